Background: an optimization exercise with open tools, aiming at small area, a short achievable clock period and few clock cycles per item. Do not read the settings as production practice. The RTL was checked by simulation tests, not by an equivalence proof against the original design. Runs are listed by start time; runs that overlapped did not see each other's results, and the first one shown may already differ from the original design. Not every run is shown, and edits may drop behaviour that the tests do not exercise.

## design.v

```verilog
module comp_blend (
    input  wire        clk,
    input  wire        rst,           
    input  wire        in_valid,
    output wire        in_ready,
    input  wire        in_last,       
    input  wire        in_l0,         
    input  wire [1:0]  in_mode,       
    input  wire        in_safety,
    input  wire [19:0] in_src_r,      
    input  wire [19:0] in_src_g,
    input  wire [19:0] in_src_b,
    input  wire [1:0]  in_akind,      
    input  wire [7:0]  in_acode,
    input  wire [15:0] in_alpha,      
    input  wire [15:0] in_daylight,   
    input  wire [15:0] in_tw_r,       
    input  wire [15:0] in_tw_g,
    input  wire [15:0] in_tw_b,
    output reg         out_valid,
    input  wire        out_ready,
    output reg  [63:0] out_word
);
    localparam [19:0] FULL = 20'hFFFFF;
    localparam [20:0] ONE  = 21'h100000;
    wire adv = !out_valid || out_ready;
    assign in_ready = adv;
    reg [19:0] a20;
    always @(*) begin
        case (in_akind)
            2'd0:    a20 = FULL;
            2'd1:    a20 = in_acode[1:0] * 20'h55555;
            default: a20 = {in_acode, 12'd0} | {8'd0, in_acode, 4'd0} | {16'd0, in_acode[7:4]};
        endcase
    end
    wire [16:0] alpha_a  = {1'b0, in_alpha} + {16'd0, in_alpha[15]};
    wire [36:0] a_prod   = a20 * alpha_a;
    wire [20:0] a_rnd    = (a_prod + 37'h8000) >> 16;
    wire [19:0] a_sat    = (a_rnd > {1'b0, FULL}) ? FULL : a_rnd[19:0];
    wire [20:0] a21      = {1'b0, a_sat} + {20'd0, a_sat[19]};
    function [19:0] topup;
        input [19:0] s;
        input [15:0] day;
        input [15:0] tw;
        reg [35:0] p;
        reg [20:0] r;
        begin
            p = {day, 4'd0} * tw;
            r = (p + 36'h4000) >> 15;
            topup = (r > {1'b0, s}) ? 20'd0 : s - r[19:0];
        end
    endfunction
    wire [19:0] s_r = in_l0 ? topup(in_src_r, in_daylight, in_tw_r) : in_src_r;
    wire [19:0] s_g = in_l0 ? topup(in_src_g, in_daylight, in_tw_g) : in_src_g;
    wire [19:0] s_b = in_l0 ? topup(in_src_b, in_daylight, in_tw_b) : in_src_b;
    reg        v1, last1, l01, safety1;
    reg [1:0]  mode1;
    reg [19:0] s1_r, s1_g, s1_b;
    reg [20:0] a21_1;
    always @(posedge clk) begin
        if (rst) begin
            v1 <= 1'b0;
        end else if (adv) begin
            v1 <= in_valid;
        end
        if (adv) begin
            last1   <= in_last;
            l01     <= in_l0;
            safety1 <= in_safety;
            mode1   <= in_mode;
            s1_r    <= s_r;
            s1_g    <= s_g;
            s1_b    <= s_b;
            a21_1   <= a21;
        end
    end
    wire [40:0] sa_r = s1_r * a21_1;
    wire [40:0] sa_g = s1_g * a21_1;
    wire [40:0] sa_b = s1_b * a21_1;
    wire [20:0] inv  = ONE - a21_1;
    wire [20:0] sv_r = (sa_r + 41'h80000) >> 20;
    wire [20:0] sv_g = (sa_g + 41'h80000) >> 20;
    wire [20:0] sv_b = (sa_b + 41'h80000) >> 20;
    reg        v2, last2, l02, safety2, anz2;
    reg [1:0]  mode2;
    reg [40:0] sa2_r, sa2_g, sa2_b;
    reg [20:0] v2_r, v2_g, v2_b;      
    reg [20:0] m2_r, m2_g, m2_b;      
    reg [20:0] inv2;
    always @(posedge clk) begin
        if (rst) begin
            v2 <= 1'b0;
        end else if (adv) begin
            v2 <= v1;
        end
        if (adv) begin
            last2   <= last1;
            l02     <= l01;
            safety2 <= safety1;
            anz2    <= (a21_1 != 21'd0);
            mode2   <= mode1;
            sa2_r   <= sa_r;
            sa2_g   <= sa_g;
            sa2_b   <= sa_b;
            v2_r    <= sv_r;
            v2_g    <= sv_g;
            v2_b    <= sv_b;
            m2_r    <= sv_r + inv;
            m2_g    <= sv_g + inv;
            m2_b    <= sv_b + inv;
            inv2    <= inv;
        end
    end
    function [39:0] blend;
        input [1:0]  mode;
        input [40:0] sa;       
        input [20:0] v;        
        input [20:0] m;        
        input [20:0] inv;      
        input [19:0] d;
        input [19:0] t;
        reg   [41:0] acc;
        reg   [40:0] pd, pt;
        reg   [20:0] sum;
        reg   [19:0] nd, nt;
        begin
            case (mode)
                2'd0: begin                                    
                    pd  = d * inv;
                    pt  = t * inv;
                    acc = {1'b0, sa} + {1'b0, pd} + 42'h80000;
                    nd  = acc[39:20];
                    nt  = (pt + 41'h80000) >> 20;
                end
                2'd1: begin                                    
                    sum = {1'b0, d} + v;
                    nd  = (sum > {1'b0, FULL}) ? FULL : sum[19:0];
                    nt  = t;
                end
                2'd2: begin                                    
                    pd  = d * m;
                    pt  = t * m;
                    nd  = (pd + 41'h80000) >> 20;
                    nt  = (pt + 41'h80000) >> 20;
                end
                default: begin                                 
                    if (v > {1'b0, d}) begin
                        nd = v[19:0];
                        nt = 20'd0;
                    end else begin
                        nd = d;
                        nt = t;
                    end
                end
            endcase
            blend = {nt, nd};
        end
    endfunction
    reg [19:0] d_r, d_g, d_b, t_r, t_g, t_b;
    reg        safe;
    wire [39:0] bl_r = blend(mode2, sa2_r, v2_r, m2_r, inv2, d_r, t_r);
    wire [39:0] bl_g = blend(mode2, sa2_g, v2_g, m2_g, inv2, d_g, t_g);
    wire [39:0] bl_b = blend(mode2, sa2_b, v2_b, m2_b, inv2, d_b, t_b);
    wire [19:0] nd_r = bl_r[19:0];
    wire [19:0] nd_g = bl_g[19:0];
    wire [19:0] nd_b = bl_b[19:0];
    wire [19:0] nt_r = l02 ? bl_r[19:0] : bl_r[39:20];
    wire [19:0] nt_g = l02 ? bl_g[19:0] : bl_g[39:20];
    wire [19:0] nt_b = l02 ? bl_b[19:0] : bl_b[39:20];
    wire        nsafe = safe | (safety2 & anz2);
    reg        fin_v, fin_safe;
    reg [19:0] fd_r, fd_g, fd_b, ft_r, ft_g, ft_b;
    always @(posedge clk) begin
        if (rst) begin
            fin_v <= 1'b0;
            safe  <= 1'b0;
            d_r <= 20'd0; d_g <= 20'd0; d_b <= 20'd0;
            t_r <= 20'd0; t_g <= 20'd0; t_b <= 20'd0;
        end else if (adv) begin
            fin_v <= v2 && last2;
            if (v2) begin
                if (last2) begin
                    safe <= 1'b0;
                    d_r <= 20'd0; d_g <= 20'd0; d_b <= 20'd0;
                    t_r <= 20'd0; t_g <= 20'd0; t_b <= 20'd0;
                end else begin
                    safe <= nsafe;
                    d_r <= nd_r; d_g <= nd_g; d_b <= nd_b;
                    t_r <= nt_r; t_g <= nt_g; t_b <= nt_b;
                end
            end
        end
        if (adv) begin
            fin_safe <= nsafe;
            fd_r <= nd_r; fd_g <= nd_g; fd_b <= nd_b;
            ft_r <= nt_r; ft_g <= nt_g; ft_b <= nt_b;
        end
    end
    wire [21:0] sum_d = fd_r + fd_g + fd_b;
    wire [21:0] sum_t = ft_r + ft_g + ft_b;
    wire [26:0] num   = {sum_t, 4'd0} + sum_d;
    reg [3:0] share;
    integer k;
    always @(*) begin
        share = 4'd0;
        if (sum_d != 22'd0)
            for (k = 1; k <= 8; k = k + 1)
                if (num >= 2 * k * sum_d)
                    share = share + 4'd1;
    end
    wire [3:0] tag = fin_safe ? 4'hF : share;
    always @(posedge clk) begin
        if (rst) begin
            out_valid <= 1'b0;
        end else if (adv) begin
            out_valid <= fin_v;
        end
        if (adv && fin_v)
            out_word <= {tag, fd_b, fd_g, fd_r};
    end
endmodule
```

## run.sh

```bash
#!/bin/bash
# synth_recipe.tcl (not shown) runs the flow's synth.tcl, then flattens the netlist and writes it again
# the make line also repeats each setting of config.mk as NAME=value (left out here)
make -C /OpenROAD-flow-scripts/flow DESIGN_CONFIG=/design/flow/config.mk WORK_HOME=/design/flow/orfs CLKGATE_MAP_FILE= SYNTH_SCRIPT=/design/flow/synth_recipe.tcl finish
```

## config.mk

```make
export PLATFORM = sky130hd
export DESIGN_NAME = comp_blend
export DESIGN_NICKNAME = comp_blend
export VERILOG_FILES = /design/flow/design.v
export SDC_FILE = /design/flow/constraint.sdc
export NUM_CORES = 4
export LEC_CHECK = 0
export CAP_MARGIN = 20
export CORE_MARGIN = 2
export CORE_UTILIZATION = 40
export SLEW_MARGIN = 20
```

## constraint.sdc

```tcl
create_clock -name core_clock -period 13.0 [get_ports {clk}]
set_input_delay 2.6000 -clock core_clock [delete_from_list [all_inputs] [get_ports {clk}]]
set_output_delay 2.6000 -clock core_clock [all_outputs]
set_load 0.01 [all_outputs]
```

==> results of run 1 <==
[per-stage QoR]
step / std cells / cell area [um2] / util (%) / setup WS, ns / hold slack (ns)
global route: 40670 / 302000 / 42.38 / 0.3477 / 0.4238
finish: 40690 / 302000 / 42.39 / 0.9292 / 0.4201
global placement: 40500 / 298700 / 41.92 / 0.2264 / 0.4031
floorplan: 31900 / 286100 / - / 1.555 / 0.4003
detailed placement: 40500 / 298700 / 41.92 / 0.1978 / 0.4052
CTS: 40670 / 301900 / 42.38 / 0.9962 / 0.4204
[cell usage after synthesis, types with 30 or more instances]
| master | n |
|---|---|
| inv_1 | 7124 |
| fa_1 | 6021 |
| nand2_1 | 5094 |
| ha_1 | 3409 |
| and2_1 | 2515 |
| clkbuf_1 | 1603 |
| a21oi_1 | 664 |
| nor2_1 | 614 |
| xnor2_1 | 603 |
| edfxtp_1 | 544 |
| o21ai_0 | 434 |
| a21o_1 | 366 |
| xor2_1 | 293 |
| nand3_1 | 208 |
| nor3_1 | 185 |
| nand2b_1 | 126 |
| dfxtp_1 | 125 |
| o21a_1 | 125 |
| o21bai_1 | 125 |
| nand4_1 | 110 |
| nor2b_1 | 108 |
| and3_1 | 95 |
| a211oi_1 | 90 |
| a31oi_1 | 81 |
| a22o_1 | 80 |
| buf_1 | 74 |
| or3_1 | 71 |
| o22ai_1 | 58 |
| o211ai_1 | 55 |
| mux2i_1 | 52 |
| a22oi_1 | 44 |
| o31ai_1 | 43 |
| nor4_1 | 38 |
| a221oi_1 | 37 |
| or2_2 | 36 |
| a2111oi_0 | 35 |
| and4_1 | 35 |
| a21boi_0 | 31 |
| a211o_1 | 30 |
[cell type report]
cell class / count / area (um2) / area share, %
Antenna cell: 23 / 57.56 / 0.01906
Clock buffer: 93 / 2262 / 0.7490
Clock inverter: 73 / 975.9 / 0.3231
Inverter: 7126 / 26750 / 8.856
Multi-Input combinational cell: 22420 / 234400 / 77.60
Sequential cell: 669 / 18930 / 6.266
Tap cell: 9516 / 11910 / 3.942
Timing Repair Buffer: 777 / 6779 / 2.244
[sequential cells by signal, summed over array words and instances, names as in the netlist, 40 cells and up]
register  cells
out_word     64
sa2_b        40
sa2_g        40
sa2_r        40
[worst reg2reg max path, delay by kind of cell, from the launching register on]
kind	cells	cell delay, ns
buf+inv	4	0.81
fa+ha+maj	9	4.32
compound gates	14	3.08
xor+xnor	4	1.20
flops	1	0.96
simple gates	6	1.48
[kinds of logic (layout without fill, tap and decap cells)]
group | count (synthesis) | in the layout | share of synthesized area [%]
other | 0 | 23 | 0
adders and majority gates | 9431 | 9431 | 57.04
xor gates and xnor gates | 901 | 901 | 2.784
AOI/OAI and AO/OA | 2642 | 2642 | 6.219
buffers and inverters | 8811 | 8069 | 11.57
DFF | 669 | 669 | 6.584
and+or+nand+nor | 9349 | 9349 | 15.40
muxes | 93 | 93 | 0.4102
[layer usage]
metal  up-vias  global-route usage [%]  routed length (um)
met5         -                       0                 205
met4        30                   8.003               34940
met3      1436                   3.695               69930
met2      7954                   40.67              409100
met1    110900                   32.87              367200
li1      94590                       -                   -
[path summary, 6_finish.rpt]
kind / from / to / slack [ns] / cells past startpoint
min: mode1[1] / mode2[1] / 0.42 / 0
max reg2reg: a21_1[13] / m2_b[20] / 0.93 / 37
max: a21_1[13] / m2_b[20] / 0.93 / 37
min reg2reg: mode1[1] / mode2[1] / 0.42 / 0
==> key figures, run 1 <==
Finish
  – Most frequent cells in the layout: inv_1, fa_1, nand2_1
  – Number of nets in the layout: about 41000
  – Area Growth Syn to Fin: 5.561%
  – Commonest non-fill, non-tap cell in the layout: inv_1
  – Filler instances: around 70000
  – Share of cells above drive strength 1: under 10%

Critical path
  – Most used cell, CP: fa_1
  – Setup Crit Path Kind: flip-flop to flip-flop
  – CP arrival: 12.59 ns
  – CP peak stage delay: ~0.96 ns
  – CP max FO: 37
  – Worst setup EP type: flip-flop
  – Data required time at the worst endpoint: around 14 ns
  – Sum of buffers and inverters on the critical path: 4
  – Slowest cell on crit path: edfxtp_1
  – CP Launch Type: flip-flop
  – Crit path max-delay family: adder cells

Synth
  – Yosys top cell by area: fa_1
  – Post-Syn Nets: 41490
  – Post-synthesis sequential element count: around 670
  – Post-synth ARST share: 0%
  – Syn avg cell area: about 9 um2
  – Top cells by area, synth: fa_1, ha_1, inv_1
  – Top cell type's share of synthesized area: 42.13%
  – Post-synthesis sequential area ratio: 6.584%
  – Synth cell types: ~110
  – Warning count from the yosys run: 1
  – Number of flops mapped to enable cells by yosys: 544
  – Synth Cell Area: between 200000 and 300000 um2
  – Synth Instances: ~32000
  – Top FF cell, synth: edfxtp_1

Timing
  – RSZ-0062 raised after global routing: no
  – Final Skew: about 0.064 ns
  – Pins over their slew limit: 0
  – Fin crit share: approximately 93%
  – Final hold violation count: 0
  – Slew margin rel.: 18.13%
  – Endpoints failing setup: 0
  – Max Freq: 0.08284 GHz
  – Worst slew pin tran: about 1.2 ns
  – Setup TNS: 0 ns
  – Final min period: between 10 and 15 ns

Worst hold path
  – Worst min path class: flip-flop to flip-flop

Global routing
  – First-pass GRT wire length: around 1400000 um
  – Total Routing Usage GR: 24.48%
  – Number of global-route vias before repair: about 230k
  – Initial antenna violation count: 76
  – Largest net degree at the start of global routing: 120
  – GR Overflow Total: 0

CTS
  – Num CTS Buffers: about 90
  – Clk pin slew, worst setup/hold paths: 0.07 ns
  – Cts repair resizes: 0
  – Hold_buf cts: 0
  – Worst skew pair latency: around 0.80 ns
  – Max H-tree Level: 3
  – Clk sinks: between 600 and 700
  – Root Buffer: clkbuf_16
  – CTS tree: done
  – Clock Path Buffers: 3
  – Postcts setup bufs: 0

Route
  – Via-per-instance ratio: 5.281
  – DR iter-0 viols: roughly 16000
  – Final ANT Viol Nets: 0
  – DRC: 0
  – DR pass1 iterations: 8
  – Wirelength per Cell: 21.66 um
  – Detailed Route WL: about 880000 um
  – Via count: between 200k and 250k

Status
  – Status: no timing/DRC/antenna violations

Placement
  – PortBufs: between 200 and 250
  – Gpl congestion: 0.9270
  – Final HPWL DP: approximately 680000 um

Floorplanning
  – Core area: ~710000 um2
  – Die area: 722100 um2
  – Die Ht: 849.8 um
  – Row cnt: 310
  – Io pins: 225
  – Initial Util: 40.16%
  – Die W: 849.8 um

Flow run
  – Maximum Capacitance Violations: 0
Testbench counts, summed over its fixed seeds: cycles 45,854, planes 45,830.
Power of run 1 is not shown: default switching activity piles up to over one toggle a cycle in this logic, so the estimate is an artifact.
==> run 2: too many edits to list; what changed since run 1 <==
design.v: 221 -> 3586 lines; modules unchanged: 0
  comp_blend: edited, 221 -> 327 lines
  cb_fa: new, 4 lines
  cb_ha: new, 4 lines
  cb_enc20: new, 33 lines
  cb_enc16: new, 27 lines
  cb_enc16n: new, 28 lines
  cb_alpha: new, 567 lines, not shown
  cb_topup: new, 493 lines, not shown
  cb_sa: new, 701 lines, not shown
  cb_loop: new, 741 lines, shown in part
  cb_loopc: new, 661 lines, not shown
==> module comp_blend as of run 2 <==
module comp_blend (
    input  wire        clk,
    input  wire        rst,           
    input  wire        in_valid,
    output wire        in_ready,
    input  wire        in_last,       
    input  wire        in_l0,         
    input  wire [1:0]  in_mode,       
    input  wire        in_safety,
    input  wire [19:0] in_src_r,      
    input  wire [19:0] in_src_g,
    input  wire [19:0] in_src_b,
    input  wire [1:0]  in_akind,      
    input  wire [7:0]  in_acode,
    input  wire [15:0] in_alpha,      
    input  wire [15:0] in_daylight,   
    input  wire [15:0] in_tw_r,       
    input  wire [15:0] in_tw_g,
    input  wire [15:0] in_tw_b,
    output reg         out_valid,
    input  wire        out_ready,
    output reg  [63:0] out_word
);
    localparam [1:0] OVER = 2'd0, ADD = 2'd1, MUL = 2'd2, MAX = 2'd3;
    reg        rdy;
    assign in_ready = rdy || out_ready;
    wire       acc = in_valid && in_ready;
    wire       adv;                   
    reg        nfirst;
    always @(posedge clk) begin
        if (rst)
            nfirst <= 1'b1;
        else if (acc)
            nfirst <= in_last;
    end
    reg [19:0] a20;
    always @(*) begin
        case (in_akind)
            2'd0:    a20 = 20'hFFFFF;
            2'd1:    a20 = {10{in_acode[1:0]}};
            default: a20 = {in_acode, in_acode, in_acode[7:4]};
        endcase
    end
    wire [8:0] al_o, dy_o, dy_n;
    wire [7:0] al_t, al_n, dy_t;
    cb_enc16  u_eal (.y(in_alpha), .o(al_o), .t(al_t), .n(al_n));
    cb_enc16n u_edy (.y(in_daylight), .o(dy_o), .t(dy_t), .n(dy_n));
    reg        v1, last1, l01, safety1, first1;
    reg [1:0]  mode1;
    reg [19:0] a20_1;
    reg [8:0]  al_o1, dy_o1, dy_n1;
    reg [7:0]  al_t1, al_n1, dy_t1;
    reg [15:0] twr1, twg1, twb1;
    reg [19:0] sr1, sg1, sb1;
    always @(posedge clk) begin
        if (rst)
            v1 <= 1'b0;
        else if (adv)
            v1 <= acc;
        if (adv) begin
            last1   <= in_last;
            l01     <= in_l0;
            safety1 <= in_safety;
            first1  <= nfirst;
            mode1   <= in_mode;
            a20_1   <= a20;
            al_o1   <= al_o;
            al_t1   <= al_t;
            al_n1   <= al_n;
            dy_o1   <= dy_o;
            dy_t1   <= dy_t;
            dy_n1   <= dy_n;
            twr1    <= in_tw_r;
            twg1    <= in_tw_g;
            twb1    <= in_tw_b;
            sr1     <= in_src_r;
            sg1     <= in_src_g;
            sb1     <= in_src_b;
        end
    end
    wire [19:0] a_c;
    cb_alpha u_alpha (.a20(a20_1), .o(al_o1), .t(al_t1), .n(al_n1), .a(a_c));
    wire [10:0] a_o;
    wire [9:0]  a_t, a_n;
    cb_enc20 u_ea (.y(a_c), .o(a_o), .t(a_t), .n(a_n));
    wire [19:0] tr_c, tg_c, tb_c;
    cb_topup u_tr (.s(sr1), .tw(twr1), .o(dy_o1), .t(dy_t1), .n(dy_n1), .so(tr_c));
    cb_topup u_tg (.s(sg1), .tw(twg1), .o(dy_o1), .t(dy_t1), .n(dy_n1), .so(tg_c));
    cb_topup u_tb (.s(sb1), .tw(twb1), .o(dy_o1), .t(dy_t1), .n(dy_n1), .so(tb_c));
    reg        v2, last2, l02, safety2, first2;
    reg [1:0]  mode2;
    reg [19:0] a2, sr2, sg2, sb2;
    reg [10:0] a_o2;
    reg [9:0]  a_t2, a_n2;
    always @(posedge clk) begin
        if (rst)
            v2 <= 1'b0;
        else if (adv)
            v2 <= v1;
        if (adv) begin
            last2   <= last1;
            l02     <= l01;
            safety2 <= safety1;
            first2  <= first1;
            mode2   <= mode1;
            a2      <= a_c;
            a_o2    <= a_o;
            a_t2    <= a_t;
            a_n2    <= a_n;
            sr2     <= l01 ? tr_c : sr1;
            sg2     <= l01 ? tg_c : sg1;
            sb2     <= l01 ? tb_c : sb1;
        end
    end
    wire [39:0] pr, pg, pb;
    cb_sa u_sar (.s(sr2), .o(a_o2), .t(a_t2), .n(a_n2), .p(pr));
    cb_sa u_sag (.s(sg2), .o(a_o2), .t(a_t2), .n(a_n2), .p(pg));
    cb_sa u_sab (.s(sb2), .o(a_o2), .t(a_t2), .n(a_n2), .p(pb));
    reg        vq, lastq, l0q, sfq, firstq;
    reg [1:0]  modeq;
    reg [20:0] invq;
    reg [39:0] prq, pgq, pbq;
    always @(posedge clk) begin
        if (rst)
            vq <= 1'b0;
        else if (adv)
            vq <= v2;
        if (adv) begin
            lastq  <= last2;
            l0q    <= l02;
            sfq    <= safety2 && a2 != 20'd0;
            firstq <= first2;
            modeq  <= mode2;
            invq   <= 21'h100000 - ({1'b0, a2} + {20'd0, a2[19]});
            prq    <= pr;
            pgq    <= pg;
            pbq    <= pb;
        end
    end
    wire [20:0] mr   = {1'b0, prq[39:20]} + invq;
    wire [20:0] mg   = {1'b0, pgq[39:20]} + invq;
    wire [20:0] mb   = {1'b0, pbq[39:20]} + invq;
    wire        over = firstq || modeq == OVER;
    function [20:0] xsel;
        input        first;
        input [1:0]  mode;
        input [20:0] inv;
        input [20:0] m;
        begin
            if (first)
                xsel = 21'd0;
            else if (mode == OVER)
                xsel = inv;
            else if (mode == MUL)
                xsel = m;
            else
                xsel = 21'd0;
        end
    endfunction
    function [39:0] addsel;
        input        over;
        input [1:0]  mode;
        input [39:0] p;
        begin
            if (mode == MUL)
                addsel = 40'h80000;
            else if (over)
                addsel = p;
            else
                addsel = {20'd0, p[39:20]};
        end
    endfunction
    wire [20:0] xr_c = xsel(firstq, modeq, invq, mr);
    wire [20:0] xg_c = xsel(firstq, modeq, invq, mg);
    wire [20:0] xb_c = xsel(firstq, modeq, invq, mb);
    wire [10:0] xr_o, xg_o, xb_o;
    wire [9:0]  xr_t, xg_t, xb_t, xr_n, xg_n, xb_n;
    cb_enc20 u_exr (.y(xr_c[19:0]), .o(xr_o), .t(xr_t), .n(xr_n));
    cb_enc20 u_exg (.y(xg_c[19:0]), .o(xg_o), .t(xg_t), .n(xg_n));
    cb_enc20 u_exb (.y(xb_c[19:0]), .o(xb_o), .t(xb_t), .n(xb_n));
    reg        v3, last3, l03, sf3, first3;
    reg [1:0]  mode3;
    reg        idr3, idg3, idb3;      
    reg [10:0] xr_o3, xg_o3, xb_o3;
    reg [9:0]  xr_t3, xg_t3, xb_t3, xr_n3, xg_n3, xb_n3;
    reg [39:0] ar3, ag3, ab3;
    always @(posedge clk) begin
        if (rst)
            v3 <= 1'b0;
        else if (adv)
            v3 <= vq;
        if (adv) begin
            last3  <= lastq;
            l03    <= l0q;
            sf3    <= sfq;
            first3 <= firstq;
            mode3  <= over ? {modeq[1] & !modeq[0], 1'b0} : modeq;
            idr3   <= xr_c[20];
            idg3   <= xg_c[20];
            idb3   <= xb_c[20];
            xr_o3  <= xr_o;
            xg_o3  <= xg_o;
            xb_o3  <= xb_o;
            xr_t3  <= xr_t;
            xg_t3  <= xg_t;
            xb_t3  <= xb_t;
            xr_n3  <= xr_n;
            xg_n3  <= xg_n;
            xb_n3  <= xb_n;
            ar3    <= addsel(over, modeq, prq);
            ag3    <= addsel(over, modeq, pgq);
            ab3    <= addsel(over, modeq, pbq);
        end
    end
    reg [19:0] dr, dg, db, tr, tg, tb;
    reg        safe, fin;
    wire [19:0] qdr, qdg, qdb, qtr, qtg, qtb;
    cb_loop  u_ldr (.d(dr), .o(xr_o3), .t(xr_t3), .n(xr_n3), .addend(ar3), .r(qdr));
    cb_loop  u_ldg (.d(dg), .o(xg_o3), .t(xg_t3), .n(xg_n3), .addend(ag3), .r(qdg));
    cb_loop  u_ldb (.d(db), .o(xb_o3), .t(xb_t3), .n(xb_n3), .addend(ab3), .r(qdb));
    cb_loopc u_ltr (.d(tr), .o(xr_o3), .t(xr_t3), .n(xr_n3), .r(qtr));
    cb_loopc u_ltg (.d(tg), .o(xg_o3), .t(xg_t3), .n(xg_n3), .r(qtg));
    cb_loopc u_ltb (.d(tb), .o(xb_o3), .t(xb_t3), .n(xb_n3), .r(qtb));
    function [39:0] blend;
        input [1:0]  mode;
        input        l0;
        input        ident;       
        input [19:0] qd;
        input [19:0] qt;
        input [19:0] v;
        input [19:0] d;
        input [19:0] t;
        reg   [20:0] sum;
        reg   [19:0] nd, nt;
        begin
            case (mode)
                ADD: begin
                    sum = {1'b0, d} + {1'b0, v};
                    nd  = sum[20] ? 20'hFFFFF : sum[19:0];
                    nt  = t;
                end
                MAX: begin
                    if (v > d) begin
                        nd = v;
                        nt = 20'd0;
                    end else begin
                        nd = d;
                        nt = t;
                    end
                end
                default: begin
                    nd = ident ? d : qd;
                    nt = ident ? t : qt;
                end
            endcase
            blend = {l0 ? nd : nt, nd};
        end
    endfunction
    wire [39:0] br = blend(mode3, l03, idr3, qdr, qtr, ar3[19:0], dr, tr);
    wire [39:0] bg = blend(mode3, l03, idg3, qdg, qtg, ag3[19:0], dg, tg);
    wire [39:0] bb = blend(mode3, l03, idb3, qdb, qtb, ab3[19:0], db, tb);
    reg        pv, psafe;
    reg [59:0] pd;
    reg [21:0] psd;
    reg [25:0] ph;
    wire        space = !pv || !out_valid || out_ready;
    wire        push  = fin && space;
    wire        lacc  = v3 && (!fin || push);
    assign      adv   = !v3 || lacc;
    wire        pmove = pv && (!out_valid || out_ready);
    wire [25:0] sd1 = {4'd0, psd};
    wire [25:0] sd3 = sd1 + {3'd0, psd, 1'b0};
    wire [25:0] sd5 = sd1 + {2'd0, psd, 2'b0};
    wire [25:0] sd7 = {1'd0, psd, 3'b0} - sd1;
    wire [8:1]  ge;
    assign ge[1] = ph >= sd1;
    assign ge[2] = ph >= {3'd0, psd, 1'b0};
    assign ge[3] = ph >= sd3;
    assign ge[4] = ph >= {2'd0, psd, 2'b0};
    assign ge[5] = ph >= sd5;
    assign ge[6] = ph >= {sd3[24:0], 1'b0};
    assign ge[7] = ph >= sd7;
    assign ge[8] = ph >= {1'd0, psd, 3'b0};
    reg [3:0] share;
    always @(*) begin
        if (psd == 22'd0)
            share = 4'd0;
        else
            share = ge[8] ? 4'd8 : ge[7] ? 4'd7 : ge[6] ? 4'd6 : ge[5] ? 4'd5 :
                    ge[4] ? 4'd4 : ge[3] ? 4'd3 : ge[2] ? 4'd2 : ge[1] ? 4'd1 : 4'd0;
    end
    wire [21:0] sum_d = dr + dg + db;
    wire [21:0] sum_t = tr + tg + tb;
    wire fin_n = lacc ? last3 : (fin && !push);
    wire pv_n  = push || (pv && !pmove);
    wire ov_n  = pmove || (out_valid && !out_ready);
    always @(posedge clk) begin
        if (rst) begin
            fin       <= 1'b0;
            pv        <= 1'b0;
            out_valid <= 1'b0;
            rdy       <= 1'b1;
        end else begin
            fin       <= fin_n;
            pv        <= pv_n;
            out_valid <= ov_n;
            rdy       <= !(fin_n && pv_n && ov_n);
        end
        if (lacc) begin
            dr   <= br[19:0];
            dg   <= bg[19:0];
            db   <= bb[19:0];
            tr   <= br[39:20];
            tg   <= bg[39:20];
            tb   <= bb[39:20];
            safe <= (safe && !first3) || sf3;
        end
        if (push) begin
            pd    <= {db, dg, dr};
            psafe <= safe;
            psd   <= sum_d;
            ph    <= {1'b0, sum_t, 3'd0} + {5'd0, sum_d[21:1]};
        end
        if (pmove)
            out_word <= {psafe ? 4'hF : share, pd};
    end
endmodule
==> module cb_fa as of run 2 <==
module cb_fa (input wire a, input wire b, input wire c, output wire s, output wire co);
  assign s  = a ^ b ^ c;
  assign co = (a & b) | (a & c) | (b & c);
endmodule
==> module cb_ha as of run 2 <==
module cb_ha (input wire a, input wire b, output wire s, output wire co);
  assign s  = a ^ b;
  assign co = a & b;
endmodule
==> module cb_enc20 as of run 2 <==
module cb_enc20 (input wire [19:0] y, output wire [10:0] o, output wire [9:0] t, output wire [9:0] n);
  assign o[0] = y[0] ^ 1'b0;
  assign t[0] = (y[1] & ~y[0] & ~1'b0) | (~y[1] & y[0] & 1'b0);
  assign n[0] = y[1];
  assign o[1] = y[2] ^ y[1];
  assign t[1] = (y[3] & ~y[2] & ~y[1]) | (~y[3] & y[2] & y[1]);
  assign n[1] = y[3];
  assign o[2] = y[4] ^ y[3];
  assign t[2] = (y[5] & ~y[4] & ~y[3]) | (~y[5] & y[4] & y[3]);
  assign n[2] = y[5];
  assign o[3] = y[6] ^ y[5];
  assign t[3] = (y[7] & ~y[6] & ~y[5]) | (~y[7] & y[6] & y[5]);
  assign n[3] = y[7];
  assign o[4] = y[8] ^ y[7];
  assign t[4] = (y[9] & ~y[8] & ~y[7]) | (~y[9] & y[8] & y[7]);
  assign n[4] = y[9];
  assign o[5] = y[10] ^ y[9];
  assign t[5] = (y[11] & ~y[10] & ~y[9]) | (~y[11] & y[10] & y[9]);
  assign n[5] = y[11];
  assign o[6] = y[12] ^ y[11];
  assign t[6] = (y[13] & ~y[12] & ~y[11]) | (~y[13] & y[12] & y[11]);
  assign n[6] = y[13];
  assign o[7] = y[14] ^ y[13];
  assign t[7] = (y[15] & ~y[14] & ~y[13]) | (~y[15] & y[14] & y[13]);
  assign n[7] = y[15];
  assign o[8] = y[16] ^ y[15];
  assign t[8] = (y[17] & ~y[16] & ~y[15]) | (~y[17] & y[16] & y[15]);
  assign n[8] = y[17];
  assign o[9] = y[18] ^ y[17];
  assign t[9] = (y[19] & ~y[18] & ~y[17]) | (~y[19] & y[18] & y[17]);
  assign n[9] = y[19];
  assign o[10] = y[19];
endmodule
==> module cb_enc16 as of run 2 <==
module cb_enc16 (input wire [15:0] y, output wire [8:0] o, output wire [7:0] t, output wire [7:0] n);
  assign o[0] = y[0] ^ 1'b0;
  assign t[0] = (y[1] & ~y[0] & ~1'b0) | (~y[1] & y[0] & 1'b0);
  assign n[0] = y[1];
  assign o[1] = y[2] ^ y[1];
  assign t[1] = (y[3] & ~y[2] & ~y[1]) | (~y[3] & y[2] & y[1]);
  assign n[1] = y[3];
  assign o[2] = y[4] ^ y[3];
  assign t[2] = (y[5] & ~y[4] & ~y[3]) | (~y[5] & y[4] & y[3]);
  assign n[2] = y[5];
  assign o[3] = y[6] ^ y[5];
  assign t[3] = (y[7] & ~y[6] & ~y[5]) | (~y[7] & y[6] & y[5]);
  assign n[3] = y[7];
  assign o[4] = y[8] ^ y[7];
  assign t[4] = (y[9] & ~y[8] & ~y[7]) | (~y[9] & y[8] & y[7]);
  assign n[4] = y[9];
  assign o[5] = y[10] ^ y[9];
  assign t[5] = (y[11] & ~y[10] & ~y[9]) | (~y[11] & y[10] & y[9]);
  assign n[5] = y[11];
  assign o[6] = y[12] ^ y[11];
  assign t[6] = (y[13] & ~y[12] & ~y[11]) | (~y[13] & y[12] & y[11]);
  assign n[6] = y[13];
  assign o[7] = y[14] ^ y[13];
  assign t[7] = (y[15] & ~y[14] & ~y[13]) | (~y[15] & y[14] & y[13]);
  assign n[7] = y[15];
  assign o[8] = y[15];
endmodule
==> module cb_enc16n as of run 2 <==
module cb_enc16n (input wire [15:0] y, output wire [8:0] o, output wire [7:0] t, output wire [8:0] n);
  assign o[0] = y[0] ^ 1'b0;
  assign t[0] = (y[1] & ~y[0] & ~1'b0) | (~y[1] & y[0] & 1'b0);
  assign n[0] = ~y[1] & (y[0] | 1'b0);
  assign o[1] = y[2] ^ y[1];
  assign t[1] = (y[3] & ~y[2] & ~y[1]) | (~y[3] & y[2] & y[1]);
  assign n[1] = ~y[3] & (y[2] | y[1]);
  assign o[2] = y[4] ^ y[3];
  assign t[2] = (y[5] & ~y[4] & ~y[3]) | (~y[5] & y[4] & y[3]);
  assign n[2] = ~y[5] & (y[4] | y[3]);
  assign o[3] = y[6] ^ y[5];
  assign t[3] = (y[7] & ~y[6] & ~y[5]) | (~y[7] & y[6] & y[5]);
  assign n[3] = ~y[7] & (y[6] | y[5]);
  assign o[4] = y[8] ^ y[7];
  assign t[4] = (y[9] & ~y[8] & ~y[7]) | (~y[9] & y[8] & y[7]);
  assign n[4] = ~y[9] & (y[8] | y[7]);
  assign o[5] = y[10] ^ y[9];
  assign t[5] = (y[11] & ~y[10] & ~y[9]) | (~y[11] & y[10] & y[9]);
  assign n[5] = ~y[11] & (y[10] | y[9]);
  assign o[6] = y[12] ^ y[11];
  assign t[6] = (y[13] & ~y[12] & ~y[11]) | (~y[13] & y[12] & y[11]);
  assign n[6] = ~y[13] & (y[12] | y[11]);
  assign o[7] = y[14] ^ y[13];
  assign t[7] = (y[15] & ~y[14] & ~y[13]) | (~y[15] & y[14] & y[13]);
  assign n[7] = ~y[15] & (y[14] | y[13]);
  assign o[8] = y[15];
  assign n[8] = y[15];
endmodule
==> module cb_loop as of run 2, first 32 of 741 lines <==
module cb_loop (input wire [19:0] d, input wire [10:0] o, input wire [9:0] t, input wire [9:0] n, input wire [39:0] addend, output wire [19:0] r);
  wire [39:0] p;
  wire hl_w1 = ((o[0] & d[0])) ^ n[0];
  wire hl_w2 = ((o[0] & d[1]) | (t[0] & d[0])) ^ n[0];
  wire hl_w3 = ((o[0] & d[2]) | (t[0] & d[1])) ^ n[0];
  wire hl_w4 = ((o[0] & d[3]) | (t[0] & d[2])) ^ n[0];
  wire hl_w5 = ((o[0] & d[4]) | (t[0] & d[3])) ^ n[0];
  wire hl_w6 = ((o[0] & d[5]) | (t[0] & d[4])) ^ n[0];
  wire hl_w7 = ((o[0] & d[6]) | (t[0] & d[5])) ^ n[0];
  wire hl_w8 = ((o[0] & d[7]) | (t[0] & d[6])) ^ n[0];
  wire hl_w9 = ((o[0] & d[8]) | (t[0] & d[7])) ^ n[0];
  wire hl_w10 = ((o[0] & d[9]) | (t[0] & d[8])) ^ n[0];
  wire hl_w11 = ((o[0] & d[10]) | (t[0] & d[9])) ^ n[0];
  wire hl_w12 = ((o[0] & d[11]) | (t[0] & d[10])) ^ n[0];
  wire hl_w13 = ((o[0] & d[12]) | (t[0] & d[11])) ^ n[0];
  wire hl_w14 = ((o[0] & d[13]) | (t[0] & d[12])) ^ n[0];
  wire hl_w15 = ((o[0] & d[14]) | (t[0] & d[13])) ^ n[0];
  wire hl_w16 = ((o[0] & d[15]) | (t[0] & d[14])) ^ n[0];
  wire hl_w17 = ((o[0] & d[16]) | (t[0] & d[15])) ^ n[0];
  wire hl_w18 = ((o[0] & d[17]) | (t[0] & d[16])) ^ n[0];
  wire hl_w19 = ((o[0] & d[18]) | (t[0] & d[17])) ^ n[0];
  wire hl_w20 = ((o[0] & d[19]) | (t[0] & d[18])) ^ n[0];
  wire hl_w21 = ((t[0] & d[19])) ^ n[0];
  wire hl_w22 = ~n[0];
  wire hl_w23 = ((o[1] & d[0])) ^ n[1];
  wire hl_w24 = ((o[1] & d[1]) | (t[1] & d[0])) ^ n[1];
  wire hl_w25 = ((o[1] & d[2]) | (t[1] & d[1])) ^ n[1];
  wire hl_w26 = ((o[1] & d[3]) | (t[1] & d[2])) ^ n[1];
  wire hl_w27 = ((o[1] & d[4]) | (t[1] & d[3])) ^ n[1];
  wire hl_w28 = ((o[1] & d[5]) | (t[1] & d[4])) ^ n[1];
  wire hl_w29 = ((o[1] & d[6]) | (t[1] & d[5])) ^ n[1];
  wire hl_w30 = ((o[1] & d[7]) | (t[1] & d[6])) ^ n[1];
--- a/config.mk
+++ b/config.mk
@@ -8,4 +8,8 @@
 export CAP_MARGIN = 20
 export CORE_MARGIN = 2
 export CORE_UTILIZATION = 40
+export PLACE_DENSITY = 0.5
+export SETUP_SLACK_MARGIN = 5
 export SLEW_MARGIN = 20
+export SYNTH_HIERARCHICAL = 1
+export SYNTH_MINIMUM_KEEP_SIZE = 0
==> run 2 against run 1 <==
- cell count is 43% lower
- die area decreased by 38%
- still clean on timing, DRC and antenna
- non-clock buffer count down 122
==> key figures, run 2 <==
Status
  – Status: no timing/DRC/antenna violations (unchanged)

Route
  – DRC: 0 (unchanged)
  – Via-per-instance ratio: 6.059 (was 5.281)
  – Met2 routed WL: 298000 um (was 409100 um)
  – Via count: 139900 (was 214900)
  – DR pass1 iterations: 8 (unchanged)
  – Detailed Route WL: 654600 um (was 881400 um)
  – DR iter-0 viols: 13540 (was 16200)
  – Met3 wire length: 48580 um (was 69930 um)
  – Top Metal Used: met5 (unchanged)
  – Met1 wire length: 277800 um (was 367200 um)
  – Wirelength per Cell: 28.34 um (was 21.66 um)
  – Final ANT Viol Nets: 0 (unchanged)

Timing
  – RSZ-0062 raised after global routing: no (unchanged)
  – Fin crit share: 58.46% (was 92.85%)
  – Setup TNS: 0 ns (unchanged)
  – Endpoints failing setup: 0 (unchanged)
  – Pins over their slew limit: 0 (unchanged)
  – Final min period: 7.600 ns (was 12.07 ns)
  – Max Freq: 0.1316 GHz (was 0.08284 GHz)
  – Worst slew pin tran: 1.262 ns (was 1.228 ns)
  – Final hold violation count: 0 (unchanged)
  – Slew margin rel.: 15.86% (was 18.13%)
  – Final Skew: 0.08381 ns (was 0.06398 ns)

Global routing
  – Total Routing Usage GR: 28.39% (was 24.48%)
  – First-pass GRT wire length: 973700 um (was 1373000 um)
  – Number of global-route vias before repair: 144900 (was 229900)
  – Largest net degree at the start of global routing: 137 (was 120)
  – Initial antenna violation count: 8 (was 76)
  – GR Overflow Total: 0 (unchanged)

Critical path
  – Worst-path cell chain: buf_4 > xnor2_1 > fa_1 > fa_1 > fa_1 > fa_1 > fa_1 > ha_1 > a21oi_1 > nand2_1 > o21bai_1 > a31oi_1 > nor3_2 > o21ai_4 > a2111o_1 > o311ai_2 > mux2i_1 > a221oi_2 > a22o_1
  – CP peak stage delay: 0.77 ns (was 0.96 ns)
  – Sum of buffers and inverters on the critical path: 1 (was 4)
  – Setup Crit Path Kind: flip-flop to flip-flop (unchanged)
  – Flop2flop setup slack: 5.40 ns (was 0.93 ns)
  – CP max FO: 40 (was 37)
  – CP Launch Type: flip-flop (unchanged)
  – Slowest cell on crit path: buf_4 (was edfxtp_1)
  – CP arrival: 8.37 ns (was 12.59 ns)
  – Worst R2R Start: xb_n3[4] (was a21_1[13])
  – Data required time at the worst endpoint: 13.77 ns (was 13.51 ns)
  – Worst reg2reg path endpoint: tb[18] (was m2_b[20])
  – Crit path max-delay family: adder cells (unchanged)
  – Worst R2R Path Depth: 19 (was 37)
  – Worst setup EP type: flip-flop (unchanged)
  – Most used cell, CP: fa_1 (unchanged)

Synth
  – Top cell type's share of synthesized area: 25.96% (was 42.13%)
  – Synth cell types: 129 (was 111)
  – Synth Cell Area: 178100 um2 (was 286100 um2)
  – Syn avg cell area: 9.950 um2 (was 8.971 um2)
  – Post-synthesis sequential area ratio: 16.12% (was 6.584%)
  – Yosys top cell by area: fa_1 (unchanged)
  – Top cells by area, synth: fa_1, edfxtp_1, xnor2_1 (was fa_1, ha_1, inv_1)
  – Top FF cell, synth: edfxtp_1 (unchanged)
  – Post-synthesis sequential element count: 959 (was 669)
  – Most frequent cell after synthesis: xnor2_1 (was inv_1)
  – Warning count from the yosys run: 7 (was 1)
  – Post-synth ARST share: 0% (unchanged)
  – Number of flops mapped to enable cells by yosys: 950 (was 544)
  – Post-Syn Nets: 21800 (was 41490)
  – Synth Instances: 17900 (was 31900)
  – Synth cell count leaders: xnor2_1, fa_1, a22oi_1, ha_1, clkbuf_1 (was inv_1, fa_1, nand2_1, ha_1, and2_1)

Worst hold path
  – WHS Path Cells: 0 (unchanged)
  – Worst min path class: flip-flop to flip-flop (unchanged)
  – Hold Path End: modeq[0] (was mode2[1])
  – Worst Hold Launch: mode2[0] (was mode1[1])

Finish
  – Max reg flops: 64 (unchanged)
  – Share of cells above drive strength 1: 5.529% (was 3.178%)
  – Most frequent cells in the layout: xnor2_1, fa_1, a22oi_1 (was inv_1, fa_1, nand2_1)
  – Area Growth Syn to Fin: 6.136% (was 5.561%)
  – Number of nets in the layout: 20970 (was 40670)
  – Commonest non-fill, non-tap cell in the layout: xnor2_1 (was inv_1)
  – Largest reg by FF count: out_word (unchanged)
  – Top Registers: out_word x64, pd x60

CTS
  – Max H-tree Level: 4 (was 3)
  – Worst skew pair latency: 0.93 ns (was 0.80 ns)
  – Clk pin slew, worst setup/hold paths: 0.06 ns (was 0.07 ns)
  – CTS tree: done (unchanged)
  – Num CTS Buffers: 134 (was 89)
  – Clk sinks: 959 (was 669)
  – Root Buffer: clkbuf_16 (unchanged)
  – Hold_buf cts: 0 (unchanged)
  – Cts repair resizes: 0 (unchanged)
  – Clock Path Buffers: 4 (was 3)

Placement
  – Gpl congestion: 0.9554 (was 0.9270)
  – Final HPWL DP: 461900 um (was 683700 um)
  – PortBufs: 224 (unchanged)

Floorplanning
  – Die area: 450700 um2 (was 722100 um2)
  – Io pins: 225 (unchanged)
  – Die W: 671.3 um (was 849.8 um)
  – Initial Util: 40.08% (was 40.16%)
  – Row cnt: 245 (was 310)
  – Die Ht: 671.3 um (was 849.8 um)
  – Core area: 444500 um2 (was 712500 um2)

Flow run
  – Maximum Capacitance Violations: 0 (unchanged)
## run 2: cell count changes after synthesis, sizes merged, moves of 96 or more
cell    change
nand2    -4062
buf       +205
edfxtp    +406
a21oi     +201
xnor2    +2227
a22oi    +2177
dfxtp     -116
clkbuf    -264
and2     -2300
nor2       -96
ha       -1980
fa       -3711
inv      -6284
## run 2: worst reg2reg max path, stage by stage (launching register included)
cell      delay, ns
edfxtp_1       0.58
buf_4          0.77
xnor2_1        0.28
fa_1           0.54
fa_1           0.53
fa_1           0.43
fa_1           0.49
fa_1           0.53
ha_1           0.37
a21oi_1        0.26
nand2_1        0.16
o21bai_1       0.22
a31oi_1        0.14
nor3_2         0.56
o21ai_4        0.12
a2111o_1       0.45
o311ai_2       0.10
mux2i_1        0.13
a221oi_2       0.55
a22o_1         0.23
## run 2: final cells by class
cell class / instances / area (um2)
fillers: 43380 / 255400
clock inverters: 80 / 1021
well taps: 5928 / 7417
clock buffers: 152 / 3506
repair buffers: 655 / 5548
flip-flops and latches: 959 / 28710
inverters: 845 / 3172
diodes: 5 / 12.51
multi-input cells: 14470 / 139700
## run 2: worst max path at each step
| stage | from | end | slack (ns) | cells past startpoint |
|---|---|---|---|---|
| after floorplan | out_ready | a20_1[11] | -15.37 | 3 |
| after global placement | dy_n1[5] | sg2[17] | 5.46 | 18 |
| after detailed placement | dy_n1[5] | sb2[17] | 5.40 | 18 |
| after CTS | dy_n1[5] | sb2[17] | 5.35 | 18 |
| after global routing | dy_n1[5] | sg2[17] | 5.04 | 18 |
| final | xb_n3[4] | tb[18] | 5.40 | 19 |
## run 2: per-module statistics from Yosys, one instance, submodules excluded
module      cells  cell area [um2]
cb_alpha      738             5055
cb_enc16n      54            317.8
cb_fa           1            20.02
cb_loopc      840             5809
comp_blend   4404            53600
cb_enc20       49            341.6
cb_enc16       39            271.5
cb_ha           1            12.51
cb_topup      687             4725
cb_sa         926             6372
cb_loop       847             5901
## run 2: kinds of logic (layout without fill, tap and decap cells)
group / count (synthesis) / in the layout / synth area share (%)
AND/OR/NAND/NOR: 2791 / 2793 / 7.577
buffers and inverters: 2472 / 1732 / 5.526
flip-flops: 959 / 959 / 16.12
adder cells (fa/ha/maj): 3742 / 3742 / 36.02
AO/OA/AOI/OAI: 4703 / 4703 / 18.67
XOR/XNOR: 3058 / 3058 / 15.05
other: 1 / 6 / 0.002105
multiplexers: 176 / 176 / 1.046
## run 2: per-layer routing
layer	global-route usage, %	up-vias
li1	-	61270
met1	38.13	71290
met2	45.59	6232
met3	4.553	1151
met4	11.69	6
met5	0	-
## run 2: through the flow
stage | hold slack (ns) | utilization [%] | std cells | setup slack, ns | instance area (um2)
2_1_floorplan | 0.4003 | - | 17900 | -15.37 | 178100
3_3_place_gp | 0.4011 | 41.50 | 22860 | 5.462 | 184500
3_5_place_dp | 0.4045 | 41.51 | 22860 | 5.398 | 184500
4_1_cts | 0.4079 | 42.53 | 23090 | 5.352 | 189000
5_1_grt | 0.3957 | 42.53 | 23090 | 5.038 | 189100
6_report | 0.3900 | 42.54 | 23100 | 5.400 | 189100
## run 2: repair_timing
| action | 4_1_cts | 5_1_grt |
|---|---|---|
| endpoints found under the hold margin | 0 | 0 |
| setup endpoints to repair | 0 | 2 |
| setup buffers | 0 | 0 |
Testbench counts for the RTL of run 2, summed over its fixed seeds: cycles 45,872, planes 45,830.
Power of run 2 is left out for the same reason.
==> run 3: changes to the inputs <==
--- a/design.v
+++ b/design.v
@@ -173,6 +173,10 @@
     wire [20:0] xr_c = xsel(firstq, modeq, invq, mr);
     wire [20:0] xg_c = xsel(firstq, modeq, invq, mg);
     wire [20:0] xb_c = xsel(firstq, modeq, invq, mb);
+    wire        prod   = over || modeq == MUL;
+    wire        tsel_r = prod && !xr_c[20];
+    wire        tsel_g = prod && !xg_c[20];
+    wire        tsel_b = prod && !xb_c[20];
     wire [10:0] xr_o, xg_o, xb_o;
     wire [9:0]  xr_t, xg_t, xb_t, xr_n, xg_n, xb_n;
     cb_enc20 u_exr (.y(xr_c[19:0]), .o(xr_o), .t(xr_t), .n(xr_n));
@@ -180,7 +184,8 @@
     cb_enc20 u_exb (.y(xb_c[19:0]), .o(xb_o), .t(xb_t), .n(xb_n));
     reg        v3, last3, l03, sf3, first3;
     reg [1:0]  mode3;
-    reg        idr3, idg3, idb3;      
+    reg        tsr3, tsg3, tsb3;      
+    reg        tlr3, tlg3, tlb3, tnr3, tng3, tnb3;
     reg [10:0] xr_o3, xg_o3, xb_o3;
     reg [9:0]  xr_t3, xg_t3, xb_t3, xr_n3, xg_n3, xb_n3;
     reg [39:0] ar3, ag3, ab3;
@@ -195,9 +200,15 @@
             sf3    <= sfq;
             first3 <= firstq;
             mode3  <= over ? {modeq[1] & !modeq[0], 1'b0} : modeq;
-            idr3   <= xr_c[20];
-            idg3   <= xg_c[20];
-            idb3   <= xb_c[20];
+            tsr3   <= tsel_r;
+            tsg3   <= tsel_g;
+            tsb3   <= tsel_b;
+            tlr3   <= tsel_r && l0q;
+            tlg3   <= tsel_g && l0q;
+            tlb3   <= tsel_b && l0q;
+            tnr3   <= tsel_r && !l0q;
+            tng3   <= tsel_g && !l0q;
+            tnb3   <= tsel_b && !l0q;
             xr_o3  <= xr_o;
             xg_o3  <= xg_o;
             xb_o3  <= xb_o;
@@ -224,41 +235,46 @@
     function [39:0] blend;
         input [1:0]  mode;
         input        l0;
-        input        ident;       
+        input        tsel;
+        input        tl0;
+        input        tnl;
         input [19:0] qd;
         input [19:0] qt;
         input [19:0] v;
         input [19:0] d;
         input [19:0] t;
         reg   [20:0] sum;
-        reg   [19:0] nd, nt;
+        reg   [19:0] od, ot, oo, nd, nt;
         begin
             case (mode)
                 ADD: begin
                     sum = {1'b0, d} + {1'b0, v};
-                    nd  = sum[20] ? 20'hFFFFF : sum[19:0];
-                    nt  = t;
+                    od  = sum[20] ? 20'hFFFFF : sum[19:0];
+                    ot  = t;
                 end
                 MAX: begin
                     if (v > d) begin
-                        nd = v;
-                        nt = 20'd0;
+                        od = v;
+                        ot = 20'd0;
                     end else begin
-                        nd = d;
-                        nt = t;
+                        od = d;
+                        ot = t;
                     end
                 end
                 default: begin
-                    nd = ident ? d : qd;
-                    nt = ident ? t : qt;
+                    od = d;
+                    ot = t;
                 end
             endcase
-            blend = {l0 ? nd : nt, nd};
+            oo = l0 ? od : ot;
+            nd = tsel ? qd : od;
+            nt = ({20{tl0}} & qd) | ({20{tnl}} & qt) | ({20{!tsel}} & oo);
+            blend = {nt, nd};
         end
     endfunction
-    wire [39:0] br = blend(mode3, l03, idr3, qdr, qtr, ar3[19:0], dr, tr);
-    wire [39:0] bg = blend(mode3, l03, idg3, qdg, qtg, ag3[19:0], dg, tg);
-    wire [39:0] bb = blend(mode3, l03, idb3, qdb, qtb, ab3[19:0], db, tb);
+    wire [39:0] br = blend(mode3, l03, tsr3, tlr3, tnr3, qdr, qtr, ar3[19:0], dr, tr);
+    wire [39:0] bg = blend(mode3, l03, tsg3, tlg3, tng3, qdg, qtg, ag3[19:0], dg, tg);
+    wire [39:0] bb = blend(mode3, l03, tsb3, tlb3, tnb3, qdb, qtb, ab3[19:0], db, tb);
     reg        pv, psafe;
     reg [59:0] pd;
     reg [21:0] psd;
@@ -268,19 +284,20 @@
     wire        lacc  = v3 && (!fin || push);
     assign      adv   = !v3 || lacc;
     wire        pmove = pv && (!out_valid || out_ready);
-    wire [25:0] sd1 = {4'd0, psd};
-    wire [25:0] sd3 = sd1 + {3'd0, psd, 1'b0};
-    wire [25:0] sd5 = sd1 + {2'd0, psd, 2'b0};
-    wire [25:0] sd7 = {1'd0, psd, 3'b0} - sd1;
-    wire [8:1]  ge;
-    assign ge[1] = ph >= sd1;
-    assign ge[2] = ph >= {3'd0, psd, 1'b0};
-    assign ge[3] = ph >= sd3;
-    assign ge[4] = ph >= {2'd0, psd, 2'b0};
-    assign ge[5] = ph >= sd5;
-    assign ge[6] = ph >= {sd3[24:0], 1'b0};
-    assign ge[7] = ph >= sd7;
-    assign ge[8] = ph >= {1'd0, psd, 3'b0};
+    wire [26:0] h27 = {1'b0, ph};
+    wire [26:0] s1  = {5'd0, psd};
+    wire [26:0] s2  = {4'd0, psd, 1'b0};
+    wire [26:0] s4  = {3'd0, psd, 2'b0};
+    wire [26:0] s8  = {2'd0, psd, 3'b0};
+    wire [26:0] c1  = h27 - s1;
+    wire [26:0] c2  = h27 - s2;
+    wire [26:0] c3  = h27 - s2 - s1;
+    wire [26:0] c4  = h27 - s4;
+    wire [26:0] c5  = h27 - s4 - s1;
+    wire [26:0] c6  = h27 - s4 - s2;
+    wire [26:0] c7  = h27 - s8 + s1;
+    wire [26:0] c8  = h27 - s8;
+    wire [8:1]  ge  = ~{c8[26], c7[26], c6[26], c5[26], c4[26], c3[26], c2[26], c1[26]};
     reg [3:0] share;
     always @(*) begin
         if (psd == 22'd0)
@@ -290,7 +307,10 @@
                     ge[4] ? 4'd4 : ge[3] ? 4'd3 : ge[2] ? 4'd2 : ge[1] ? 4'd1 : 4'd0;
     end
     wire [21:0] sum_d = dr + dg + db;
-    wire [21:0] sum_t = tr + tg + tb;
+    wire        lsb_c = (dr[0] & dg[0]) | (dr[0] & db[0]) | (dg[0] & db[0]);
+    wire [25:0] h_n   = {3'd0, tr, 3'd0} + {3'd0, tg, 3'd0} + {3'd0, tb, 3'd0} +
+                        {7'd0, dr[19:1]} + {7'd0, dg[19:1]} + {7'd0, db[19:1]} +
+                        {25'd0, lsb_c};
     wire fin_n = lacc ? last3 : (fin && !push);
     wire pv_n  = push || (pv && !pmove);
     wire ov_n  = pmove || (out_valid && !out_ready);
@@ -319,7 +339,7 @@
             pd    <= {db, dg, dr};
             psafe <= safe;
             psd   <= sum_d;
-            ph    <= {1'b0, sum_t, 3'd0} + {5'd0, sum_d[21:1]};
+            ph    <= h_n;
         end
         if (pmove)
             out_word <= {psafe ? 4'hF : share, pd};
==> flow/run.sh (new file) <==
#!/bin/bash
set -euo pipefail
bash standard.sh SETUP_SLACK_MARGIN=7 finish > standard.log 2>&1
==> standard.sh (new file) <==
#!/bin/bash
# synth_recipe.tcl (not shown) runs the flow's synth.tcl, then flattens the netlist and writes it again
# the make line also repeats each setting of config.mk as NAME=value (left out here)
make -C /OpenROAD-flow-scripts/flow DESIGN_CONFIG=/design/flow/config.mk WORK_HOME=/design/flow/orfs CLKGATE_MAP_FILE= SYNTH_SCRIPT=/design/flow/synth_recipe.tcl "${@:-finish}"
--- a/config.mk
+++ b/config.mk
@@ -9,7 +9,6 @@
 export CORE_MARGIN = 2
 export CORE_UTILIZATION = 40
 export PLACE_DENSITY = 0.5
-export SETUP_SLACK_MARGIN = 5
 export SLEW_MARGIN = 20
 export SYNTH_HIERARCHICAL = 1
 export SYNTH_MINIMUM_KEEP_SIZE = 0
removed: run.sh
==> run 3 against run 2 <==
- highest routed layer unchanged
- first-iteration DRC count increased by 16%
- clock-buffer cell count decreased by 1
- area after synthesis decreased by 0.89%
- via count increased by 3.6%
- die area decreased by 0.88%
- largest cell class unchanged
- flip-flop and latch count increased by 9
- cell count increased by 2.5%
- global-route usage increased by 1.6 points
- register-to-register slack improved by 1.2 ns
- utilization increased by 4.6 points
- hold slack improved by 0.022 ns
- final area increased by 9.3%
==> key figures, run 3 <==
Flow run
  – Maximum Capacitance Violations: 0 (unchanged)

Route
  – Via count: 145000 (was 139900)
  – Wirelength per Cell: 29.79 um (was 28.34 um)
  – Via-per-instance ratio: 6.129 (was 6.059)
  – DR iter-0 viols: 15680 (was 13540)
  – Detailed Route WL: 704900 um (was 654600 um)
  – Final ANT Viol Nets: 0 (unchanged)
  – DR pass1 iterations: 9 (was 8)
  – DRC: 0 (unchanged)

Placement
  – PortBufs: 224 (unchanged)
  – Gpl congestion: 0.9143 (was 0.9554)
  – Final HPWL DP: 450900 um (was 461900 um)
  – Inst Count DP: 22570 (was 22860)

Synth
  – Post-Syn Nets: 21540 (was 21800)
  – Top cells by area, synth: fa_1, edfxtp_1, xnor2_1 (unchanged)
  – Synth cell types: 117 (was 129)
  – Number of flops mapped to enable cells by yosys: 959 (was 950)
  – Most frequent cell after synthesis: xnor2_1 (unchanged)
  – Synth Cell Area: 176500 um2 (was 178100 um2)
  – Top FF cell, synth: edfxtp_1 (unchanged)
  – Post-synthesis sequential area ratio: 16.41% (was 16.12%)
  – Yosys top cell by area: fa_1 (unchanged)
  – Synth Instances: 17690 (was 17900)
  – Warning count from the yosys run: 7 (unchanged)
  – Synth cell count leaders: xnor2_1, fa_1, a22oi_1, ha_1, clkbuf_1 (unchanged)
  – Post-synthesis sequential element count: 968 (was 959)
  – Top cell type's share of synthesized area: 26.57% (was 25.96%)
  – Post-synth ARST share: 0% (unchanged)
  – Syn avg cell area: 9.980 um2 (was 9.950 um2)

CTS
  – Clock Path Buffers: 4 (unchanged)
  – Root Buffer: clkbuf_16 (unchanged)
  – Num CTS Buffers: 123 (was 134)
  – Max H-tree Level: 3 (was 4)
  – Clk sinks: 968 (was 959)
  – Clk pin slew, worst setup/hold paths: 0.06 ns (about the same)
  – Worst skew pair latency: 0.99 ns (was 0.93 ns)
  – CTS tree: done (unchanged)

Worst hold path
  – Worst min path class: flip-flop to flip-flop (unchanged)

Critical path
  – Worst setup EP type: flip-flop (unchanged)
  – Flop2flop setup slack: 6.59 ns (was 5.40 ns)
  – Worst reg2reg path endpoint: tb[18] (unchanged)
  – Worst R2R Path Depth: 19 (unchanged)
  – Setup Crit Path Kind: flip-flop to flip-flop (unchanged)
  – CP arrival: 7.14 ns (was 8.37 ns)
  – CP startpoint: xb_t3[4] (was xb_n3[4])
  – Worst R2R Start: xb_t3[4] (was xb_n3[4])
  – CP max FO: 4 (was 40)
  – Data required time at the worst endpoint: 13.72 ns (was 13.77 ns)
  – CP Launch Type: flip-flop (unchanged)
  – Setup crit end: tb[18] (unchanged)

Timing
  – Max Freq: 0.1559 GHz (was 0.1316 GHz)
  – Final Skew: 0.1219 ns (was 0.08381 ns)
  – Hold slack final: 0.4124 ns (was 0.3900 ns)
  – RSZ-0062 raised after global routing: yes (was no)
  – Setup TNS: 0 ns (unchanged)
  – Endpoints failing setup: 0 (unchanged)
  – Pins over their slew limit: 0 (unchanged)
  – Worst slew pin tran: 1.176 ns (was 1.262 ns)
  – Fin crit share: 49.33% (was 58.46%)
  – Final hold violation count: 0 (unchanged)
  – Final min period: 6.414 ns (was 7.600 ns)
  – Slew margin rel.: 20.78% (was 15.86%)

Finish
  – Most frequent cells in the layout: xnor2_1, fa_1, a22oi_1 (unchanged)
  – Number of nets in the layout: 21530 (was 20970)
  – Commonest non-fill, non-tap cell in the layout: xnor2_1 (unchanged)
  – Share of cells above drive strength 1: 15.76% (was 5.529%)
  – Area Growth Syn to Fin: 17.09% (was 6.136%)
  – Max reg flops: 64 (unchanged)
  – Largest reg by FF count: out_word (unchanged)
  – Top Registers: out_word x64, pd x60 (unchanged)
  – Fin cells: 23670 (was 23100)

Global routing
  – Largest net degree at the start of global routing: 147 (was 137)
  – Total Routing Usage GR: 29.97% (was 28.39%)
  – Initial antenna violation count: 25 (was 8)
  – First-pass GRT wire length: 1003000 um (was 973700 um)
  – GR Overflow Total: 0 (unchanged)
  – Number of global-route vias before repair: 146100 (was 144900)

Floorplanning
  – Die W: 668.4 um (was 671.3 um)
  – Die area: 446700 um2 (was 450700 um2)
  – Io pins: 225 (unchanged)
  – Die Ht: 668.4 um (was 671.3 um)
  – Core area: 438700 um2 (was 444500 um2)
  – Initial Util: 40.24% (was 40.08%)
  – Row cnt: 243 (was 245)

Status
  – Status: no timing/DRC/antenna violations (unchanged)
## run 3: cell types whose count changed in the layout (fill, tap and decap cells not counted), moves of 113 or more
cell and delta:
fa_2 +241, a22oi_2 +233, buf_4 +308, ha_4 +135
xnor2_1 -121, buf_6 +130, fa_1 -208, a22oi_1 -232
ha_1 -250, buf_12 +207, xnor2_2 +113
## run 3: timing repair
item	in CTS	in global routing
setup buffers	474	261
resized for setup	1130	1020
hold buffers	0	0
endpoints found under the setup margin	287	215
pin swaps	184	468
cloned	76	48
## run 3: Yosys stat by module (local to each module, per instance), excerpt
| module | copies in the design | flip-flops and latches | area [um2] |
|---|---|---|---|
| cb_enc20 | 4 | 0 | 341.6 |
| cb_topup | 3 | 0 | 4728 |
| cb_enc16n | 1 | 0 | 317.8 |
| cb_sa | 3 | 0 | 6372 |
| cb_alpha | 1 | 0 | 5055 |
| cb_loopc | 3 | 0 | 5809 |
| cb_fa | 2256 | 0 | 20.02 |
| cb_enc16 | 1 | 0 | 271.5 |
## run 3: worst min-delay path by stage
stage | slack (ns) | start | endpoint | depth (start not counted)
final | 0.41 | pd[17] | out_word[17] | 0
after global routing | 0.42 | pd[25] | out_word[25] | 0
after CTS | 0.41 | pd[42] | out_word[42] | 0
after detailed placement | 0.40 | pd[58] | out_word[58] | 0
after global placement | 0.40 | pd[41] | out_word[41] | 0
after floorplan | 0.40 | first1 | first2 | 0
## run 3: cells by family (layout without fill, tap and decap cells)
logic type / Yosys count / after routing / synth area share [%]
AOI/OAI and AO/OA: 4686 / 4686 / 18.78
xor gates and xnor gates: 3031 / 3031 / 15.05
adders and majority gates: 3691 / 3691 / 36.12
buffers and inverters: 2555 / 2635 / 5.697
DFF: 968 / 968 / 16.41
muxes: 113 / 113 / 0.7101
other: 0 / 11 / 0
and+or+nand+nor: 2647 / 2650 / 7.231
## run 3: per-layer routing
metal | vias up | track usage, % | wire length, um
met5 | - | 0 | 175
met4 | 16 | 13.35 | 39840
met3 | 1626 | 5.817 | 66960
met2 | 7895 | 47.12 | 313400
met1 | 73300 | 39.99 | 284600
li1 | 62200 | - | -
## run 3: through the flow
step	cell area, um2	setup slack [ns]	utilization (%)
finish	206700	6.586	47.12
global route	206700	6.504	47.11
CTS	198500	6.772	45.25
detailed placement	182700	5.596	41.64
global placement	182700	5.515	41.64
floorplan	176600	-15.60	-
## run 3: layout make-up
| type | count | area (um2) |
|---|---|---|
| clock buffers | 151 | 3226 |
| well taps | 5880 | 7357 |
| multi-input cells | 14170 | 144700 |
| fillers | 40850 | 232000 |
| inverters | 940 | 3541 |
| clock inverters | 72 | 783.3 |
| flip-flops and latches | 968 | 28980 |
| repair buffers | 1472 | 18090 |
| diodes | 11 | 27.53 |
## run 3: critical path, stage by stage (launching register included)
cell and delay, ns:
edfxtp_1 0.50, buf_6 0.17, clkbuf_16 0.15, a22oi_2 0.21, xnor2_2 0.17, fa_2 0.48, fa_2 0.36, fa_2 0.56
fa_1 0.45, fa_1 0.54, ha_4 0.31, nand4_1 0.17, or4_4 0.65, a311oi_4 0.35, nor3_4 0.10, o21ai_4 0.21
a2111o_1 0.21, o311ai_4 0.12, a22o_1 0.23, a221o_1 0.25
Testbench counts for the RTL of run 3, summed over its fixed seeds: cycles 45,872, planes 45,830.
Power of run 3 is left out for the same reason.
==> run 4: changes to the inputs <==
==> flow/run.sh (replaced) <==
#!/bin/bash
set -euo pipefail
bash standard.sh SETUP_SLACK_MARGIN=6.75 finish > standard.log 2>&1
==> run 4 against run 3 <==
- highest routed layer unchanged
- routed wire length down 4.2%
- hold slack worse by 0.010 ns
- still clean
- global-route usage down 1.1 points
- largest cell class unchanged
- non-clock buffer count down 339
==> key figures, run 4 <==
Status
  – Status: no timing/DRC/antenna violations (unchanged)

Finish
  – Number of nets in the layout: 21200 (was 21530)
  – Design Area, Final: 198700 um2 (was 206700 um2)
  – Share of cells above drive strength 1: 11.02% (was 15.76%)
  – Top Registers: out_word x64, pd x60 (unchanged)
  – Largest reg by FF count: out_word (unchanged)
  – Most frequent cells in the layout: xnor2_1, fa_1, a22oi_1 (unchanged)
  – Area Growth Syn to Fin: 12.52% (was 17.09%)
  – Max reg flops: 64 (unchanged)
  – Commonest non-fill, non-tap cell in the layout: xnor2_1 (unchanged)

Route
  – DRC: 0 (unchanged)
  – DR pass1 iterations: 6 (was 9)
  – Final ANT Viol Nets: 0 (unchanged)
  – Via count: 141500 (was 145000)
  – Via-per-instance ratio: 6.067 (was 6.129)
  – DR iter-0 viols: 13830 (was 15680)
  – Wirelength per Cell: 28.95 um (was 29.79 um)
  – Detailed Route WL: 675500 um (was 704900 um)

Synth
  – Synth Cell Area: 176500 um2 (unchanged)
  – Number of flops mapped to enable cells by yosys: 959 (unchanged)
  – Most frequent cell after synthesis: xnor2_1 (unchanged)
  – Warning count from the yosys run: 7 (unchanged)
  – Syn avg cell area: 9.980 um2 (unchanged)
  – Synth cell types: 117 (unchanged)
  – Post-synth ARST share: 0% (unchanged)
  – Synth Instances: 17690 (unchanged)
  – Synth cell count leaders: xnor2_1, fa_1, a22oi_1, ha_1, clkbuf_1 (unchanged)
  – Post-synthesis sequential area ratio: 16.41% (unchanged)
  – Yosys top cell by area: fa_1 (unchanged)
  – Post-Syn Nets: 21540 (unchanged)
  – Top cells by area, synth: fa_1, edfxtp_1, xnor2_1 (unchanged)
  – Top FF cell, synth: edfxtp_1 (unchanged)
  – Top cell type's share of synthesized area: 26.57% (unchanged)
  – Post-synthesis sequential element count: 968 (unchanged)

Worst hold path
  – WHS Path Cells: 0 (unchanged)
  – Worst Hold Launch: first2 (was pd[17])
  – Hold Path End: firstq (was out_word[17])
  – Worst min path class: flip-flop to flip-flop (unchanged)

Global routing
  – GR Overflow Total: 0 (unchanged)
  – First-pass GRT wire length: 973100 um (was 1003000 um)
  – Initial antenna violation count: 16 (was 25)
  – Total Routing Usage GR: 28.85% (was 29.97%)
  – Number of global-route vias before repair: 144200 (was 146100)
  – Largest net degree at the start of global routing: 146 (was 147)

CTS
  – Clk pin slew, worst setup/hold paths: 0.06 ns (about the same)
  – Max H-tree Level: 4 (was 3)
  – Root Buffer: clkbuf_16 (unchanged)
  – Clk sinks: 968 (unchanged)
  – Clock Path Buffers: 4 (unchanged)
  – Num CTS Buffers: 135 (was 123)
  – CTS tree: done (unchanged)
  – Worst skew pair latency: 0.94 ns (was 0.99 ns)

Timing
  – Final Skew: 0.1008 ns (was 0.1219 ns)
  – Max Freq: 0.1589 GHz (was 0.1559 GHz)
  – Pins over their slew limit: 0 (unchanged)
  – Slew margin rel.: 22.30% (was 20.78%)
  – Final min period: 6.291 ns (was 6.414 ns)
  – Setup TNS: 0 ns (unchanged)
  – RSZ-0062 raised after global routing: yes (unchanged)
  – Worst slew pin tran: 1.153 ns (was 1.176 ns)
  – Final hold violation count: 0 (unchanged)
  – Endpoints failing setup: 0 (unchanged)
  – Hold slack final: 0.4022 ns (was 0.4124 ns)
  – Fin crit share: 48.40% (was 49.33%)

Flow run
  – Maximum Capacitance Violations: 0 (unchanged)

Placement
  – Final HPWL DP: 452700 um (was 450900 um)
  – Gpl congestion: 0.9107 (was 0.9143)
  – PortBufs: 224 (unchanged)
  – Placed cell area: 182700 um2 (about the same)

Critical path
  – Worst R2R Start: dr[6] (was xb_t3[4])
  – CP arrival: 6.95 ns (was 7.14 ns)
  – Worst reg2reg path endpoint: tr[17] (was tb[18])
  – Slowest cell on crit path: fa_2 (was or4_4)
  – Worst-path cell chain: buf_8 > a22oi_2 > xnor2_1 > fa_1 > fa_2 > fa_2 > fa_1 > fa_1 > ha_4 > nand4_1 > or4_4 > a311oi_4 > nor3_4 > o21ai_4 > a21oi_2 > xnor2_2 > a22oi_2 > nand2_1 > a21oi_1 > a21oi_1 > o31a_1 (was buf_6 > clkbuf_16 > a22oi_2 > xnor2_2 > fa_2 > fa_2 > fa_2 > fa_1 > fa_1 > ha_4 > nand4_1 > or4_4 > a311oi_4 > nor3_4 > o21ai_4 > a2111o_1 > o311ai_4 > a22o_1 > a221o_1)
  – Worst setup EP type: flip-flop (unchanged)
  – CP Launch Type: flip-flop (unchanged)
  – Worst R2R Path Depth: 21 (was 19)
  – Flop2flop setup slack: 6.71 ns (was 6.59 ns)
  – CP peak stage delay: 0.55 ns (was 0.65 ns)
  – Setup Crit Path Kind: flip-flop to flip-flop (unchanged)
  – Most used cell, CP: fa_1 (was fa_2)
  – CP max FO: 26 (was 4)
  – Data required time at the worst endpoint: 13.65 ns (was 13.72 ns)

Floorplanning
  – Row cnt: 243 (unchanged)
  – Die area: 446700 um2 (unchanged)
  – Initial Util: 40.24% (unchanged)
  – Die W: 668.4 um (unchanged)
  – Io pins: 225 (unchanged)
  – Die Ht: 668.4 um (unchanged)
  – Core area: 438700 um2 (unchanged)
-- run 4: stage by stage --
stage | instances | utilization, % | setup slack (ns)
floorplan | 17690 | - | -15.60
global placement | 22580 | 41.64 | 5.564
detailed placement | 22580 | 41.65 | 5.529
CTS | 23110 | 43.88 | 6.711
global route | 23330 | 45.28 | 6.539
finish | 23330 | 45.28 | 6.709
-- run 4: layer usage --
layer	part of all wire [%]	global-route usage, %
met3	8.5	4.974
met1	42	38.79
met5	0.0083	0
met2	45	46.24
met4	4.6	11.23
-- run 4: logic make-up (layout without fill, tap and decap cells) --
kind of cell | count (synthesis) | count (layout) | synth area share (%)
multiplexers | 113 | 113 | 0.7101
buffers and inverters | 2555 | 2308 | 5.697
AND/OR/NAND/NOR | 2647 | 2650 | 7.231
XOR/XNOR | 3031 | 3031 | 15.05
adder cells (fa/ha/maj) | 3691 | 3691 | 36.12
AO/OA/AOI/OAI | 4686 | 4686 | 18.78
flip-flops | 968 | 968 | 16.41
other | 0 | 4 | 0
-- run 4: area by class of cell --
class	count	area (um2)
repair buffers	1133	13380
fillers	41670	240100
clock buffers	153	3477
diodes	4	10.01
flip-flops and latches	968	28980
inverters	940	3532
multi-input cells	14170	141100
clock inverters	82	818.3
well taps	5880	7357
-- run 4: worst max path at each step --
stage               from   endpoint  slack, ns  cells past startpoint
2_1_floorplan  out_ready  a20_1[11]     -15.60                      3
3_3_place_gp    dy_n1[2]    sg2[17]       5.56                     17
3_5_place_dp    dy_n1[4]    sb2[17]       5.53                     17
4_1_cts         xr_o3[4]     tr[17]       6.71                     21
5_1_grt           dr[12]     tr[17]       6.54                     23
6_report           dr[6]     tr[17]       6.71                     21
-- run 4: what timing repair did --
item	in CTS	in global routing
gates resized for setup	551	729
setup endpoints to repair	246	200
hold buffers	0	0
setup buffers	261	181
pin swaps	44	196
gates cloned	31	41
-- run 4: critical path: cells and delay by family, from the launching register on --
kind / cells / cell delay [ns]
simple gates: 4 / 0.82
buf+inv: 1 / 0.34
compound gates: 8 / 1.29
fa+ha+maj: 6 / 2.79
flops: 1 / 0.35
xor+xnor: 2 / 0.41
-- run 4: per-module statistics from Yosys, one instance, submodules excluded, a selection --
module / area [um2] / cells inside / copies in the design / flops+latches
cb_enc20: 341.6 / 49 / 4 / 0
cb_ha: 12.51 / 1 / 315 / 0
cb_topup: 4728 / 687 / 3 / 0
comp_blend: 52000 / 4193 / 1 / 968
cb_enc16n: 317.8 / 54 / 1 / 0
cb_enc16: 271.5 / 39 / 1 / 0
cb_alpha: 5055 / 738 / 1 / 0
Power of run 4 is left out for the same reason.
==> run 5: changes to the inputs <==
--- a/design.v
+++ b/design.v
@@ -225,26 +225,14 @@
     end
     reg [19:0] dr, dg, db, tr, tg, tb;
     reg        safe, fin;
-    wire [19:0] qdr, qdg, qdb, qtr, qtg, qtb;
-    cb_loop  u_ldr (.d(dr), .o(xr_o3), .t(xr_t3), .n(xr_n3), .addend(ar3), .r(qdr));
-    cb_loop  u_ldg (.d(dg), .o(xg_o3), .t(xg_t3), .n(xg_n3), .addend(ag3), .r(qdg));
-    cb_loop  u_ldb (.d(db), .o(xb_o3), .t(xb_t3), .n(xb_n3), .addend(ab3), .r(qdb));
-    cb_loopc u_ltr (.d(tr), .o(xr_o3), .t(xr_t3), .n(xr_n3), .r(qtr));
-    cb_loopc u_ltg (.d(tg), .o(xg_o3), .t(xg_t3), .n(xg_n3), .r(qtg));
-    cb_loopc u_ltb (.d(tb), .o(xb_o3), .t(xb_t3), .n(xb_n3), .r(qtb));
-    function [39:0] blend;
+    function [39:0] other;
         input [1:0]  mode;
         input        l0;
-        input        tsel;
-        input        tl0;
-        input        tnl;
-        input [19:0] qd;
-        input [19:0] qt;
         input [19:0] v;
         input [19:0] d;
         input [19:0] t;
         reg   [20:0] sum;
-        reg   [19:0] od, ot, oo, nd, nt;
+        reg   [19:0] od, ot;
         begin
             case (mode)
                 ADD: begin
@@ -266,15 +254,22 @@
                     ot = t;
                 end
             endcase
-            oo = l0 ? od : ot;
-            nd = tsel ? qd : od;
-            nt = ({20{tl0}} & qd) | ({20{tnl}} & qt) | ({20{!tsel}} & oo);
-            blend = {nt, nd};
+            other = {l0 ? od : ot, od};
         end
     endfunction
-    wire [39:0] br = blend(mode3, l03, tsr3, tlr3, tnr3, qdr, qtr, ar3[19:0], dr, tr);
-    wire [39:0] bg = blend(mode3, l03, tsg3, tlg3, tng3, qdg, qtg, ag3[19:0], dg, tg);
-    wire [39:0] bb = blend(mode3, l03, tsb3, tlb3, tnb3, qdb, qtb, ab3[19:0], db, tb);
+    wire [39:0] or_ = other(mode3, l03, ar3[19:0], dr, tr);
+    wire [39:0] og_ = other(mode3, l03, ag3[19:0], dg, tg);
+    wire [39:0] ob_ = other(mode3, l03, ab3[19:0], db, tb);
+    wire [19:0] qdr, qdg, qdb, ndr, ndg, ndb, xtr, xtg, xtb;
+    cb_loop  u_ldr (.d(dr), .o(xr_o3), .t(xr_t3), .n(xr_n3), .addend(ar3), .sel(tsr3), .alt(or_[19:0]), .q(qdr), .y(ndr));
+    cb_loop  u_ldg (.d(dg), .o(xg_o3), .t(xg_t3), .n(xg_n3), .addend(ag3), .sel(tsg3), .alt(og_[19:0]), .q(qdg), .y(ndg));
+    cb_loop  u_ldb (.d(db), .o(xb_o3), .t(xb_t3), .n(xb_n3), .addend(ab3), .sel(tsb3), .alt(ob_[19:0]), .q(qdb), .y(ndb));
+    cb_loopc u_ltr (.d(tr), .o(xr_o3), .t(xr_t3), .n(xr_n3), .sel(tnr3), .alt(or_[39:20]), .q(), .y(xtr));
+    cb_loopc u_ltg (.d(tg), .o(xg_o3), .t(xg_t3), .n(xg_n3), .sel(tng3), .alt(og_[39:20]), .q(), .y(xtg));
+    cb_loopc u_ltb (.d(tb), .o(xb_o3), .t(xb_t3), .n(xb_n3), .sel(tnb3), .alt(ob_[39:20]), .q(), .y(xtb));
+    wire [39:0] br = {tlr3 ? qdr : xtr, ndr};
+    wire [39:0] bg = {tlg3 ? qdg : xtg, ndg};
+    wire [39:0] bb = {tlb3 ? qdb : xtb, ndb};
     reg        pv, psafe;
     reg [59:0] pd;
     reg [21:0] psd;
@@ -2202,7 +2197,7 @@
   wire [39:0] hs_rb = {hs_w695, hs_w693, hs_w691, hs_w689, hs_w687, hs_w685, hs_w683, hs_w681, hs_w679, hs_w677, hs_w675, hs_w673, hs_w671, hs_w669, hs_w667, hs_w665, hs_w663, hs_w661, hs_w659, hs_w657, hs_w655, hs_w653, hs_w651, hs_w649, hs_w647, hs_w645, hs_w643, hs_w641, hs_w639, hs_w637, hs_w635, hs_w633, hs_w631, hs_w629, hs_w627, hs_w625, hs_w623, hs_w621, hs_w619, (o[10] & s[0])};
   assign p = hs_ra + hs_rb;
 endmodule
-module cb_loop (input wire [19:0] d, input wire [10:0] o, input wire [9:0] t, input wire [9:0] n, input wire [39:0] addend, output wire [19:0] r);
+module cb_loop (input wire [19:0] d, input wire [10:0] o, input wire [9:0] t, input wire [9:0] n, input wire [39:0] addend, input wire sel, input wire [19:0] alt, output wire [19:0] q, output wire [19:0] y);
   wire [39:0] p;
   wire hl_w1 = ((o[0] & d[0])) ^ n[0];
   wire hl_w2 = ((o[0] & d[1]) | (t[0] & d[0])) ^ n[0];
@@ -2941,9 +2936,10 @@
   wire [39:0] hl_ra = {hl_w732, hl_w730, hl_w728, hl_w726, hl_w724, hl_w722, hl_w720, hl_w718, hl_w716, hl_w714, hl_w712, hl_w710, hl_w708, hl_w706, hl_w704, hl_w702, hl_w700, hl_w698, hl_w696, hl_w694, hl_w692, hl_w690, hl_w688, hl_w686, hl_w684, hl_w682, hl_w680, hl_w678, hl_w676, hl_w674, hl_w672, hl_w670, hl_w668, hl_w666, hl_w664, hl_w662, hl_w660, hl_w658, hl_w656, hl_w655};
   wire [39:0] hl_rb = {hl_w733, hl_w731, hl_w729, hl_w727, hl_w725, hl_w723, hl_w721, hl_w719, hl_w717, hl_w715, hl_w713, hl_w711, hl_w709, hl_w707, hl_w705, hl_w703, hl_w701, hl_w699, hl_w697, hl_w695, hl_w693, hl_w691, hl_w689, hl_w687, hl_w685, hl_w683, hl_w681, hl_w679, hl_w677, hl_w675, hl_w673, hl_w671, hl_w669, hl_w667, hl_w665, hl_w663, hl_w661, hl_w659, hl_w657, addend[0]};
   assign p = hl_ra + hl_rb;
-  assign r = p[39:20];
+  assign q = p[39:20];
+  assign y = sel ? q : alt;
 endmodule
-module cb_loopc (input wire [19:0] d, input wire [10:0] o, input wire [9:0] t, input wire [9:0] n, output wire [19:0] r);
+module cb_loopc (input wire [19:0] d, input wire [10:0] o, input wire [9:0] t, input wire [9:0] n, input wire sel, input wire [19:0] alt, output wire [19:0] q, output wire [19:0] y);
   wire [39:0] p;
   wire hl_w1 = ((o[0] & d[0])) ^ n[0];
   wire hl_w2 = ((o[0] & d[1]) | (t[0] & d[0])) ^ n[0];
@@ -3602,5 +3598,6 @@
   wire [39:0] hl_ra = {hl_w652, hl_w650, hl_w648, hl_w646, hl_w644, hl_w642, hl_w640, hl_w638, hl_w636, hl_w634, hl_w632, hl_w630, hl_w628, hl_w626, hl_w624, hl_w622, hl_w620, hl_w618, hl_w616, hl_w614, hl_w612, hl_w610, hl_w608, hl_w606, hl_w604, hl_w602, hl_w600, hl_w598, hl_w596, hl_w594, hl_w592, hl_w590, hl_w588, hl_w586, hl_w584, hl_w582, hl_w580, hl_w579, hl_w2, hl_w1};
   wire [39:0] hl_rb = {hl_w653, hl_w651, hl_w649, hl_w647, hl_w645, hl_w643, hl_w641, hl_w639, hl_w637, hl_w635, hl_w633, hl_w631, hl_w629, hl_w627, hl_w625, hl_w623, hl_w621, hl_w619, hl_w617, hl_w615, hl_w613, hl_w611, hl_w609, hl_w607, hl_w605, hl_w603, hl_w601, hl_w599, hl_w597, hl_w595, hl_w593, hl_w591, hl_w589, hl_w587, hl_w585, hl_w583, hl_w581, n[1], 1'b0, n[0]};
   assign p = hl_ra + hl_rb;
-  assign r = p[39:20];
+  assign q = p[39:20];
+  assign y = sel ? q : alt;
 endmodule
==> run 5 against run 4 <==
- critical path type unchanged
- final area is 0.54% higher
- fmax is 1.5% higher
- register-to-register slack improved by 0.09 ns
- synthesized cell count grew 4.0%
- critical path depth is 3 lower
- via count grew 4.1%
- clock-buffer cell count increased by 4
- global-route usage increased by 0.68 points
- flip-flop and latch count did not move
==> key figures, run 5 <==
CTS
  – CTS tree: done (unchanged)
  – Num CTS Buffers: 134 (was 135)
  – Worst skew pair latency: 0.90 ns (was 0.94 ns)
  – Clock Path Buffers: 4 (unchanged)
  – Root Buffer: clkbuf_16 (unchanged)
  – Clk sinks: 968 (unchanged)
  – Clk pin slew, worst setup/hold paths: 0.07 ns (was 0.06 ns)
  – Max H-tree Level: 4 (unchanged)
  – Hold_buf cts: 0 (unchanged)

Route
  – DR pass1 iterations: 8 (was 6)
  – Via count: 147300 (was 141500)
  – Detailed Route WL: 706400 um (was 675500 um)
  – Via-per-instance ratio: 6.131 (was 6.067)
  – DR iter-0 viols: 14780 (was 13830)
  – Met1 wire length: 290000 um (was 282000 um)
  – Met3 wire length: 57550 um (was 57140 um)
  – Met2 routed WL: 320700 um (was 305500 um)
  – Wirelength per Cell: 29.40 um (was 28.95 um)
  – DRC: 0 (unchanged)
  – Top Metal Used: met5 (unchanged)
  – Final ANT Viol Nets: 0 (unchanged)

Critical path
  – CP max FO: 6 (was 26)
  – Slowest cell on crit path: fa_1 (was fa_2)
  – Worst R2R Start: xr_o3[1] (was dr[6])
  – CP arrival: 6.83 ns (was 6.95 ns)
  – Data required time at the worst endpoint: 13.63 ns (was 13.65 ns)
  – CP peak stage delay: 0.59 ns (was 0.55 ns)
  – Worst path depth: 18 (was 21)
  – Setup Crit Path Kind: flip-flop to flip-flop (unchanged)
  – Flop2flop setup slack: 6.80 ns (was 6.71 ns)
  – CP Launch Type: flip-flop (unchanged)
  – Sum of buffers and inverters on the critical path: 2 (was 1)
  – Crit path max-delay family: adder cells (unchanged)
  – Worst setup EP type: flip-flop (unchanged)
  – Worst-path cell chain: buf_6 > clkbuf_16 > a22oi_2 > xnor2_1 > ha_1 > fa_1 > fa_1 > fa_1 > fa_1 > ha_4 > nand2_1 > or4_4 > nor3b_4 > nor2_4 > o31a_2 > xnor2_2 > mux2_2 > mux2_2 (was buf_8 > a22oi_2 > xnor2_1 > fa_1 > fa_2 > fa_2 > fa_1 > fa_1 > ha_4 > nand4_1 > or4_4 > a311oi_4 > nor3_4 > o21ai_4 > a21oi_2 > xnor2_2 > a22oi_2 > nand2_1 > a21oi_1 > a21oi_1 > o31a_1)
  – Worst R2R Path Depth: 18 (was 21)
  – Most used cell, CP: fa_1 (unchanged)
  – Worst reg2reg path endpoint: tr[12] (was tr[17])

Global routing
  – First-pass GRT wire length: 1023000 um (was 973100 um)
  – GR Overflow Total: 0 (unchanged)
  – Number of global-route vias before repair: 149900 (was 144200)
  – Total Routing Usage GR: 29.53% (was 28.85%)
  – Largest net degree at the start of global routing: 153 (was 146)
  – Initial antenna violation count: 35 (was 16)

Worst hold path
  – Worst Hold Launch: pd[34] (was first2)
  – Worst min path class: flip-flop to flip-flop (unchanged)
  – Hold Path End: out_word[34] (was firstq)
  – WHS Path Cells: 0 (unchanged)

Placement
  – PortBufs: 224 (unchanged)
  – Gpl congestion: 0.9481 (was 0.9107)
  – Final HPWL DP: 494200 um (was 452700 um)

Floorplanning
  – Die Ht: 676.7 um (was 668.4 um)
  – Io pins: 225 (unchanged)
  – Row cnt: 247 (was 243)
  – Core area: 451500 um2 (was 438700 um2)
  – Die W: 676.7 um (was 668.4 um)
  – Die area: 458000 um2 (was 446700 um2)
  – Initial Util: 40.09% (was 40.24%)

Finish
  – Largest reg by FF count: out_word (unchanged)
  – Filler instances: 43220 (was 41670)
  – Share of cells above drive strength 1: 9.925% (was 11.02%)
  – Most frequent cells in the layout: xnor2_1, fa_1, a22oi_1 (unchanged)
  – Max reg flops: 64 (unchanged)
  – Area Growth Syn to Fin: 10.33% (was 12.52%)
  – Number of nets in the layout: 21780 (was 21200)
  – Commonest non-fill, non-tap cell in the layout: xnor2_1 (unchanged)
  – Top Registers: out_word x64, pd x60 (unchanged)

Timing
  – Max Freq: 0.1614 GHz (was 0.1589 GHz)
  – Endpoints failing setup: 0 (unchanged)
  – Worst slew pin tran: 1.252 ns (was 1.153 ns)
  – Pins over their slew limit: 0 (unchanged)
  – Final Skew: 0.06090 ns (was 0.1008 ns)
  – RSZ-0062 raised after global routing: yes (unchanged)
  – Final hold violation count: 0 (unchanged)
  – Slew margin rel.: 16.53% (was 22.30%)
  – Fin crit share: 47.67% (was 48.40%)
  – Final min period: 6.197 ns (was 6.291 ns)
  – Setup TNS: 0 ns (unchanged)

Flow run
  – Maximum Capacitance Violations: 0 (unchanged)

Synth
  – Synth Cell Area: 181000 um2 (was 176500 um2)
  – Synth Instances: 18410 (was 17690)
  – Warning count from the yosys run: 7 (unchanged)
  – Post-Syn Nets: 22250 (was 21540)
  – Syn avg cell area: 9.835 um2 (was 9.980 um2)

Status
  – Status: no timing/DRC/antenna violations (unchanged)
run 5: metal layers:
layer  global-route usage, %  vias up
li1                        -    63920
met3                   4.883     1478
met2                   47.50     7110
met5                 0.06248        -
met4                   13.37       20
met1                   39.02    74790
run 5: how the worst max path moves through the flow:
stage               startpoint         to  slack [ns]
floorplan            out_ready  a20_1[11]      -15.60
global placement      dy_n1[2]    sb2[17]        5.15
detailed placement    dy_n1[1]    sb2[17]        5.38
CTS                     db[10]     tb[10]        6.75
global route          xg_o3[5]     tg[11]        6.65
finish                xr_o3[1]     tr[12]        6.80
run 5: per-stage QoR:
step	cells	util (%)	hold WS, ns	setup WS [ns]	cell area (um2)
finish	24030	44.23	0.4092	6.803	199700
global placement	23400	41.50	0.4028	5.153	187400
CTS	23870	43.33	0.4104	6.750	195600
floorplan	18410	-	0.4003	-15.60	181000
detailed placement	23400	41.51	0.4045	5.378	187400
global route	24020	44.23	0.4224	6.647	199700
run 5: area by class of cell:
type / instances / area (um2) / share of cell area [%]
antenna: 13 / 32.53 / 0.01629
clock buffer: 157 / 3513 / 1.759
clock inverter: 81 / 930.9 / 0.4661
inverter: 977 / 3671 / 1.838
multi-input combinational: 14810 / 143700 / 71.97
sequential: 968 / 28980 / 14.51
tap: 5976 / 7477 / 3.744
timing repair buffer: 1046 / 11390 / 5.701
run 5: repair_timing:
item / CTS / global route
cloned: 6 / 22
pin swaps: 13 / 111
endpoints found under the setup margin: 268 / 192
setup buffers: 230 / 119
resized for setup: 395 / 555
run 5: worst reg2reg max path, cell delays in order (launching register included):
cell and delay, ns:
edfxtp_1 0.50, buf_6 0.20, clkbuf_16 0.19, a22oi_2 0.20, xnor2_1 0.14, ha_1 0.28, fa_1 0.47, fa_1 0.48
fa_1 0.59, fa_1 0.46, ha_4 0.32, nand2_1 0.08, or4_4 0.53, nor3b_4 0.31, nor2_4 0.10, o31a_2 0.37
xnor2_2 0.19, mux2_2 0.30, mux2_2 0.26
Testbench counts for the RTL of run 5, summed over its fixed seeds: cycles 45,872, planes 45,830.
Power of run 5 is left out for the same reason.
==> run 6: changes to the inputs <==
==> flow/run.sh (replaced) <==
#!/bin/bash
set -euo pipefail
bash standard.sh SETUP_SLACK_MARGIN=7.0 finish > standard.log 2>&1
==> run 6 against run 5 <==
- via count increased by 2.7%
- flip-flop and latch count stayed put
- register-to-register slack hardly changed
- still clean
- non-clock buffer count up 300
- critical endpoint is now sb2[2]
==> key figures, run 6 <==
Placement
  – Placed cell area: 187400 um2 (about the same)
  – Final HPWL DP: 495600 um (was 494200 um)
  – Gpl congestion: 0.9606 (was 0.9481)
  – PortBufs: 224 (unchanged)

Synth
  – Post-Syn Nets: 22250 (unchanged)
  – Warning count from the yosys run: 7 (unchanged)
  – Synth Instances: 18410 (unchanged)
  – Synth Cell Area: 181000 um2 (unchanged)
  – Syn avg cell area: 9.835 um2 (unchanged)

Floorplanning
  – Die W: 676.7 um (unchanged)
  – Row cnt: 247 (unchanged)
  – Die area: 458000 um2 (unchanged)
  – Die Ht: 676.7 um (unchanged)
  – Initial Util: 40.09% (unchanged)
  – Io pins: 225 (unchanged)
  – Core area: 451500 um2 (unchanged)

Route
  – Met2 routed WL: 334800 um (was 320700 um)
  – Wirelength per Cell: 30.48 um (was 29.40 um)
  – Via-per-instance ratio: 6.214 (was 6.131)
  – DR iter-0 viols: 16560 (was 14780)
  – Final ANT Viol Nets: 0 (unchanged)
  – Top Metal Used: met5 (unchanged)
  – DRC: 0 (unchanged)
  – Via count: 151300 (was 147300)
  – DR pass1 iterations: 8 (unchanged)
  – Met3 wire length: 66700 um (was 57550 um)
  – Detailed Route WL: 741900 um (was 706400 um)
  – Met1 wire length: 296300 um (was 290000 um)

Critical path
  – Most used cell, CP: fa_1 (unchanged)
  – Sum of buffers and inverters on the critical path: 5 (was 2)
  – Crit path max-delay family: adder cells (unchanged)
  – CP max FO: 7 (was 6)
  – Setup Crit Path Kind: flip-flop to flip-flop (unchanged)
  – Worst-path cell chain: buf_6 > buf_6 > clkbuf_16 > a22oi_2 > xnor2_2 > fa_1 > fa_2 > fa_1 > fa_1 > fa_1 > ha_4 > nand3_4 > nor2_4 > nand2_2 > a2111oi_4 > o211ai_1 > a311o_1 > nand4_1 > buf_6 > buf_12 > nor2_2 > mux2_4 (was buf_6 > clkbuf_16 > a22oi_2 > xnor2_1 > ha_1 > fa_1 > fa_1 > fa_1 > fa_1 > ha_4 > nand2_1 > or4_4 > nor3b_4 > nor2_4 > o31a_2 > xnor2_2 > mux2_2 > mux2_2)
  – CP arrival: 6.80 ns (was 6.83 ns)
  – Data required time at the worst endpoint: 13.61 ns (was 13.63 ns)
  – Flop2flop setup slack: 6.81 ns (was 6.80 ns)
  – CP peak stage delay: 0.55 ns (was 0.59 ns)
  – Worst setup EP type: flip-flop (unchanged)
  – CP Launch Type: flip-flop (unchanged)
  – Slowest cell on crit path: fa_1 (unchanged)

Global routing
  – Number of global-route vias before repair: 152100 (was 149900)
  – Initial antenna violation count: 40 (was 35)
  – Largest net degree at the start of global routing: 155 (was 153)
  – Total Routing Usage GR: 30.57% (was 29.53%)
  – GR Overflow Total: 0 (unchanged)
  – First-pass GRT wire length: 1052000 um (was 1023000 um)

CTS
  – CTS tree: done (unchanged)
  – Clk pin slew, worst setup/hold paths: 0.06 ns (was 0.07 ns)
  – Root Buffer: clkbuf_16 (unchanged)
  – Clk sinks: 968 (unchanged)
  – Clock Path Buffers: 4 (unchanged)
  – Worst skew pair latency: 0.95 ns (was 0.90 ns)
  – Max H-tree Level: 4 (unchanged)
  – Num CTS Buffers: 138 (was 134)
  – Hold_buf cts: 0 (unchanged)

Status
  – Status: no timing/DRC/antenna violations (unchanged)

Finish
  – Top Registers: out_word x64, pd x60 (unchanged)
  – Number of nets in the layout: 22090 (was 21780)
  – Filler instances: 42660 (was 43220)
  – Design Area, Final: 207800 um2 (was 199700 um2)
  – Seq. cell area: 28980 um2 (unchanged)
  – Max reg flops: 64 (unchanged)
  – Area Growth Syn to Fin: 14.82% (was 10.33%)
  – Largest reg by FF count: out_word (unchanged)
  – Commonest non-fill, non-tap cell in the layout: xnor2_1 (unchanged)
  – Share of cells above drive strength 1: 14.37% (was 9.925%)
  – Most frequent cells in the layout: xnor2_1, fa_1, a22oi_1 (unchanged)
  – Multi-input gate area: 147300 um2 (was 143700 um2)

Timing
  – Pins over their slew limit: 0 (unchanged)
  – Setup TNS: 0 ns (unchanged)
  – Worst slew pin tran: 1.228 ns (was 1.252 ns)
  – Final min period: 6.190 ns (was 6.197 ns)
  – Fin crit share: 47.61% (was 47.67%)
  – Max Freq: 0.1616 GHz (was 0.1614 GHz)
  – Slew margin rel.: 18.13% (was 16.53%)
  – Final hold violation count: 0 (unchanged)
  – Final Skew: 0.09418 ns (was 0.06090 ns)
  – RSZ-0062 raised after global routing: yes (unchanged)
  – Endpoints failing setup: 0 (unchanged)

Worst hold path
  – Worst min path class: flip-flop to flip-flop (unchanged)

Flow run
  – Maximum Capacitance Violations: 0 (unchanged)
==> run 6: through the flow <==
step	std cells	setup WS (ns)	hold slack (ns)	util, %
after floorplan	18410	-15.60	0.4003	-
after global placement	23400	5.255	0.4013	41.51
after detailed placement	23400	5.274	0.4045	41.51
after CTS	24080	6.904	0.4069	44.51
after global routing	24330	6.681	0.4051	46.02
final	24340	6.810	0.3799	46.03
==> run 6: timing repair <==
item / CTS / global route
hold endpoints to repair: 0 / 0
pin swaps: 118 / 349
gates resized for setup: 925 / 888
gates cloned: 49 / 42
setup buffers: 387 / 196
endpoints found under the setup margin: 296 / 221
==> run 6: routing by layer <==
metal / vias to the layer above / GRT usage, %
li1: 64610 / -
met1: 76860 / 39.86
met2: 7950 / 48.70
met3: 1811 / 5.985
met4: 22 / 14.73
met5: - / 0
==> run 6: area by class of cell <==
type	count	share of cell area (%)
multi-input cells	14810	70.88
repair buffers	1346	7.626
flip-flops and latches	968	13.94
diodes	21	0.02528
clock buffers	154	1.711
clock inverters	94	0.4467
inverters	977	1.770
well taps	5976	3.598
==> run 6: final timing paths <==
check | cells past startpoint | endpoint | from
max | 22 | sb2[2] | dy_t1[3]
min | 0 | mode2[0] | mode1[0]
max reg2reg | 22 | sb2[2] | dy_t1[3]
min reg2reg | 0 | mode2[0] | mode1[0]
==> run 6: worst register-to-register path: stages, from the launching register on <==
cell and delay (ns):
edfxtp_1 0.42, buf_6 0.16, buf_6 0.14, clkbuf_16 0.16
a22oi_2 0.23, xnor2_2 0.16, fa_1 0.46, fa_2 0.37
fa_1 0.47, fa_1 0.55, fa_1 0.48, ha_4 0.34
nand3_4 0.08, nor2_4 0.15, nand2_2 0.08, a2111oi_4 0.34
o211ai_1 0.15, a311o_1 0.40, nand4_1 0.16, buf_6 0.22
buf_12 0.13, nor2_2 0.03, mux2_4 0.25
Power of run 6 is left out for the same reason.

-- what the ideal ports hide --
In the flow no input, the clock included, has a driving cell. The finished layouts below were timed again as built, in two steps.
Step 1 assumes that a clkbuf_16 drives the clock port and a buf_2 every other input.
Step 2 adds t to the input delays and takes it off the output delays; t is the mean of the earliest and latest rising clock arrival at the registers after step 1. Input paths then give back, and output paths get back, about the clock's delay inside the block.
a / b / c = no drivers / after step 1 / after step 2; a / b = the first two.
run	t (ns)	slack for setup (ns)	worst setup path at the end	clock arrival spread, ns	pins driven straight from the clock port
run 1	0.895	0.929 / 0.929 / 0.219	input to register	0.068 / 0.068	1
run 2	1.012	5.400 / 5.400 / 5.400	register to register	0.101 / 0.100	1
run 3	1.042	6.586 / 6.586 / 6.586	register to register	0.124 / 0.124	1
run 4	1.006	6.709 / 6.709 / 6.709	register to register	0.101 / 0.100	1
run 5	0.992	6.803 / 6.787 / 6.787	input to output	0.069 / 0.069	1
run 6	1.027	6.810 / 6.810 / 6.810	register to register	0.094 / 0.095	1
After both steps every run listed still meets setup and hold. For run 1, which loses most, drivers alone change the setup slack by 0.000 ns; drivers and shift together by -0.710 ns.
